Source: an optimization exercise on an open RTL-to-GDS flow (aim: small area, a short achievable clock period and few clock cycles). Production flows keep margins and buffers that such runs may drop.
At most, simulation tests tie the RTL to the original design; equivalence was not proved.
The runs stand in the order in which they began. Some may have run side by side, so a run need not build on the results above it, and the first need not be the original design.
Some runs may be left out. An edit can pass the tests and still lose a function that they never use.
No functional check of the RTL was part of runs 2 to 8 and 12.

==> design/flow/design.v <==
module s4_rcp (
    input  wire        clk,
    input  wire        rst,
    input  wire        start,
    input  wire [31:0] a,
    output wire        ready,
    output reg         done,
    output reg  [31:0] r,
    output reg         dom
);
    localparam [1:0] IDLE = 2'd0, BUSY = 2'd1;
    reg  [1:0]  state;
    reg  [5:0]  count;       
    reg  [30:0] divisor;
    reg  [31:0] rem;         
    reg  [32:0] quo;         
    assign ready = (state == IDLE);
    wire [32:0] rem_sh  = {rem, 1'b0};
    wire [32:0] rem_sub = rem_sh - {2'b00, divisor};
    wire        q_bit   = ~rem_sub[32];
    wire [31:0] rem_nxt = q_bit ? rem_sub[31:0] : rem_sh[31:0];
    wire [32:0] quo_nxt = {quo[31:0], q_bit};
    wire [31:0] q_trunc = quo_nxt[32:1];
    wire        q_half  = quo_nxt[0];
    wire        sticky  = |rem_nxt;
    wire [32:0] q_round = {1'b0, q_trunc} + {32'd0, q_half & (sticky | q_trunc[0])};
    wire [31:0] q_sat   = (q_round > 33'h0_7FFF_FFFF) ? 32'h7FFF_FFFF : q_round[31:0];
    wire        in_dom  = a[31] | (a[30:25] == 6'd0);
    always @(posedge clk) begin
        if (rst) begin
            state <= IDLE;
            done  <= 1'b0;
        end else begin
            done <= 1'b0;
            case (state)
                IDLE: begin
                    if (start) begin
                        if (in_dom) begin
                            r    <= 32'h7FFF_FFFF;
                            dom  <= 1'b1;
                            done <= 1'b1;
                        end else begin
                            divisor <= a[30:0];
                            rem     <= 32'h0100_0000;
                            quo     <= 33'd0;
                            count   <= 6'd33;
                            state   <= BUSY;
                        end
                    end
                end
                BUSY: begin
                    rem   <= rem_nxt;
                    quo   <= quo_nxt;
                    count <= count - 6'd1;
                    if (count == 6'd1) begin
                        r     <= q_sat;
                        dom   <= 1'b0;
                        done  <= 1'b1;
                        state <= IDLE;
                    end
                end
                default: state <= IDLE;
            endcase
        end
    end
endmodule
==> design/flow/run.sh <==
#!/bin/bash
# synth_recipe.tcl (not shown) runs the flow's synth.tcl, then flattens the netlist and writes it again
# the make line also repeats each setting of config.mk as NAME=value (left out here)
make -C /OpenROAD-flow-scripts/flow DESIGN_CONFIG=/design/flow/config.mk WORK_HOME=/design/flow/orfs CLKGATE_MAP_FILE= SYNTH_SCRIPT=/design/flow/synth_recipe.tcl finish
==> design/flow/config.mk <==
export PLATFORM = sky130hd
export DESIGN_NAME = s4_rcp
export DESIGN_NICKNAME = s4_rcp
export VERILOG_FILES = /design/flow/design.v
export SDC_FILE = /design/flow/constraint.sdc
export NUM_CORES = 4
export LEC_CHECK = 0
export CAP_MARGIN = 20
export CORE_MARGIN = 2
export CORE_UTILIZATION = 40
export SLEW_MARGIN = 20
==> design/flow/constraint.sdc <==
create_clock -name core_clock -period 10.0 [get_ports {clk}]
set_input_delay 2.0000 -clock core_clock [delete_from_list [all_inputs] [get_ports {clk}]]
set_output_delay 2.0000 -clock core_clock [all_outputs]
set_load 0.01 [all_outputs]
==> results of run 1 <==
-- cells by family after synthesis --
| family | Yosys count |
|---|---|
| flip-flops | 136 |
| AND/OR/NAND/NOR | 304 |
| buffers and inverters | 83 |
| multiplexers | 4 |
| XOR/XNOR | 55 |
| other | 1 |
| AO/OA/AOI/OAI | 155 |
| adder cells (fa/ha/maj) | 34 |
-- layout by cell type (no fill, tap or decap), drive strengths merged, types with 17 or more instances in the layout --
master,instances
nand2,118
xnor2,32
xor2,23
a21oi,63
clkdlybuf4s50,69
edfxtp,134
and3,19
nand3,24
nor2,45
inv,55
o21ai,25
ha,33
and2,33
clkbuf,17
-- through the flow --
stage / std cells / util (%) / cell area, um2 / hold slack (ns) / setup WS (ns)
final: 1107 / 48.4 / 9420 / 0.600 / 5.08
after global routing: 1107 / 48.4 / 9420 / 0.607 / 4.52
after CTS: 1107 / 48.4 / 9420 / 0.591 / 5.07
after detailed placement: 1075 / 45.3 / 8820 / 0.570 / 5.09
after global placement: 1075 / 45.3 / 8820 / 0.568 / 5.26
after floorplan: 772 / - / 7930 / 0.544 / 3.77
-- metal layers --
| metal | track usage [%] | up-vias | wire length, um |
|---|---|---|---|
| li1 | - | 2887 | - |
| met1 | 25.6 | 2825 | 8730 |
| met2 | 27.6 | 164 | 8010 |
| met3 | 3.32 | 28 | 848 |
| met4 | 6.13 | 0 | 344 |
| met5 | 0 | - | 0 |
-- final cells by class --
cell class	count	share of cell area, %
flip-flops and latches	136	43.1
well taps	265	3.52
inverters	46	1.83
repair buffers	75	7.81
clock inverters	15	1.86
multi-input cells	553	37.3
clock buffers	17	4.52
-- how the worst max path moves through the flow --
stage,cells past startpoint,slack [ns],to
floorplan,4,3.77,count[0]$_SDFFCE_PN1P_
global route,16,4.52,r[28]$_SDFFCE_PN1P_
detailed placement,16,5.09,r[26]$_SDFFCE_PN1P_
finish,16,5.08,r[26]$_SDFFCE_PN1P_
CTS,16,5.07,r[26]$_SDFFCE_PN1P_
global placement,16,5.26,r[30]$_SDFFCE_PN1P_
-- flip-flops by register name, indices dropped and copies added, names as in the netlist --
name,flops
dom,1
quo,32
r,32
rem,32
count,6
done,1
state,1
divisor,31
-- worst register-to-register path, cell delays in order (launching register included) --
cell      delay, ns
edfxtp_1       0.37
inv_1          0.08
fa_1           0.47
a211oi_1       0.37
o211ai_2       0.18
a211o_1        0.37
a211oi_2       0.27
nor3_2         0.12
nor2_4         0.71
and2_1         0.29
ha_1           0.26
nand2_1        0.10
nor2_1         0.45
nand3_1        0.25
nor2_1         0.17
xnor2_1        0.13
nand2_1        0.07
==> run_results.csv, run 1 <==
group,metric,value,unit
outcome,status,"complete, no violations",
routing,wl_per_cell,16.2,um
timing,tns,0,ns
finish,fillCellCount,1845,
logic_synthesis,muxShareOfSynthArea,0.520,%
logic_synthesis,synth.cells.most_frequent,"134 x edfxtp_1, 118 x nand2_1, 62 x a21oi_1",
logic_synthesis,synthTopCellsByArea,"edfxtp_1 51%, nand2_1 5.6%, ha_1 5.2%",
setup_path,slowest_stage,"nor2_4",
setup_path,startpoint,"divisor[0]$_DFFE_PP_",
cts,clkLatencyLatePin,0.43,ns
logic_synthesis,synthCells,772,
setup_path,r2r-end,"r[26]$_SDFFCE_PN1P_",
finish,multi_input_area,0.00351,mm2
logic_synthesis,synth_comb_area_leader,"simple AND/OR/NAND/NOR gates",
routing,drc,0,
setup_path,rr_startpoint,"divisor[0]$_DFFE_PP_",
cts,cts_resized,0,
setup_path,critPathTopFamily,"simple AND/OR/NAND/NOR gates",
cts,cts_tree,"done",
placed_design,io_buffers,69,
logic_synthesis,synth_fa_ha_area_share,5.46,%
cts,postCtsHoldBufs,0,
grt,grt_pass1_wl,28900,um
floorplanning,fp.dieW,145,um
grt,grt_usage,18.0,%
run,maxCapViolCount,0,
routing,routed_wl,17900,um
routing,ant_nets,0,
logic_synthesis,synth.most_common_cell,"edfxtp_1",
logic_synthesis,netlist.area_leader.share,50.7,%
setup_path,critPathMaxFanout,36,
timing,fin_crit_sh,49.2,%
timing,final.min_clock_period,4.92,ns
grt,grt_overflow_total,0,
worst_hold_path,hold_path_class,"register to register",
logic_synthesis,ys_seq_area_share,51.2,%
timing,rsz0062_at_grt,"no",
floorplanning,dieArea,0.0210,mm2
setup_path,critPathRequiredTime,10.15,ns
logic_synthesis,yosys.area_share.xor_xnor,6.07,%
logic_synthesis,synth_edf_count,134,
logic_synthesis,synth-seq-cells,136,
logic_synthesis,syn-num-nets,841,
grt,grt_max_degree,71,
worst_hold_path,whs_path_depth,1,
placed_design,place_congestion,0.883,
setup_path,crit_buf_inv,1,
cts,cts_root_buffer,"clkbuf_16",
routing,vias,5904,
logic_synthesis,syn-cell-area,0.00793,mm2
timing,hold_viol,0,
logic_synthesis,ys.flop_type,"edfxtp_1",
routing,vias_per_cell,5.33,
logic_synthesis,ys.warnings.count,1,
timing,slew_headroom,37.7,%
finish,seqCellArea,0.00406,mm2
timing,fmax,0.203,GHz
setup_path,cp.arrival,5.08,ns
logic_synthesis,syn_avg_cell_area,10.3,um2
worst_hold_path,holdPathEnd,"quo[7]$_SDFFCE_PN0P_",
timing,tightestPinTransition,0.935,ns
routing,drtIter0Drc,488,
setup_path,endpoint_kind,"register",
timing,maxSlewViolCount,0,
grt,antenna_found_initial,0,
cts,clk_pin_slew,0.07,ns
finish,antennaDiodeCount,0,
floorplanning,start_util,40.8,%
setup_path,crit_type,"register to register",
setup_path,reg2regPathDepth,16,
worst_hold_path,worstHoldStart,"quo[6]$_SDFFCE_PN0P_",
setup_path,path_cells,"inv_1 -> fa_1 -> a211oi_1 -> o211ai_2 -> a211o_1 -> a211oi_2 -> nor3_2 -> nor2_4 -> and2_1 -> ha_1 -> nand2_1 -> nor2_1 -> nand3_1 -> nor2_1 -> xnor2_1 -> nand2_1",
finish,nNetsFinal,898,
cts,postCtsSetupRepairBufs,0,
placed_design,hpwl,12600,um
timing,finalSetupViolations,0,
logic_synthesis,synth_area_leader_cell,"edfxtp_1",
cts,cts_htree_levels,4,
routing,dr.pass1.iters,5,
finish,final_layout_size_suffix_gt1_share,7.13,%
timing,clock_skew,0.0108,ns
logic_synthesis,synth.distinct_cells,78,
logic_synthesis,synth-simple-area-share,19.0,%
cts,cts_buffers,17,
cts,cts.sinks,136,
setup_path,rrSetupSlack,5.08,ns
finish,syn_to_final_growth,18.7,%
floorplanning,rows,51,
logic_synthesis,synth_compound_area_share,13.0,%
cts,clock_path_buffers,2,
floorplanning,io_pins,70,
floorplanning,core-area,0.0195,mm2
floorplanning,die_y,145,um
grt,grt_pass1_vias,5527,
setup_path,cpPeakStageDelay,0.71,ns
setup_path,critPathLaunchType,"register",
logic_synthesis,ys_async_sr_fraction,0,%
Testbench counts, summed over its fixed seeds: cycles 108,800.
Power of run 1 is not shown: the default activity estimate is doubtful for this run.
==> run 2: changes to the inputs <==
==> design/flow/design.v (replaced) <==
module s4_rcp (
    input  wire        clk,
    input  wire        rst,
    input  wire        start,
    input  wire [31:0] a,
    output wire        ready,
    output reg         done,
    output wire [31:0] r,
    output reg         dom
);
    reg         busy;
    reg  [3:0]  count;       
    reg  [30:0] d;           
    reg  [30:0] rem;         
    reg  [31:0] z;           
    assign ready = ~busy;
    wire [31:0] s1  = {rem, z[31]};
    wire [32:0] t1  = {1'b0, s1} - {2'b00, d};
    wire        q1  = ~t1[32];
    wire [30:0] r1  = q1 ? t1[30:0] : s1[30:0];
    wire [31:0] s2  = {r1, z[30]};
    wire [32:0] t2  = {1'b0, s2} - {2'b00, d};
    wire        q2  = ~t2[32];
    wire [30:0] r2  = q2 ? t2[30:0] : s2[30:0];
    wire        sat = dom | z[31];
    assign r = {1'b0, z[30:0] | {31{sat}}};
    wire        in_dom = a[31] | (a[30:25] == 6'd0);
    always @(posedge clk) begin
        if (rst) begin
            busy <= 1'b0;
            done <= 1'b0;
        end else begin
            done <= 1'b0;
            if (busy) begin
                count <= count - 4'd1;
                if (count == 4'd1) begin
                    busy <= 1'b0;
                    done <= 1'b1;
                end
            end else if (start) begin
                count <= 4'd0;
                if (in_dom)
                    done <= 1'b1;
                else begin
                    busy  <= 1'b1;
                    count <= 4'd0;    
                end
            end
        end
    end
    always @(posedge clk) begin
        if (busy) begin
            rem <= r2;
            z   <= {z[29:0], q1, q2};
        end else if (start) begin
            d   <= a[30:0];
            rem <= 31'h0100_0000;         
            z   <= {2'b00, a[30:1]};
            dom <= in_dom;
        end
    end
endmodule
==> run 2 against run 1 <==
- still clean
- via count grew 10%
- register-to-register slack worse by 1.9 ns
- worst setup slack got worse by 1.9 ns
- routed wire length up 15%
- final area shrank 2.8%
- critical path depth rose by 7
- area after synthesis is 0.14% higher
- critical endpoint is now rem[1]$_SDFFCE_PN0N_
- largest cell class is now multi-input combinational cells
- highest routed layer unchanged
==> run_results.csv, run 2 <==
group,metric,value,unit
placed_design,place_congestion,0.884,
logic_synthesis,ys_seq_area_share,37.9,%
routing,routed_wl,20600,um
timing,rsz0062_at_grt,"no",
logic_synthesis,muxShareOfSynthArea,6.77,%
logic_synthesis,synth_edf_count,99,
cts,clock_path_buffers,2,
run,maxCapViolCount,0,
placed_design,hpwl,15800,um
grt,antenna_found_initial,0,
finish,nNetsFinal,981,
timing,tightestPinTransition,1.03,ns
logic_synthesis,synth.distinct_cells,69,
logic_synthesis,synth_fa_ha_area_share,10.6,%
setup_path,path_cells,"inv_1 -> ha_1 -> fa_1 -> nand2b_1 -> a21o_1 -> a31o_1 -> a21oi_2 -> a211oi_1 -> nor2_2 -> nor2_1 -> a21oi_1 -> inv_1 -> fa_1 -> nor2b_1 -> o211ai_1 -> a221oi_1 -> a31oi_2 -> o21ai_2 -> a21oi_2 -> a21oi_2 -> buf_4 -> o21ai_0 -> o211a_1",
grt,grt_pass1_vias,6177,
grt,grt_max_degree,42,
logic_synthesis,ys.flop_type,"edfxtp_1",
setup_path,slowest_stage,"edfxtp_1",
cts,cts_htree_levels,3,
cts,clk_pin_slew,0.07,ns
logic_synthesis,syn-num-nets,928,
finish,layout_common_cells,"99 x edfxtp_1, 86 x a21oi_1, 68 x clkdlybuf4s50_1",
routing,dr.pass1.iters,5,
timing,fmax,0.147,GHz
floorplanning,die_y,145,um
logic_synthesis,yosys.area_share.xor_xnor,4.63,%
setup_path,crit_type,"register to register",
floorplanning,dieArea,0.0210,mm2
timing,hold_viol,0,
timing,slew_headroom,31.2,%
logic_synthesis,synthTopCellsByArea,"edfxtp_1 37%, ha_1 10%, mux2_2 6.5%",
cts,clkLatencyLatePin,0.35,ns
timing,maxSlewViolCount,0,
worst_hold_path,holdPathEnd,"z[30]$_SDFFCE_PN0N_",
logic_synthesis,synth_compound_area_share,20.8,%
logic_synthesis,synth-seq-cells,101,
placed_design,io_buffers,68,
timing,clock_skew,0.00622,ns
floorplanning,fp.dieW,145,um
finish,antennaDiodeCount,0,
logic_synthesis,synth_area_leader_cell,"edfxtp_1",
setup_path,critPathMaxFanout,33,
cts,cts_tree,"done",
setup_path,cpPeakStageDelay,1.02,ns
setup_path,r2r-end,"rem[1]$_SDFFCE_PN0N_",
logic_synthesis,syn_avg_cell_area,9.61,um2
logic_synthesis,synth.cells.most_frequent,"99 x edfxtp_1, 87 x a21oi_1, 64 x ha_1",
logic_synthesis,ys_async_sr_fraction,0,%
cts,cts_buffers,9,
floorplanning,io_pins,70,
setup_path,cp_common_cell,"a21oi_2",
floorplanning,core-area,0.0195,mm2
setup_path,critPathRequiredTime,10.11,ns
timing,tns,0,ns
cts,postCtsHoldBufs,0,
cts,postCtsSetupRepairBufs,0,
cts,cts_resized,0,
logic_synthesis,ys.warnings.count,1,
logic_synthesis,synth_comb_area_leader,"compound AO/OA/AOI/OAI gates",
finish,reg.largest.list,"z (32), d (31), rem (31)",
timing,final.min_clock_period,6.82,ns
logic_synthesis,syn-cell-area,0.00795,mm2
grt,grt_overflow_total,0,
setup_path,critPathLaunchType,"register",
worst_hold_path,hold_path_class,"register to register",
logic_synthesis,synthCells,827,
routing,wl_per_cell,17.9,um
routing,ant_nets,0,
floorplanning,start_util,40.8,%
floorplanning,rows,51,
grt,grt_pass1_wl,33100,um
setup_path,endpoint_kind,"register",
timing,fin_crit_sh,68.2,%
worst_hold_path,worstHoldStart,"z[28]$_DFFE_PN_",
worst_hold_path,whs_path_depth,1,
setup_path,rr_startpoint,"z[31]$_SDFFCE_PN0N_",
finish,layout_commonest_cell,"edfxtp_1",
routing,drtIter0Drc,413,
timing,finalSetupViolations,0,
setup_path,cp.arrival,6.92,ns
outcome,status,"complete, no violations",
logic_synthesis,netlist.area_leader.share,37.4,%
cts,cts.sinks,101,
finish,syn_to_final_growth,15.3,%
setup_path,rrSetupSlack,3.18,ns
grt,grt_usage,19.4,%
routing,drc,0,
routing,vias,6493,
finish,largest_reg_flops,32,
logic_synthesis,synth.most_common_cell,"edfxtp_1",
cts,cts_root_buffer,"clkbuf_16",
finish,final_layout_size_suffix_gt1_share,9.83,%
setup_path,reg2regPathDepth,23,
logic_synthesis,synth-simple-area-share,15.0,%
routing,vias_per_cell,5.65,
finish,largest-register,"z",
==> run 2: changes by cell type after synthesis, sizes merged, moves of 26 or more <==
cell	change
ha	+31
edfxtp	-35
or3	+35
mux2	+45
a21oi	+27
nand2	-79
and2	-26
==> run 2: per-layer routing <==
layer	track usage (%)	vias to the layer above	wire (um)
li1	-	3220	-
met3	1.82	24	1280
met4	5.94	0	369
met5	0	-	0
met1	30.0	3033	10400
met2	28.6	216	8620
==> run 2: critical path: cells and delay by family, from the launching register on <==
kind                     cells  cell delay [ns]
AO/OA/AOI/OAI               13             2.94
adder cells (fa/ha/maj)      3             1.08
flip-flops                   1             1.02
AND/OR/NAND/NOR              4             0.96
buffers and inverters        3             0.54
==> run 2: cell families (layout without fill, tap and decap cells) <==
family                   after synthesis  in the layout
buffers and inverters                 84            142
flip-flops                           101            101
AND/OR/NAND/NOR                      229            229
XOR/XNOR                              42             42
multiplexers                          48             48
adder cells (fa/ha/maj)               66             66
AO/OA/AOI/OAI                        256            256
other                                  1              1
==> run 2: through the flow <==
stage | cell area, um2 | worst slack, ns | util, % | hold slack [ns] | cells
after floorplan | 7950 | 4.61 | - | 0.520 | 827
after global placement | 8870 | 3.32 | 45.6 | 0.539 | 1134
after detailed placement | 8870 | 3.26 | 45.6 | 0.552 | 1134
after CTS | 9160 | 3.23 | 47.1 | 0.572 | 1150
after global routing | 9160 | 2.68 | 47.1 | 0.595 | 1150
final | 9160 | 3.18 | 47.1 | 0.568 | 1150
==> run 2: layout make-up <==
| class | instances | area [um2] |
|---|---|---|
| clock buffers | 10 | 229 |
| well taps | 265 | 332 |
| flip-flops and latches | 101 | 3010 |
| inverters | 51 | 191 |
| fillers | 1846 | 10300 |
| multi-input cells | 642 | 4600 |
| repair buffers | 75 | 733 |
| clock inverters | 6 | 55.1 |
==> run 2: worst max path at each step <==
stage	endpoint	slack [ns]	from	cells after the start
after floorplan	z[0]$_DFFE_PN_	4.61	z[31]$_SDFFCE_PN0N_	23
after global placement	rem[1]$_SDFFCE_PN0N_	3.32	z[31]$_SDFFCE_PN0N_	23
after detailed placement	z[0]$_DFFE_PN_	3.26	z[31]$_SDFFCE_PN0N_	20
after CTS	z[0]$_DFFE_PN_	3.23	z[31]$_SDFFCE_PN0N_	20
after global routing	rem[1]$_SDFFCE_PN0N_	2.68	z[31]$_SDFFCE_PN0N_	23
final	rem[1]$_SDFFCE_PN0N_	3.18	z[31]$_SDFFCE_PN0N_	23
Power of run 2 is not shown: the default activity estimate is doubtful for this run.
==> run 3: changes to the inputs <==
--- a/design/flow/design.v
+++ b/design/flow/design.v
@@ -31,31 +31,20 @@
             done <= 1'b0;
         end else begin
-            done <= 1'b0;
-            if (busy) begin
-                count <= count - 4'd1;
-                if (count == 4'd1) begin
-                    busy <= 1'b0;
-                    done <= 1'b1;
-                end
-            end else if (start) begin
-                count <= 4'd0;
-                if (in_dom)
-                    done <= 1'b1;
-                else begin
-                    busy  <= 1'b1;
-                    count <= 4'd0;    
-                end
-            end
+            busy <= busy ? (count != 4'd1) : (start & ~in_dom);
+            done <= busy ? (count == 4'd1) : (start & in_dom);
         end
     end
     always @(posedge clk) begin
         if (busy) begin
-            rem <= r2;
-            z   <= {z[29:0], q1, q2};
-        end else if (start) begin
-            d   <= a[30:0];
-            rem <= 31'h0100_0000;         
-            z   <= {2'b00, a[30:1]};
-            dom <= in_dom;
+            count <= count - 4'd1;
+            rem   <= r2;
+            z     <= {z[29:0], q1, q2};
+            dom   <= 1'b0;
+        end else begin
+            count <= 4'd0;                  
+            d     <= a[30:0];
+            rem   <= 31'h0100_0000;         
+            z     <= {2'b00, a[30:1]};
+            dom   <= in_dom;
         end
     end
==> run 3 against run 2 <==
- still clean
- sequential share of layout area decreased by 5.1 points
- sequential cell count is the same
- first-iteration DRC count fell by 18%
- largest cell class unchanged
- final cell count decreased by 2.6%
- count of clock-buffer cells in the layout is the same
- via count fell by 6.1%
==> run_results.csv, run 3 <==
group,metric,value,unit
logic_synthesis,synth-seq-cells,101,
finish,reg.largest.list,"z (32), d (31), rem (31)",
logic_synthesis,synth.distinct_cells,69,
grt,busiest_layer,"met2",
logic_synthesis,synth.most_common_cell,"a21oi_1",
finish,final_layout_size_suffix_gt1_share,9.54,%
finish,layout_commonest_cell,"a21oi_1",
setup_path,crit_type,"register to register",
cts,cts_buffers,9,
finish,nNetsFinal,987,
grt,use_met1,28.9,%
setup_path,crit_buf_inv,2,
finish,fillCellCount,1746,
cts,cts_htree_levels,3,
worst_hold_path,hold_path_class,"register to register",
routing,dr.pass1.iters,6,
logic_synthesis,synthTopCellsByArea,"dfxtp_1 19%, edfxtp_1 13%, ha_1 11%",
timing,hold_viol,0,
setup_path,critPathRequiredTime,10.29,ns
logic_synthesis,syn-num-nets,935,
routing,wl_per_cell,16.5,um
placed_design,hpwl,14100,um
finish,largest-register,"z",
cts,cts_root_buffer,"clkbuf_16",
logic_synthesis,syn-cell-area,0.00725,mm2
floorplanning,rows,49,
outcome,status,"complete, no violations",
timing,tightestPinTransition,0.965,ns
logic_synthesis,synth_edf_count,31,
cts,postCtsHoldBufs,0,
finish,antennaDiodeCount,0,
routing,vias_per_cell,5.44,
finish,syn_to_final_growth,15.6,%
grt,met2_usage,29.0,%
placed_design,io_buffers,68,
grt,grt_pass1_vias,5822,
grt,grt_usage,19.3,%
finish,utilization,46.9,%
grt,grt_max_degree,62,
timing,rsz0062_at_grt,"no",
floorplanning,start_util,40.6,%
setup_path,cpPeakStageDelay,0.96,ns
cts,clock_path_buffers,2,
floorplanning,dieArea,0.0192,mm2
logic_synthesis,synth_area_leader_cell,"dfxtp_1",
timing,slew_headroom,35.6,%
floorplanning,core-area,0.0178,mm2
grt,grt_pass1_wl,30100,um
cts,clkLatencyLatePin,0.35,ns
timing,clock_skew,0.0100,ns
run,maxCapViolCount,0,
cts,cts_resized,0,
logic_synthesis,ys.flop_type,"dfxtp_1",
timing,final.min_clock_period,7.87,ns
timing,fin_crit_sh,78.7,%
cts,cts.sinks,101,
logic_synthesis,syn_avg_cell_area,8.69,um2
finish,seqCellArea,0.00233,mm2
routing,routed_wl,18500,um
floorplanning,io_pins,70,
timing,fmax,0.127,GHz
logic_synthesis,synth.cells.most_frequent,"85 x a21oi_1, 70 x dfxtp_1, 70 x nand2_1",
setup_path,path_cells,"inv_1 -> ha_1 -> fa_1 -> nand2b_1 -> a211oi_1 -> o21bai_1 -> a21o_1 -> a211o_1 -> a31oi_4 -> nand2b_1 -> buf_4 -> mux2_2 -> ha_1 -> a21oi_1 -> a21oi_1 -> a221oi_1 -> nand2_1 -> a21o_1 -> a311o_4 -> a2111oi_0 -> a31o_1",
grt,antenna_found_initial,0,
timing,maxSlewViolCount,0,
placed_design,place_congestion,0.870,
cts,cts_tree,"done",
routing,drc,0,
timing,tns,0,ns
logic_synthesis,ys_async_sr_fraction,0,%
cts,postCtsSetupRepairBufs,0,
setup_path,slowest_stage,"dfxtp_1",
finish,multi_input_area,0.00455,mm2
floorplanning,die_y,139,um
logic_synthesis,netlist.area_leader.share,19.3,%
cts,clk_pin_slew,0.08,ns
setup_path,critPathTopFamily,"compound AO/OA/AOI/OAI gates",
finish,layout_common_cells,"85 x a21oi_1, 70 x nand2_1, 69 x dfxtp_1",
finish,largest_reg_flops,32,
setup_path,critPathLaunchType,"register",
logic_synthesis,ys_seq_area_share,32.2,%
timing,timing.hold.ws,0.478,ns
timing,finalSetupViolations,0,
logic_synthesis,ys.warnings.count,1,
grt,use_met3,2.73,%
grt,grt_overflow_total,0,
routing,vias,6095,
setup_path,critPathMaxFanout,33,
routing,ant_nets,0,
setup_path,cp.arrival,8.17,ns
setup_path,endpoint_kind,"register",
floorplanning,fp.dieW,139,um
logic_synthesis,synthCells,834,
routing,drtIter0Drc,339,
## run 3: changes by cell type after synthesis, moves of 6 or more
cell,previous run,this run
o211ai_1,18,3
dfxtp_1,2,70
nor2_1,45,66
nand3_1,33,15
a21o_1,28,20
o21ai_0,46,37
edfxtp_1,99,31
nor2b_1,11,4
inv_1,50,56
and3_1,12,5
nand2_1,39,70
## run 3: kinds of logic after synthesis
group | share of synthesized area, %
flops | 32.2
compound gates | 19.9
other cells | 0.0518
fa+ha+maj | 11.6
simple gates | 17.6
mux | 8.58
xor+xnor | 5.08
buf+inv | 4.99
## run 3: worst reg2reg max path, cell delays in order (launching register included)
cell       delay (ns)
dfxtp_1          0.96
inv_1            0.12
ha_1             0.24
fa_1             0.41
nand2b_1         0.18
a211oi_1         0.46
o21bai_1         0.26
a21o_1           0.26
a211o_1          0.35
a31oi_4          0.34
nand2b_1         0.60
buf_4            0.41
mux2_2           0.40
ha_1             0.38
a21oi_1          0.29
a21oi_1          0.11
a221oi_1         0.36
nand2_1          0.20
a21o_1           0.24
a311o_4          0.56
a2111oi_0        0.55
a31o_1           0.15
## run 3: area by class of cell
cell class                      count  share of cell area [%]
Sequential cell                   101                    27.9
Timing Repair Buffer               72                    8.49
Clock inverter                      6                   0.642
Inverter                           56                    2.51
Multi-Input combinational cell    646                    54.3
Tap cell                          229                    3.42
Clock buffer                       10                    2.73
## run 3: routing by layer
| metal | vias up | part of all wire (%) |
|---|---|---|
| met2 | 148 | 42 |
| met5 | - | 0 |
| met1 | 2813 | 52 |
| met4 | 0 | 1.6 |
| li1 | 3118 | - |
| met3 | 16 | 4.8 |
## run 3: per-stage QoR
stage	cells	worst slack (ns)	instance area [um2]
finish	1120	2.13	8380
global route	1120	1.50	8380
CTS	1120	2.11	8380
detailed placement	1104	2.16	8090
global placement	1104	2.37	8090
floorplan	834	4.12	7250
## run 3: path summary, 6_finish.rpt
| check | start | end | cells after the start | slack, ns |
|---|---|---|---|---|
| min | count[0]$_SDFF_PN0_ | count[0]$_SDFF_PN0_ | 1 | 0.48 |
| max reg2reg | z[31]$_SDFF_PN0_ | rem[22]$_SDFF_PN0_ | 21 | 2.13 |
| min reg2reg | count[0]$_SDFF_PN0_ | count[0]$_SDFF_PN0_ | 1 | 0.48 |
| max | z[31]$_SDFF_PN0_ | rem[22]$_SDFF_PN0_ | 21 | 2.13 |
Power of run 3 is not shown: the default activity estimate is doubtful for this run.
==> run 4: changes to the inputs <==
==> design/flow/design.v (replaced) <==
module s4_rcp (
    input  wire        clk,
    input  wire        rst,
    input  wire        start,
    input  wire [31:0] a,
    output reg         ready,
    output reg         done,
    output wire [31:0] r,
    output reg         dom
);
    reg  [4:0]  count;       
    reg  [30:0] d;           
    reg  [30:0] rem;         
    reg  [30:0] z;           
    wire [31:0] s  = {rem, z[30]};
    wire [32:0] t  = {1'b0, s} - {2'b00, d};
    wire        q  = ~t[32];
    wire [30:0] rn = q ? t[30:0] : s[30:0];
    assign r = {1'b0, z};
    wire        in_dom = a[31] | (a[30:25] == 6'd0);
    always @(posedge clk) begin
        if (rst) begin
            ready <= 1'b1;
            done  <= 1'b0;
        end else if (ready) begin
            ready <= ~(start & ~in_dom);
            done  <= start & in_dom;
        end else begin
            ready <= (count == 5'd0);
            done  <= (count == 5'd0);
        end
    end
    always @(posedge clk) begin
        if (ready) begin
            count <= 5'd30;                          
            d     <= a[30:0];
            rem   <= 31'h0200_0000;                  
            z     <= {1'b0, a[30:1]} | {31{in_dom}};
            dom   <= in_dom;
        end else begin
            count <= count - 5'd1;
            rem   <= rn;
            z     <= {z[29:0], q};
            dom   <= 1'b0;
        end
    end
endmodule
==> run 4 against run 3 <==
- still clean
- core utilization increased by 2.9 points
- first-iteration DRC count decreased by 53%
- critical path depth down 20
- final area decreased by 25%
- clock skew decreased by 0.0037 ns
- count of clock-buffer cells in the layout stayed put
- sequential cell count stayed put
- non-clock buffer count decreased by 2
- maximum frequency grew 110%
- global-route usage fell by 2.5 points
- critical path type is now register to primary output
==> run_results.csv, run 4 <==
group,metric,value,unit
floorplanning,fp.dieW,118,um
placed_design,hpwl,8070,um
routing,routed_wl,11400,um
worst_hold_path,holdPathEnd,"count[0]$_SDFF_PP0_",
cts,cts_buffers,9,
setup_path,crit_type,"register to primary output",
cts,cts_root_buffer,"clkbuf_16",
routing,dr.pass1.iters,4,
setup_path,cpPeakStageDelay,0.79,ns
logic_synthesis,netlist.area_leader.share,26.9,%
cts,cts.sinks,101,
cts,cts_tree,"done",
setup_path,slowest_stage,"dfxtp_4",
logic_synthesis,syn_avg_cell_area,9.31,um2
setup_path,critPathLaunchType,"register",
setup_path,critPathTopFamily,"flip-flops",
logic_synthesis,synth_edf_count,31,
setup_path,critPathRequiredTime,8.00,ns
setup_path,r2r-end,"rem[30]$_SDFF_PP0_",
timing,tightestPinTransition,0.790,ns
setup_path,crit_buf_inv,1,
grt,grt_usage,16.8,%
timing,finalSetupViolations,0,
logic_synthesis,synthTopCellsByArea,"dfxtp_1 27%, edfxtp_1 18%, ha_1 7.7%",
timing,fmax,0.263,GHz
worst_hold_path,whs_path_depth,1,
finish,reg.largest.list,"d (31), rem (31), z (31)",
grt,grt_pass1_vias,3927,
finish,nNetsFinal,686,
floorplanning,dieArea,0.0140,mm2
finish,layout_common_cells,"100 x nor2_1, 69 x dfxtp_1, 68 x clkdlybuf4s50_1",
routing,vias_per_cell,5.02,
timing,fin_crit_sh,38.0,%
floorplanning,core-area,0.0127,mm2
logic_synthesis,syn-num-nets,628,
routing,drc,0,
placed_design,place_congestion,0.855,
logic_synthesis,ys.warnings.count,1,
setup_path,cp.arrival,1.80,ns
logic_synthesis,synth.cells.most_frequent,"100 x nor2_1, 70 x dfxtp_1, 58 x a21oi_1",
grt,grt_max_degree,72,
floorplanning,start_util,41.2,%
grt,grt_overflow_total,0,
routing,ant_nets,0,
logic_synthesis,ys.flop_type,"dfxtp_1",
run,maxCapViolCount,0,
outcome,status,"complete, no violations",
worst_hold_path,hold_path_class,"register to register",
setup_path,rr_startpoint,"z[30]$_DFF_P_",
finish,fillCellCount,1188,
finish,antennaDiodeCount,0,
logic_synthesis,synth-seq-cells,101,
logic_synthesis,ys_async_sr_fraction,0,%
cts,clkLatencyLatePin,0.35,ns
finish,final_cells,795,
grt,antenna_found_initial,0,
setup_path,rrSetupSlack,6.43,ns
timing,clock_skew,0.00638,ns
finish,syn_to_final_growth,21.1,%
timing,hold_viol,0,
setup_path,reg2regPathDepth,12,
placed_design,io_buffers,68,
timing,rsz0062_at_grt,"no",
floorplanning,die_y,118,um
setup_path,path_cells,"clkdlybuf4s50_1",
finish,layout_commonest_cell,"nor2_1",
logic_synthesis,synthCells,560,
logic_synthesis,synth.distinct_cells,60,
floorplanning,rows,41,
timing,slew_headroom,47.4,%
cts,cts_resized,0,
cts,clock_path_buffers,2,
placed_design,dpl.cell_count,779,
worst_hold_path,worstHoldStart,"count[0]$_SDFF_PP0_",
setup_path,critPathMaxFanout,67,
cts,postCtsSetupRepairBufs,0,
logic_synthesis,ys_seq_area_share,44.7,%
floorplanning,io_pins,70,
routing,vias,3993,
grt,grt_pass1_wl,19100,um
routing,wl_per_cell,14.3,um
cts,clk_pin_slew,0.07,ns
logic_synthesis,synth.most_common_cell,"nor2_1",
setup_path,endpoint_kind,"primary output",
routing,drtIter0Drc,161,
cts,cts_htree_levels,3,
logic_synthesis,syn-cell-area,0.00522,mm2
cts,postCtsHoldBufs,0,
logic_synthesis,synth_area_leader_cell,"dfxtp_1",
finish,final_layout_size_suffix_gt1_share,6.74,%
timing,final.min_clock_period,3.80,ns
timing,tns,0,ns
timing,maxSlewViolCount,0,
run 4: logic make-up after synthesis:
logic type                 share of synthesized area [%]
muxes                                               3.67
buffers and inverters                               5.18
DFF                                                 44.7
adders and majority gates                           8.06
AOI/OAI and AO/OA                                   17.9
xor gates and xnor gates                            4.70
other                                             0.0719
and+or+nand+nor                                     15.6
run 4: layout make-up:
class / instances / area [um2] / area share (%)
clock inverter: 6 / 67.6 / 1.07
tap: 172 / 215 / 3.41
clock buffer: 10 / 250 / 3.96
timing repair buffer: 70 / 693 / 11.0
multi-input combinational: 399 / 2610 / 41.4
sequential: 101 / 2340 / 37.0
inverter: 37 / 139 / 2.20
run 4: worst max path at each step:
| stage | from | endpoint | slack, ns | cells past startpoint |
|---|---|---|---|---|
| after floorplan | a[26] | z[10]$_DFF_P_ | 6.89 | 6 |
| after global placement | a[26] | done$_SDFF_PP0_ | 6.07 | 5 |
| after detailed placement | a[26] | z[12]$_DFF_P_ | 6.00 | 5 |
| after CTS | ready$_SDFF_PP1_ | ready | 6.17 | 1 |
| after global routing | ready$_SDFF_PP1_ | ready | 6.11 | 1 |
| final | ready$_SDFF_PP1_ | ready | 6.20 | 1 |
run 4: metal layers:
| layer | up-vias | wire length [um] | GRT usage [%] |
|---|---|---|---|
| met2 | 68 | 4820 | 24.1 |
| met3 | 13 | 365 | 2.56 |
| met1 | 1847 | 5990 | 25.0 |
| met4 | 0 | 214 | 7.08 |
| li1 | 2065 | - | - |
| met5 | - | 0 | 0 |
run 4: through the flow:
stage	instance area [um2]	worst slack, ns	hold slack [ns]	util, %
floorplan	5220	6.89	0.413	-
global placement	5990	6.07	0.429	47.3
detailed placement	6000	6.00	0.447	47.3
CTS	6310	6.17	0.460	49.8
global route	6310	6.11	0.481	49.8
finish	6310	6.20	0.461	49.8
Power of run 4 is not shown: the default activity estimate is doubtful for this run.
==> run 5: changes to the inputs <==
==> design/flow/design.v (replaced) <==
module s4_rcp (
    input  wire        clk,
    input  wire        rst,
    input  wire        start,
    input  wire [31:0] a,
    output reg         ready,
    output reg         done,
    output wire [31:0] r,
    output reg         dom
);
    reg         busy;        
    reg  [4:0]  count;       
    reg  [30:0] d;           
    reg  [30:0] rem;         
    reg  [30:0] z;           
    wire [31:0] s  = {rem, z[30]};
    wire [32:0] t  = {1'b0, s} - {2'b00, d};
    wire        q  = ~t[32];
    wire [30:0] rn = q ? t[30:0] : s[30:0];
    assign r = {1'b0, z};
    wire        in_dom = a[31] | (a[30:25] == 6'd0);
    wire        last   = (count == 5'd0);
    always @(posedge clk) begin
        if (rst) begin
            ready <= 1'b1;
            busy  <= 1'b0;
            done  <= 1'b0;
        end else if (busy) begin
            ready <= last;
            busy  <= ~last;
            done  <= last;
        end else begin
            ready <= ~start;
            busy  <= start;
            done  <= 1'b0;
        end
    end
    always @(posedge clk) begin
        if (busy) begin
            count <= count - 5'd1;
            rem   <= rn;
            z     <= {z[29:0], q | dom};
        end else begin
            count <= 5'd30;                          
            d     <= a[30:0];
            rem   <= 31'h0200_0000;                  
            z     <= {1'b0, a[30:1]};
            dom   <= in_dom;
        end
    end
endmodule
==> design/flow/flow/run.sh (new file) <==
#!/bin/bash
# Standard layout, with two changes to how it is made:
#  - ports are buffered with buf_2 cells rather than the delay buffers
#    buffer_ports picks by default;
#  - timing repair aims for more setup slack than the 10 ns clock needs.
set -euo pipefail
export BUFFER_PORTS_ARGS="-buffer_cell sky130_fd_sc_hd__buf_2"
export SETUP_SLACK_MARGIN=${MARGIN:-7.2}
bash standard.sh > flow_make.log 2>&1
==> design/flow/standard.sh (new file) <==
#!/bin/bash
# synth_recipe.tcl (not shown) runs the flow's synth.tcl, then flattens the netlist and writes it again
# the make line also repeats each setting of config.mk as NAME=value (left out here)
make -C /OpenROAD-flow-scripts/flow DESIGN_CONFIG=/design/flow/config.mk WORK_HOME=/design/flow/orfs CLKGATE_MAP_FILE= SYNTH_SCRIPT=/design/flow/synth_recipe.tcl "${@:-finish}"
removed: design/flow/run.sh
==> run 5 against run 4 <==
- worst setup slack improved by 0.77 ns
- clock skew about the same
- count of clock-buffer cells in the layout increased by 1
- die area decreased by 1.2%
- critical path depth increased by 12
- routed wire length increased by 0.76%
- non-clock buffer count increased by 31
- hold slack got worse by 0.021 ns
- global-route usage increased by 0.13 points
- register-to-register slack improved by 0.53 ns
- final area increased by 9.4%
==> run_results.csv, run 5 <==
group,metric,value,unit
routing,routed_wl,11500,um
timing,fin_crit_sh,30.4,%
routing,drtIter0Drc,132,
logic_synthesis,syn_avg_cell_area,10.1,um2
grt,grt_pass1_vias,4065,
cts,clk_pin_slew,0.07,ns
floorplanning,rows,41,
timing,rsz0062_at_grt,"yes",
logic_synthesis,synth_area_leader_cell,"dfxtp_1",
logic_synthesis,synth-seq-cells,102,
logic_synthesis,synth_edf_count,32,
routing,vias_per_cell,5.17,
setup_path,path_cells,"inv_2 -> ha_4 -> a21o_1 -> a211o_1 -> o21a_4 -> a311oi_4 -> nor3_2 -> or3_4 -> o21ai_4 -> buf_6 -> buf_12 -> mux2i_4 -> nor2_1",
grt,grt_max_degree,58,
grt,grt_usage,17.0,%
logic_synthesis,synth.distinct_cells,57,
timing,tightestPinTransition,0.709,ns
logic_synthesis,netlist.area_leader.share,27.2,%
cts,cts.sinks,102,
logic_synthesis,ys_seq_area_share,45.9,%
timing,setup_ws,6.96,ns
setup_path,endpoint_kind,"register",
setup_path,critPathRequiredTime,10.22,ns
timing,maxSlewViolCount,0,
timing,final.min_clock_period,3.04,ns
setup_path,critPathLaunchType,"register",
timing,tns,0,ns
finish,utilization,54.7,%
cts,cts_htree_levels,3,
cts,cts_buffers,9,
run,maxCapViolCount,0,
logic_synthesis,synthCells,509,
floorplanning,die_y,117,um
placed_design,dp_slack,6.37,ns
logic_synthesis,synth.most_common_cell,"dfxtp_1",
grt,grt_pass1_wl,19100,um
timing,fmax,0.329,GHz
cts,cts_tree,"done",
logic_synthesis,syn-cell-area,0.00515,mm2
timing,hold_viol,0,
cts,clkLatencyLatePin,0.36,ns
floorplanning,dieArea,0.0138,mm2
cts,clock_path_buffers,2,
setup_path,crit_type,"register to register",
finish,final_layout_size_suffix_gt1_share,42.4,%
routing,ant_nets,0,
routing,drc,0,
setup_path,startpoint,"d[5]$_DFFE_PN_",
routing,dr.pass1.iters,5,
logic_synthesis,syn-num-nets,577,
timing,slew_headroom,52.7,%
outcome,status,"complete, no violations",
grt,antenna_found_initial,0,
finish,antennaDiodeCount,0,
floorplanning,core-area,0.0126,mm2
worst_hold_path,worstHoldStart,"count[0]$_SDFF_PN0_",
routing,vias,4012,
worst_hold_path,hold_path_class,"register to register",
placed_design,hpwl,7380,um
floorplanning,fp.dieW,117,um
grt,grt_overflow_total,0,
setup_path,cpPeakStageDelay,0.39,ns
finish,syn_to_final_growth,34.1,%
setup_path,cp.arrival,3.25,ns
logic_synthesis,synthTopCellsByArea,"dfxtp_1 27%, edfxtp_1 19%, ha_1 7.8%",
logic_synthesis,ys.flop_type,"dfxtp_1",
timing,clock_skew,0.00607,ns
finish,nNetsFinal,667,
placed_design,place_congestion,0.890,
timing,finalSetupViolations,0,
routing,wl_per_cell,14.8,um
setup_path,crit_buf_inv,3,
finish,reg.largest.list,"d (31), rem (31), z (31)",
logic_synthesis,ys_async_sr_fraction,0,%
cts,cts_root_buffer,"clkbuf_16",
setup_path,critPathTopFamily,"compound AO/OA/AOI/OAI gates",
floorplanning,io_pins,70,
logic_synthesis,synth.cells.most_frequent,"70 x dfxtp_1, 47 x nor2_1, 40 x inv_1",
floorplanning,start_util,40.8,%
finish,layout_common_cells,"46 x nor2_1, 39 x buf_6, 36 x dfxtp_1",
placed_design,io_buffers,68,
logic_synthesis,ys.warnings.count,1,
setup_path,critPathMaxFanout,6,
setup_path,rr_startpoint,"d[5]$_DFFE_PN_",
setup_path,slowest_stage,"or3_4",
finish,layout_commonest_cell,"nor2_1",
-- run 5: changes by cell type in the layout (fill, tap and decap cells not counted), sizes merged, moves of 6 or more --
cell,previous run,this run
mux2,1,30
o21ai,14,22
nand2b,16,8
a21o,12,21
clkdlybuf4s50,68,0
nor2,100,47
buf,2,100
a211oi,12,6
nand2,27,20
a21oi,62,30
-- run 5: final timing paths --
kind                            slack (ns)  depth (start not counted)             endpoint
worst min register to register        0.44                          1  count[0]$_SDFF_PN0_
worst min-delay path                  0.44                          1  count[0]$_SDFF_PN0_
worst max-delay path                  6.96                         13   rem[24]$_SDFF_PN0_
worst max register to register        6.96                         13   rem[24]$_SDFF_PN0_
-- run 5: through the flow --
step           cells  area (um2)  hold slack [ns]
2_1_floorplan    509        5220            0.413
3_3_place_gp     730        5680            0.428
3_5_place_dp     730        5680            0.431
4_1_cts          764        6570            0.443
5_1_grt          776        6910            0.478
6_report         776        6910            0.440
-- run 5: worst register-to-register path, delay by kind of cell, from the launching register on --
kind,cells,cell delay (ns)
flip-flops,1,0.38
buffers and inverters,3,0.35
AND/OR/NAND/NOR,3,0.53
multiplexers,1,0.23
adder cells (fa/ha/maj),1,0.19
AO/OA/AOI/OAI,5,1.23
-- run 5: routing by layer --
| layer | GRT usage, % | part of all wire (%) | vias up |
|---|---|---|---|
| met1 | 21.0 | 44 | 1916 |
| met3 | 5.38 | 4.7 | 13 |
| met4 | 4.97 | 1.4 | 0 |
| met2 | 28.4 | 50 | 93 |
| li1 | - | - | 1990 |
| met5 | 0 | 0 | - |
-- run 5: final cells by class --
cell class / count / area, um2
Timing Repair Buffer: 101 / 900
Multi-Input combinational cell: 344 / 2960
Inverter: 41 / 154
Fill cell: 1096 / 5710
Clock buffer: 11 / 243
Sequential cell: 102 / 2400
Tap cell: 172 / 215
Clock inverter: 5 / 33.8
-- run 5: logic make-up (layout without fill, tap and decap cells) --
kind of cell,after synthesis,in the layout,share of synthesized area [%]
buffers and inverters,63,158,5.05
XOR/XNOR,26,26,4.42
AO/OA/AOI/OAI,116,116,15.1
multiplexers,50,50,10.4
other,1,1,0.0728
AND/OR/NAND/NOR,118,118,10.9
flip-flops,102,102,45.9
adder cells (fa/ha/maj),33,33,8.16
-- run 5: what timing repair did --
action | 4_1_cts | 5_1_grt
setup endpoints to repair | 66 | 66
pin swaps | 22 | 21
setup buffers | 16 | 11
hold buffers | 0 | 0
gates resized for setup | 109 | 55
cloned | 2 | 1
Power of run 5 is not shown: the default activity estimate is doubtful for this run.
==> run 6: changes to the inputs <==
==> design/flow/run.sh (new file) <==
#!/bin/bash
# synth_recipe.tcl (not shown) runs the flow's synth.tcl, then flattens the netlist and writes it again
# the make line also repeats each setting of config.mk as NAME=value (left out here)
make -C /OpenROAD-flow-scripts/flow DESIGN_CONFIG=/design/flow/config.mk WORK_HOME=/design/flow/orfs CLKGATE_MAP_FILE= SYNTH_SCRIPT=/design/flow/synth_recipe.tcl finish
removed: design/flow/flow/run.sh
removed: design/flow/standard.sh
==> run 6 against run 5 <==
- global-route usage fell by 0.22 points
- critical path type unchanged
- non-clock buffer count is 30 lower
- synthesized cell count is the same
- clock skew grew 0.0073 ns
- maximum frequency shrank 21%
- register-to-register slack got worse by 0.81 ns
- sequential cell count stayed put
- count of clock-buffer cells in the layout decreased by 1
- routed wire length is 4.1% lower
- first-iteration DRC count increased by 26%
- critical path depth is 1 lower
==> run_results.csv, run 6 <==
group,metric,value,unit
logic_synthesis,synth_area_leader_cell,"dfxtp_1",
grt,grt_usage,16.7,%
grt,antenna_found_initial,0,
finish,layout_commonest_cell,"dfxtp_1",
setup_path,critPathMaxFanout,21,
cts,clock_path_buffers,2,
setup_path,critPathTopFamily,"compound AO/OA/AOI/OAI gates",
run,maxCapViolCount,0,
floorplanning,core-area,0.0126,mm2
logic_synthesis,syn_avg_cell_area,10.1,um2
timing,maxSlewViolCount,0,
cts,cts_tree,"done",
setup_path,endpoint_kind,"register",
setup_path,slowest_stage,"o21ai_4",
setup_path,critPathLaunchType,"register",
cts,cts_resized,0,
timing,hold_viol,0,
logic_synthesis,syn-cell-area,0.00515,mm2
placed_design,place_congestion,0.936,
cts,clkLatencyLatePin,0.36,ns
grt,grt_pass1_vias,3750,
logic_synthesis,syn-num-nets,577,
routing,wl_per_cell,14.8,um
setup_path,cpPeakStageDelay,0.53,ns
cts,postCtsSetupRepairBufs,0,
routing,routed_wl,11000,um
logic_synthesis,ys.warnings.count,1,
setup_path,critPathRequiredTime,10.23,ns
logic_synthesis,synth_edf_count,32,
setup_path,crit_buf_inv,2,
grt,grt_max_degree,49,
timing,fmax,0.260,GHz
timing,rsz0062_at_grt,"no",
timing,tns,0,ns
floorplanning,io_pins,70,
setup_path,cp.arrival,4.08,ns
logic_synthesis,ys.flop_type,"dfxtp_1",
grt,grt_overflow_total,0,
cts,cts_htree_levels,3,
finish,final_layout_size_suffix_gt1_share,9.93,%
routing,dr.pass1.iters,4,
logic_synthesis,ys_seq_area_share,45.9,%
setup_path,path_cells,"inv_1 -> ha_1 -> a21o_1 -> a211o_1 -> o21a_1 -> a311oi_2 -> nor3_1 -> or3_4 -> o21ai_4 -> buf_4 -> nand2b_1 -> o21ai_0",
grt,grt_pass1_wl,18500,um
cts,clk_pin_slew,0.07,ns
timing,tightestPinTransition,1.18,ns
setup_path,rrSetupSlack,6.15,ns
finish,antennaDiodeCount,0,
worst_hold_path,hold_path_class,"register to register",
outcome,status,"complete, no violations",
logic_synthesis,synth-seq-cells,102,
timing,final.min_clock_period,3.85,ns
finish,nNetsFinal,637,
finish,reg.largest.list,"d (31), rem (31), z (31)",
routing,ant_nets,0,
logic_synthesis,synth.cells.most_frequent,"70 x dfxtp_1, 47 x nor2_1, 40 x inv_1",
cts,cts_buffers,9,
timing,finalSetupViolations,0,
routing,drtIter0Drc,166,
setup_path,crit_type,"register to register",
floorplanning,rows,41,
floorplanning,start_util,40.8,%
routing,drc,0,
timing,clock_skew,0.0134,ns
logic_synthesis,ys_async_sr_fraction,0,%
logic_synthesis,netlist.area_leader.share,27.2,%
routing,vias_per_cell,5.12,
routing,vias,3819,
finish,layout_common_cells,"69 x dfxtp_1, 68 x clkdlybuf4s50_1, 47 x nor2_1",
logic_synthesis,synthCells,509,
logic_synthesis,synthTopCellsByArea,"dfxtp_1 27%, edfxtp_1 19%, ha_1 7.8%",
cts,cts_root_buffer,"clkbuf_16",
logic_synthesis,synth.distinct_cells,57,
logic_synthesis,synth.most_common_cell,"dfxtp_1",
timing,slew_headroom,19.1,%
floorplanning,fp.dieW,117,um
timing,fin_crit_sh,38.5,%
floorplanning,dieArea,0.0138,mm2
floorplanning,die_y,117,um
placed_design,io_buffers,68,
timing,timing.hold.ws,0.444,ns
cts,postCtsHoldBufs,0,
finish,syn_to_final_growth,22.0,%
placed_design,hpwl,8000,um
cts,cts.sinks,102,
## run 6: cell counts after synthesis
No cell type changed its count.
## run 6: cell families (layout without fill, tap and decap cells)
| family | count (synthesis) | count (layout) | share of synthesized area, % |
|---|---|---|---|
| adder cells (fa/ha/maj) | 33 | 33 | 8.16 |
| buffers and inverters | 63 | 128 | 5.05 |
| XOR/XNOR | 26 | 26 | 4.42 |
| other | 1 | 1 | 0.0728 |
| flip-flops | 102 | 102 | 45.9 |
| multiplexers | 50 | 50 | 10.4 |
| AND/OR/NAND/NOR | 118 | 118 | 10.9 |
| AO/OA/AOI/OAI | 116 | 116 | 15.1 |
## run 6: path summary, 6_finish.rpt
kind                                       endpoint           startpoint  depth (start not counted)
worst min register to register  count[0]$_SDFF_PN0_  count[0]$_SDFF_PN0_                          1
worst min-delay path            count[0]$_SDFF_PN0_  count[0]$_SDFF_PN0_                          1
worst max-delay path             rem[20]$_SDFF_PN0_       d[5]$_DFFE_PN_                         12
worst max register to register   rem[20]$_SDFF_PN0_       d[5]$_DFFE_PN_                         12
## run 6: layout make-up
cell class,instances,area (um2)
Sequential cell,102,2360
Timing Repair Buffer,71,703
Inverter,41,154
Tap cell,172,215
Multi-Input combinational cell,344,2530
Fill cell,1197,6340
Clock buffer,10,229
Clock inverter,6,91.3
## run 6: worst register-to-register path: stages (launching register included)
cell and delay, ns:
edfxtp_1 0.33, inv_1 0.04, ha_1 0.35, a21o_1 0.23, a211o_1 0.22, o21a_1 0.25, a311oi_2 0.39, nor3_1 0.13
or3_4 0.40, o21ai_4 0.53, buf_4 0.42, nand2b_1 0.29, o21ai_0 0.13
## run 6: routing by layer
layer / track usage [%] / vias up / wire length (um)
li1: - / 1924 / -
met1: 22.4 / 1803 / 5340
met2: 25.6 / 75 / 4900
met3: 4.55 / 17 / 539
met4: 6.85 / 0 / 233
met5: 0 / - / 0
## run 6: per-stage QoR
step / util (%) / cells / setup WS [ns] / cell area (um2)
global route: 49.8 / 746 / 5.87 / 6280
CTS: 49.8 / 746 / 6.16 / 6280
global placement: 47.3 / 730 / 6.30 / 5960
finish: 49.8 / 746 / 6.15 / 6280
detailed placement: 47.3 / 730 / 6.19 / 5960
floorplan: - / 509 / 7.02 / 5150
Power of run 6 is not shown: the default activity estimate is doubtful for this run.
==> run 7: changes to the inputs <==
==> design/flow/design.v (replaced) <==
module s4_rcp (
    input  wire        clk,
    input  wire        rst,
    input  wire        start,
    input  wire [31:0] a,
    output reg         ready,
    output reg         done,
    output wire [31:0] r,
    output reg         dom
);
    reg         busy;        
    reg         nld;         
    reg  [4:0]  count;       
    reg  [30:0] d;           
    reg  [30:0] rem;         
    reg         nb;          
    reg         fdom;        
    reg  [30:0] z;           
    wire [31:0] s  = {rem, nb};
    wire [32:0] t  = {1'b0, s} - {2'b00, d};
    wire        q  = ~t[32];
    wire [30:0] rn = q ? t[30:0] : s[30:0];
    assign r = {1'b0, z};
    wire        in_dom = a[31] | (a[30:25] == 6'd0);
    wire        last   = (count == 5'd0);
    wire        accept = ready & start;
    wire        busy_n = accept | (busy & ~last);
    wire        rdy_n  = ~busy_n | (~accept & (count == 5'd1));
    always @(posedge clk) begin
        if (rst) begin
            busy  <= 1'b0;
            ready <= 1'b1;
            nld   <= 1'b0;
            done  <= 1'b0;
        end else begin
            busy  <= busy_n;
            ready <= rdy_n;
            nld   <= ~rdy_n;
            done  <= busy & last;
        end
    end
    always @(posedge clk) begin
        z   <= {z[29:0], q | fdom};
        dom <= fdom;
        if (nld) begin
            count <= count - 5'd1;
            rem   <= rn;
            nb    <= d[count];
        end else begin
            count <= 5'd30;
            d     <= a[30:0];
            rem   <= 31'h0200_0000;                  
            nb    <= 1'b0;                           
            fdom  <= in_dom;
        end
    end
endmodule
==> design/flow/flow/run.sh (new file) <==
#!/bin/bash
# Standard layout, with two changes to how it is made:
#  - ports are buffered with buf_2 cells rather than the delay buffers
#    buffer_ports picks by default;
#  - timing repair aims for more setup slack than the 10 ns clock needs.
set -euo pipefail
export BUFFER_PORTS_ARGS="-buffer_cell sky130_fd_sc_hd__buf_2"
export SETUP_SLACK_MARGIN=${MARGIN:-7.2}
bash standard.sh > flow_make.log 2>&1
==> design/flow/standard.sh (new file) <==
#!/bin/bash
# synth_recipe.tcl (not shown) runs the flow's synth.tcl, then flattens the netlist and writes it again
# the make line also repeats each setting of config.mk as NAME=value (left out here)
make -C /OpenROAD-flow-scripts/flow DESIGN_CONFIG=/design/flow/config.mk WORK_HOME=/design/flow/orfs CLKGATE_MAP_FILE= SYNTH_SCRIPT=/design/flow/synth_recipe.tcl "${@:-finish}"
removed: design/flow/run.sh
==> run 7 against run 6 <==
- area after synthesis increased by 0.97%
- routed wire length increased by 5.5%
- hold slack worse by 0.086 ns
- via count grew 5.1%
- core utilization up 0.42 points
- global-route usage grew 0.45 points
- sequential cell count rose by 3
- final area is 1.3% higher
- still clean on timing, DRC and antenna
- count of clock-buffer cells in the layout decreased by 1
- worst setup slack better by 1.1 ns
- maximum frequency is 38% higher
==> run_results.csv, run 7 <==
group,metric,value,unit
logic_synthesis,syn_avg_cell_area,9.85,um2
run,maxCapViolCount,0,
finish,multi_input_area,0.00261,mm2
setup_path,critPathRequiredTime,8.00,ns
cts,cts_htree_levels,3,
setup_path,cp.arrival,0.79,ns
logic_synthesis,synth.cells.most_frequent,"73 x dfxtp_1, 65 x nand2_1, 56 x a21oi_1",
finish,nNetsFinal,665,
logic_synthesis,synth-seq-cells,105,
timing,clock_skew,0.00728,ns
cts,cts_tree,"done",
routing,vias,4014,
floorplanning,start_util,41.0,%
routing,drtIter0Drc,172,
timing,slew_headroom,44.8,%
grt,grt_pass1_wl,19100,um
setup_path,critPathTopFamily,"flip-flops",
cts,cts_root_buffer,"clkbuf_16",
timing,finalSetupViolations,0,
logic_synthesis,synth.most_common_cell,"dfxtp_1",
timing,final.min_clock_period,2.79,ns
timing,fin_crit_sh,27.9,%
routing,dr.pass1.iters,6,
finish,layout_commonest_cell,"nand2_1",
logic_synthesis,ys_seq_area_share,46.6,%
timing,rsz0062_at_grt,"yes",
logic_synthesis,netlist.area_leader.share,28.1,%
routing,wl_per_cell,15.0,um
floorplanning,dieArea,0.0139,mm2
finish,layout_common_cells,"65 x nand2_1, 54 x a21oi_1, 41 x inv_1",
floorplanning,io_pins,70,
setup_path,crit_type,"register to primary output",
logic_synthesis,ys.flop_type,"dfxtp_1",
floorplanning,fp.dieW,118,um
placed_design,hpwl,8020,um
setup_path,critPathMaxFanout,2,
setup_path,crit_buf_inv,1,
worst_hold_path,hold_path_class,"register to register",
floorplanning,core-area,0.0127,mm2
logic_synthesis,ys_async_sr_fraction,0,%
timing,maxSlewViolCount,0,
logic_synthesis,synth_area_leader_cell,"dfxtp_1",
finish,seqCellArea,0.00246,mm2
logic_synthesis,ys.warnings.count,1,
grt,grt_max_degree,60,
finish,syn_to_final_growth,22.4,%
timing,hold_viol,0,
logic_synthesis,synthTopCellsByArea,"dfxtp_1 28%, edfxtp_1 18%, ha_1 7.9%",
cts,clk_pin_slew,0.07,ns
setup_path,cpPeakStageDelay,0.33,ns
cts,cts.sinks,105,
setup_path,path_cells,"buf_6",
finish,final_layout_size_suffix_gt1_share,27.6,%
grt,antenna_found_initial,0,
cts,clock_path_buffers,2,
routing,drc,0,
floorplanning,die_y,118,um
finish,fillCellCount,1173,
logic_synthesis,synthCells,528,
timing,tightestPinTransition,0.827,ns
logic_synthesis,syn-num-nets,597,
timing,fmax,0.358,GHz
cts,cts_buffers,9,
finish,antennaDiodeCount,0,
grt,grt_overflow_total,0,
cts,clkLatencyLatePin,0.35,ns
logic_synthesis,synth.distinct_cells,65,
setup_path,endpoint_kind,"primary output",
logic_synthesis,syn-cell-area,0.00520,mm2
setup_path,critPathLaunchType,"register",
grt,grt_usage,17.2,%
placed_design,io_buffers,68,
setup_path,slowest_stage,"dfxtp_2",
finish,reg.largest.list,"d (31), rem (31), z (31)",
placed_design,place_congestion,0.858,
grt,grt_pass1_vias,3955,
outcome,status,"complete, no violations",
routing,ant_nets,0,
timing,tns,0,ns
logic_synthesis,synth_edf_count,32,
routing,vias_per_cell,5.19,
routing,routed_wl,11600,um
floorplanning,rows,41,
==> run 7: timing repair <==
action	4_1_cts	5_1_grt
hold buffers	0	0
pin swaps	5	8
setup buffers	6	4
resized for setup	70	18
gates cloned	1	0
endpoints found under the setup margin	55	63
==> run 7: cell type report <==
cell class                 count  share of cell area, %
sequential                   105                   38.7
timing repair buffer          80                   10.2
tap                          172                   3.38
multi-input combinational    358                   41.0
clock buffer                   9                   3.54
inverter                      42                   2.48
clock inverter                 7                  0.688
==> run 7: through the flow <==
| stage | cells | cell area [um2] | hold WS (ns) | setup WS (ns) | utilization (%) |
|---|---|---|---|---|---|
| floorplan | 528 | 5200 | 0.339 | 7.38 | - |
| global placement | 746 | 5650 | 0.326 | 7.02 | 44.6 |
| detailed placement | 746 | 5650 | 0.335 | 6.92 | 44.6 |
| CTS | 769 | 6250 | 0.360 | 7.19 | 49.3 |
| global route | 773 | 6360 | 0.362 | 7.18 | 50.2 |
| finish | 773 | 6360 | 0.358 | 7.21 | 50.2 |
==> run 7: cell families (layout without fill, tap and decap cells) <==
logic type      count (synthesis)  count (layout)  share of synthesized area (%)
flops                         105             105                           46.6
xor+xnor                       20              20                           3.37
fa+ha+maj                      34              34                           8.33
compound gates                143             144                           18.8
simple gates                  148             148                           13.4
other cells                     1               1                         0.0721
mux                            11              11                           4.04
buf+inv                        66             138                           5.46
==> run 7: metal layers <==
layer	share of wire [%]	GRT usage, %	vias up
met2	49	28.6	101
met3	4.2	4.07	17
met1	45	21.7	1873
met5	0	0	-
li1	-	-	2023
met4	2.0	6.48	0
==> run 7: final timing paths <==
check | from | to | slack, ns | cells after the start
worst max-delay path | z[15]$_DFF_P_ | r[15] | 7.21 | 1
worst min-delay path | z[5]$_DFF_P_ | z[6]$_DFF_P_ | 0.36 | 0
worst max register to register | d[0]$_DFFE_PN_ | rem[24]$_SDFF_PN0_ | 7.30 | 10
worst min register to register | z[5]$_DFF_P_ | z[6]$_DFF_P_ | 0.36 | 0
Power of run 7 is not shown: the default activity estimate is doubtful for this run.
==> run 8: changes to the inputs <==
--- a/design/flow/flow/run.sh
+++ b/design/flow/flow/run.sh
@@ -6,4 +6,4 @@
 set -euo pipefail
 export BUFFER_PORTS_ARGS="-buffer_cell sky130_fd_sc_hd__buf_2"
-export SETUP_SLACK_MARGIN=${MARGIN:-7.2}
+export SETUP_SLACK_MARGIN=${MARGIN:-6.9}
 bash standard.sh > flow_make.log 2>&1
==> run 8 against run 7 <==
- still clean on timing, DRC and antenna
- worst setup slack worse by 0.19 ns
- critical path depth rose by 9
- routed wire length is 3.1% lower
- maximum frequency decreased by 6.4%
- final area is 6.3% lower
- global-route usage down 0.74 points
- core utilization is 3.2 points lower
- first-iteration DRC count grew 0.58%
- via count decreased by 0.25%
- area after synthesis did not move
- critical endpoint is now rem[24]$_SDFF_PN0_
==> run_results.csv, run 8 <==
group,metric,value,unit
cts,postCtsHoldBufs,0,
logic_synthesis,synth_area_leader_cell,"dfxtp_1",
floorplanning,io_pins,70,
finish,layout_commonest_cell,"dfxtp_1",
logic_synthesis,synth-seq-cells,105,
timing,finalSetupViolations,0,
cts,clock_path_buffers,2,
cts,clk_pin_slew,0.07,ns
routing,vias,4004,
logic_synthesis,synth_comb_area_leader,"compound AO/OA/AOI/OAI gates",
setup_path,critPathRequiredTime,10.28,ns
setup_path,crit_type,"register to register",
logic_synthesis,synth_edf_count,32,
setup_path,endpoint_kind,"register",
logic_synthesis,synth.distinct_cells,65,
logic_synthesis,synth_fa_ha_area_share,8.33,%
routing,routed_wl,11200,um
timing,final.min_clock_period,2.98,ns
placed_design,place_congestion,0.858,
floorplanning,fp.dieW,118,um
routing,drtIter0Drc,173,
cts,cts_htree_levels,3,
setup_path,critPathTopFamily,"compound AO/OA/AOI/OAI gates",
logic_synthesis,ys_async_sr_fraction,0,%
cts,cts_buffers,9,
timing,fmax,0.335,GHz
timing,maxSlewViolCount,0,
floorplanning,die_y,118,um
timing,tightestPinTransition,0.821,ns
setup_path,critPathLaunchType,"register",
worst_hold_path,hold_path_class,"register to register",
grt,antenna_found_initial,0,
floorplanning,core-area,0.0127,mm2
cts,cts_tree,"done",
logic_synthesis,synthTopCellsByArea,"dfxtp_1 28%, edfxtp_1 18%, ha_1 7.9%",
grt,grt_pass1_wl,18400,um
timing,clock_skew,0.00500,ns
logic_synthesis,netlist.area_leader.share,28.1,%
cts,cts_root_buffer,"clkbuf_16",
placed_design,placed_cell_area,0.00565,mm2
routing,ant_nets,0,
logic_synthesis,synth_compound_area_share,18.8,%
timing,fin_crit_sh,29.8,%
grt,grt_usage,16.5,%
finish,nNetsFinal,657,
cts,cts.sinks,105,
logic_synthesis,synth.cells.most_frequent,"73 x dfxtp_1, 65 x nand2_1, 56 x a21oi_1",
setup_path,path_cells,"ha_1 -> fa_1 -> nand2b_1 -> a211oi_4 -> o21ai_2 -> a21oi_4 -> o21ai_2 -> a31o_4 -> or3b_1 -> a21oi_1",
logic_synthesis,synth.most_common_cell,"dfxtp_1",
grt,grt_max_degree,60,
grt,grt_pass1_vias,3874,
setup_path,slowest_stage,"fa_1",
finish,stdcell_area,0.00596,mm2
logic_synthesis,synthCells,528,
setup_path,cp.arrival,3.26,ns
finish,layout_common_cells,"73 x dfxtp_1, 68 x buf_2, 65 x nand2_1",
timing,tns,0,ns
logic_synthesis,ys_seq_area_share,46.6,%
outcome,status,"complete, no violations",
timing,rsz0062_at_grt,"yes",
routing,wl_per_cell,14.7,um
timing,hold_viol,0,
placed_design,hpwl,8020,um
logic_synthesis,synth-simple-area-share,13.4,%
floorplanning,rows,41,
setup_path,cpPeakStageDelay,0.40,ns
floorplanning,start_util,41.0,%
grt,grt_overflow_total,0,
finish,final_layout_size_suffix_gt1_share,19.4,%
timing,slew_headroom,44.9,%
finish,antennaDiodeCount,0,
routing,dr.pass1.iters,4,
routing,vias_per_cell,5.23,
routing,drc,0,
setup_path,cp_common_cell,"o21ai_2",
placed_design,io_buffers,68,
logic_synthesis,ys.warnings.count,1,
setup_path,crit_buf_inv,0,
logic_synthesis,yosys.area_share.xor_xnor,3.37,%
logic_synthesis,syn-cell-area,0.00520,mm2
logic_synthesis,syn-num-nets,597,
floorplanning,dieArea,0.0139,mm2
run,maxCapViolCount,0,
finish,reg.largest.list,"d (31), rem (31), z (31)",
cts,clkLatencyLatePin,0.35,ns
logic_synthesis,syn_avg_cell_area,9.85,um2
logic_synthesis,ys.flop_type,"dfxtp_1",
logic_synthesis,muxShareOfSynthArea,4.04,%
setup_path,critPathMaxFanout,17,
finish,syn_to_final_growth,14.6,%
[run 8: cell counts after synthesis]
No cell type changed its count.
[run 8: kinds of logic (layout without fill, tap and decap cells)]
family / Yosys count / after routing
and+or+nand+nor: 148 / 148
muxes: 11 / 11
buffers and inverters: 66 / 130
xor gates and xnor gates: 20 / 20
other: 1 / 1
AOI/OAI and AO/OA: 143 / 144
adders and majority gates: 34 / 34
DFF: 105 / 105
[run 8: area by class of cell]
type | count | area [um2]
repair buffers | 72 | 374
clock inverters | 7 | 43.8
well taps | 172 | 215
flip-flops and latches | 105 | 2420
multi-input cells | 358 | 2520
inverters | 42 | 158
clock buffers | 9 | 225
fillers | 1214 | 6710
[run 8: worst paths after layout]
path / slack [ns] / endpoint / start / cells after the start
min: 0.35 / z[29]$_DFF_P_ / z[28]$_DFF_P_ / 0
max: 7.02 / rem[24]$_SDFF_PN0_ / d[0]$_DFFE_PN_ / 10
min reg2reg: 0.35 / z[29]$_DFF_P_ / z[28]$_DFF_P_ / 0
max reg2reg: 7.02 / rem[24]$_SDFF_PN0_ / d[0]$_DFFE_PN_ / 10
[run 8: repair_timing]
action	4_1_cts	5_1_grt
gates resized for setup	1	2
gates cloned	0	1
endpoints found under the setup margin	1	22
pin swaps	0	2
setup buffers	0	2
[run 8: worst reg2reg max path, cell delays in order, from the launching register on]
cell,delay (ns)
edfxtp_1,0.39
ha_1,0.24
fa_1,0.40
nand2b_1,0.24
a211oi_4,0.30
o21ai_2,0.14
a21oi_4,0.16
o21ai_2,0.13
a31o_4,0.37
or3b_1,0.40
a21oi_1,0.15
[run 8: per-stage QoR]
stage	setup WS [ns]	hold WS, ns	instances	util [%]
floorplan	7.38	0.339	528	-
global placement	7.02	0.326	746	44.6
detailed placement	6.92	0.335	746	44.6
CTS	6.95	0.351	762	46.8
global route	6.84	0.354	765	47.0
finish	7.02	0.349	765	47.0
[run 8: per-layer routing]
layer / routed length (um) / vias up / part of all wire [%] / track usage [%]
li1: - / 2008 / - / -
met1: 5210 / 1893 / 46 / 20.9
met2: 5320 / 83 / 47 / 26.6
met3: 443 / 20 / 3.9 / 4.17
met4: 266 / 0 / 2.4 / 6.78
met5: 0 / - / 0 / 0
Power of run 8 is not shown: the default activity estimate is doubtful for this run.
==> run 9: changes to the inputs <==
--- a/design/flow/design.v
+++ b/design/flow/design.v
@@ -11,4 +11,5 @@
     reg         busy;        
     reg         nld;         
+    reg         first;       
     reg  [4:0]  count;       
     reg  [30:0] d;           
@@ -23,4 +24,16 @@
     assign r = {1'b0, z};
     wire        in_dom = a[31] | (a[30:25] == 6'd0);
+    wire        k30 = ~a[31] & a[30];
+    wire        k29 = ~a[31] & ~a[30] & a[29];
+    wire        k28 = ~a[31] & ~a[30] & ~a[29] & a[28];
+    wire        k27 = ~a[31] & ~a[30] & ~a[29] & ~a[28] & a[27];
+    wire        k26 = ~(k30 | k29 | k28 | k27);         
+    wire [4:0]  p0  = k30 ? 5'd26 : k29 ? 5'd27 : k28 ? 5'd28 : k27 ? 5'd29 : 5'd30;
+    wire [30:0] r0  = ({31{k30}} & {2'b01, 26'd0, 1'b1, a[29:28]})    
+                    | ({31{k29}} & {3'b001, 27'd0, 1'b1})             
+                    | ({31{k28}} & {4'b0001, 27'd0})                  
+                    | ({31{k27}} & {5'b00001, 26'd0})                 
+                    | ({31{k26}} & {6'b000001, 25'd0});               
+    wire        b0  = (k30 & a[27]) | (k29 & a[28]);                  
     wire        last   = (count == 5'd0);
     wire        accept = ready & start;
@@ -41,6 +54,7 @@
     end
     always @(posedge clk) begin
-        z   <= {z[29:0], q | fdom};
-        dom <= fdom;
+        first <= ~nld;
+        z     <= {z[29:4], z[3:0] & {4{~first}}, q | fdom};
+        dom   <= fdom;
         if (nld) begin
             count <= count - 5'd1;
@@ -48,8 +62,8 @@
             nb    <= d[count];
         end else begin
-            count <= 5'd30;
+            count <= p0;
             d     <= a[30:0];
-            rem   <= 31'h0200_0000;                  
-            nb    <= 1'b0;                           
+            rem   <= r0;
+            nb    <= b0;
             fdom  <= in_dom;
         end
--- a/design/flow/flow/run.sh
+++ b/design/flow/flow/run.sh
@@ -6,4 +6,4 @@
 set -euo pipefail
 export BUFFER_PORTS_ARGS="-buffer_cell sky130_fd_sc_hd__buf_2"
-export SETUP_SLACK_MARGIN=${MARGIN:-6.9}
+export SETUP_SLACK_MARGIN=${MARGIN:-7.2}
 bash standard.sh > flow_make.log 2>&1
==> run 9 against run 8 <==
- still clean on timing, DRC and antenna
- area after synthesis down 1.3%
- worst setup slack better by 0.17 ns
- sequential share of layout area down 4.2 points
- via count up 2.7%
- largest cell class unchanged
==> run_results.csv, run 9 <==
group,metric,value,unit
timing,fmax,0.355,GHz
timing,final.min_clock_period,2.82,ns
timing,clock_skew,0.00915,ns
logic_synthesis,synth-seq-cells,106,
routing,ant_nets,0,
finish,nNetsFinal,689,
placed_design,place_congestion,0.839,
timing,finalSetupViolations,0,
timing,fin_crit_sh,28.2,%
timing,tns,0,ns
finish,layout_commonest_cell,"nand2_1",
setup_path,crit_type,"register to register",
finish,antennaDiodeCount,0,
finish,layout_common_cells,"55 x nand2_1, 44 x a21oi_1, 43 x dfxtp_1",
logic_synthesis,synthTopCellsByArea,"dfxtp_1 29%, edfxtp_1 19%, ha_1 8.3%",
cts,cts_htree_levels,3,
grt,grt_pass1_wl,20400,um
logic_synthesis,synth.distinct_cells,65,
setup_path,critPathRequiredTime,10.30,ns
outcome,status,"complete, no violations",
logic_synthesis,synth.most_common_cell,"dfxtp_1",
floorplanning,die_y,117,um
placed_design,io_buffers,68,
cts,cts_tree,"done",
grt,grt_max_degree,36,
timing,maxSlewViolCount,0,
logic_synthesis,synthCells,510,
cts,clock_path_buffers,2,
timing,rsz0062_at_grt,"yes",
routing,vias,4114,
grt,grt_overflow_total,0,
routing,routed_wl,13000,um
setup_path,endpoint_kind,"register",
setup_path,critPathLaunchType,"register",
logic_synthesis,syn_avg_cell_area,10.1,um2
cts,cts_buffers,9,
floorplanning,dieArea,0.0138,mm2
timing,slew_headroom,42.3,%
routing,drtIter0Drc,258,
logic_synthesis,ys.warnings.count,1,
logic_synthesis,syn-num-nets,580,
routing,wl_per_cell,16.3,um
setup_path,critPathMaxFanout,5,
logic_synthesis,syn-cell-area,0.00513,mm2
cts,clkLatencyLatePin,0.36,ns
logic_synthesis,ys_async_sr_fraction,0,%
logic_synthesis,ys_seq_area_share,47.6,%
placed_design,hpwl,8060,um
floorplanning,fp.dieW,117,um
grt,grt_usage,18.7,%
logic_synthesis,synth_area_leader_cell,"dfxtp_1",
finish,syn_to_final_growth,32.6,%
logic_synthesis,netlist.area_leader.share,28.8,%
floorplanning,rows,41,
timing,hold_viol,0,
finish,reg.largest.list,"d (31), rem (31), z (31)",
floorplanning,core-area,0.0126,mm2
grt,antenna_found_initial,0,
logic_synthesis,ys.flop_type,"dfxtp_1",
routing,dr.pass1.iters,4,
logic_synthesis,synth.cells.most_frequent,"74 x dfxtp_1, 57 x nand2_1, 50 x a21oi_1",
routing,drc,0,
cts,cts.sinks,106,
cts,clk_pin_slew,0.08,ns
setup_path,cp.arrival,3.12,ns
floorplanning,start_util,40.9,%
grt,grt_pass1_vias,4000,
worst_hold_path,hold_path_class,"register to register",
finish,final_layout_size_suffix_gt1_share,36.5,%
timing,tightestPinTransition,0.864,ns
cts,cts_root_buffer,"clkbuf_16",
logic_synthesis,synth_edf_count,32,
finish,fillCellCount,1092,
floorplanning,io_pins,70,
run,maxCapViolCount,0,
routing,vias_per_cell,5.17,
==> run 9: cell types whose count changed in the layout (fill, tap and decap cells not counted), sizes merged, moves of 3 or more <==
cell / change
clkinv: -3
and2: +4
nand3: -5
o31ai: -4
xor2: +3
inv: +4
a21oi: -4
a211oi: -4
buf: +37
nand4: -4
o22ai: +3
nand2: -5
==> run 9: repair_timing <==
item / CTS / global route
hold buffers: 0 / 0
hold endpoints to repair: 0 / 0
setup buffers: 13 / 27
pin swaps: 10 / 39
resized for setup: 87 / 36
setup endpoints to repair: 64 / 66
gates cloned: 3 / 2
==> run 9: final timing paths <==
check	from	endpoint	slack [ns]	cells after the start
worst max-delay path	d[5]$_DFFE_PN_	rem[30]$_SDFF_PN0_	7.18	11
worst min-delay path	z[4]$_DFF_P_	z[5]$_DFF_P_	0.35	0
worst max register to register	d[5]$_DFFE_PN_	rem[30]$_SDFF_PN0_	7.18	11
worst min register to register	z[4]$_DFF_P_	z[5]$_DFF_P_	0.35	0
==> run 9: area by class of cell <==
class / count / area [um2] / share of cell area, %
clock buffer: 10 / 229 / 3.36
clock inverter: 6 / 58.8 / 0.864
tap: 172 / 215 / 3.16
multi-input combinational: 349 / 2800 / 41.2
sequential: 106 / 2480 / 36.4
inverter: 44 / 165 / 2.43
timing repair buffer: 109 / 857 / 12.6
==> run 9: through the flow <==
| stage | util (%) | instances | cell area (um2) | hold slack, ns | setup slack (ns) |
|---|---|---|---|---|---|
| 4_1_cts | 51.0 | 767 | 6400 | 0.342 | 7.18 |
| 3_5_place_dp | 44.7 | 735 | 5620 | 0.332 | 6.69 |
| 3_3_place_gp | 44.7 | 735 | 5620 | 0.331 | 6.87 |
| 2_1_floorplan | - | 510 | 5150 | 0.339 | 7.17 |
| 5_1_grt | 54.2 | 796 | 6810 | 0.364 | 7.07 |
| 6_report | 54.2 | 796 | 6810 | 0.353 | 7.18 |
==> run 9: worst max-delay path: stages, from the launching register on <==
cell and delay (ns):
edfxtp_1 0.42, inv_2 0.09, ha_4 0.21, a21o_1 0.17, or3_4 0.34, o221a_4 0.26
a211oi_4 0.31, o211ai_4 0.16, and2_4 0.20, a31oi_2 0.19, mux2i_1 0.24, o311a_1 0.19
==> run 9: logic make-up after synthesis <==
family          after synthesis  synth area share (%)
fa+ha+maj                    35                  8.67
mux                          13                  4.51
simple gates                136                  12.8
buf+inv                      60                  5.07
other cells                   1                0.0730
flops                       106                  47.6
compound gates              134                  17.1
xor+xnor                     25                  4.26
==> run 9: routing by layer <==
| layer | vias up | share of wire, % | global-route usage, % |
|---|---|---|---|
| li1 | 2030 | - | - |
| met1 | 1970 | 45 | 24.7 |
| met2 | 104 | 49 | 30.7 |
| met3 | 10 | 4.5 | 4.77 |
| met4 | 0 | 1.2 | 5.12 |
| met5 | - | 0 | 0 |
Testbench counts for the RTL of run 9, summed over its fixed seeds: cycles 89,369.
Power of run 9 is not shown: the default activity estimate is doubtful for this run.
==> run 10: changes to the inputs <==
--- a/design/flow/flow/run.sh
+++ b/design/flow/flow/run.sh
@@ -6,4 +6,4 @@
 set -euo pipefail
 export BUFFER_PORTS_ARGS="-buffer_cell sky130_fd_sc_hd__buf_2"
-export SETUP_SLACK_MARGIN=${MARGIN:-7.2}
+export SETUP_SLACK_MARGIN=${MARGIN:-7.5}
 bash standard.sh > flow_make.log 2>&1
==> run 10 against run 9 <==
- core utilization grew 5.2 points
- non-clock buffer count grew 13
- global-route usage rose by 1.5 points
- final cell count is 1.9% higher
- routed wire length grew 7.1%
- sequential share of layout area down 3.2 points
- hold slack improved by 0.0050 ns
- critical path depth decreased by 10
- final area increased by 9.6%
- area after synthesis is the same
- synthesized cell count stayed put
- count of clock-buffer cells in the layout decreased by 1
- critical endpoint is now r[18]
- highest routed layer unchanged
==> run_results.csv, run 10 <==
group,metric,value,unit
cts,clk_pin_slew,0.08,ns
grt,grt_usage,20.2,%
logic_synthesis,synthCells,510,
setup_path,cp.arrival,0.82,ns
logic_synthesis,synth.cells.most_frequent,"74 x dfxtp_1, 57 x nand2_1, 50 x a21oi_1",
logic_synthesis,synth-simple-area-share,12.8,%
run,maxCapViolCount,0,
logic_synthesis,synth_area_leader_cell,"dfxtp_1",
logic_synthesis,synth-seq-cells,106,
cts,cts_root_buffer,"clkbuf_16",
setup_path,critPathRequiredTime,8.00,ns
routing,vias,4279,
setup_path,endpoint_kind,"primary output",
logic_synthesis,muxShareOfSynthArea,4.51,%
timing,finalSetupViolations,0,
floorplanning,start_util,40.9,%
grt,busiest_layer,"met2",
finish,layout_commonest_cell,"dfxtp_1",
finish,final_cells,811,
setup_path,slowest_stage,"dfxtp_2",
grt,grt_pass1_vias,4307,
finish,utilization,59.4,%
logic_synthesis,synth_comb_area_leader,"compound AO/OA/AOI/OAI gates",
timing,hold_viol,0,
logic_synthesis,netlist.area_leader.share,28.8,%
routing,vias_per_cell,5.28,
cts,clkLatencyLatePin,0.36,ns
finish,fillCellCount,1013,
finish,antennaDiodeCount,0,
floorplanning,rows,41,
timing,tightestPinTransition,0.826,ns
placed_design,dpl.cell_count,736,
cts,clock_path_buffers,2,
setup_path,critPathTopFamily,"flip-flops",
finish,layout_common_cells,"42 x dfxtp_1, 41 x buf_6, 40 x buf_4",
placed_design,hpwl,8250,um
routing,routed_wl,13900,um
logic_synthesis,synth.most_common_cell,"dfxtp_1",
logic_synthesis,synthTopCellsByArea,"dfxtp_1 29%, edfxtp_1 19%, ha_1 8.3%",
cts,cts_tree,"done",
routing,ant_nets,0,
grt,met2_usage,34.0,%
setup_path,critPathMaxFanout,2,
grt,antenna_found_initial,0,
routing,drtIter0Drc,230,
cts,cts.sinks,106,
logic_synthesis,synth_edf_count,32,
placed_design,io_buffers,68,
logic_synthesis,ys_seq_area_share,47.6,%
timing,fin_crit_sh,28.2,%
logic_synthesis,syn-cell-area,0.00513,mm2
timing,fmax,0.355,GHz
logic_synthesis,synth_compound_area_share,17.1,%
logic_synthesis,ys_async_sr_fraction,0,%
floorplanning,die_y,117,um
routing,dr.pass1.iters,5,
logic_synthesis,yosys.area_share.xor_xnor,4.26,%
floorplanning,core-area,0.0126,mm2
logic_synthesis,ys.flop_type,"dfxtp_1",
setup_path,cpPeakStageDelay,0.35,ns
cts,postCtsHoldBufs,0,
timing,clock_skew,0.0104,ns
outcome,status,"complete, no violations",
timing,slew_headroom,44.8,%
timing,final.min_clock_period,2.82,ns
cts,cts_htree_levels,3,
timing,maxSlewViolCount,0,
floorplanning,dieArea,0.0138,mm2
grt,grt_max_degree,36,
logic_synthesis,syn-num-nets,580,
setup_path,crit_buf_inv,1,
grt,use_met1,24.7,%
finish,final_layout_size_suffix_gt1_share,48.2,%
routing,drc,0,
routing,wl_per_cell,17.2,um
grt,use_met3,6.13,%
finish,syn_to_final_growth,45.4,%
logic_synthesis,synth.distinct_cells,65,
logic_synthesis,ys.warnings.count,1,
setup_path,critPathLaunchType,"register",
setup_path,path_cells,"buf_6",
finish,reg.largest.list,"d (31), rem (31), z (31)",
placed_design,place_congestion,0.871,
worst_hold_path,hold_path_class,"register to register",
floorplanning,fp.dieW,117,um
finish,nNetsFinal,704,
logic_synthesis,synth_fa_ha_area_share,8.67,%
setup_path,crit_type,"register to primary output",
grt,grt_pass1_wl,21900,um
logic_synthesis,syn_avg_cell_area,10.1,um2
floorplanning,io_pins,70,
timing,rsz0062_at_grt,"yes",
timing,tns,0,ns
grt,grt_overflow_total,0,
cts,cts_buffers,9,
==> run 10: cells by family after synthesis <==
group           count (synthesis)
buf+inv                        60
other cells                     1
compound gates                134
mux                            13
simple gates                  136
fa+ha+maj                      35
flops                         106
xor+xnor                       25
==> run 10: layout make-up <==
cell class | count | area (um2) | share of cell area, %
Sequential cell | 106 | 2480 | 33.3
Clock inverter | 7 | 72.6 | 0.972
Inverter | 44 | 165 | 2.21
Timing Repair Buffer | 122 | 1050 | 14.0
Clock buffer | 9 | 225 | 3.02
Tap cell | 172 | 215 | 2.88
Multi-Input combinational cell | 351 | 3260 | 43.6
==> run 10: per-layer routing <==
metal	up-vias	share of wire, %	wire [um]
li1	2066	-	-
met1	2029	42	5820
met2	157	49	6890
met3	27	6.3	873
met4	0	2.5	351
met5	-	0	0
==> run 10: timing repair <==
item | 4_1_cts | 5_1_grt
endpoints found under the hold margin | 0 | 0
setup endpoints to repair | 66 | 68
gates resized for setup | 150 | 67
pin swaps | 72 | 43
setup buffers | 42 | 10
cloned | 7 | 0
==> run 10: through the flow <==
stage	instance area (um2)	hold slack [ns]	setup slack (ns)
2_1_floorplan	5300	0.339	7.37
3_3_place_gp	5750	0.329	6.95
3_5_place_dp	5750	0.337	6.91
4_1_cts	7090	0.361	7.18
5_1_grt	7460	0.364	7.14
6_report	7460	0.358	7.18
==> run 10: final timing paths <==
| path | slack (ns) | startpoint | endpoint | depth (start not counted) |
|---|---|---|---|---|
| max | 7.18 | z[18]$_DFF_P_ | r[18] | 1 |
| min | 0.36 | z[5]$_DFF_P_ | z[6]$_DFF_P_ | 0 |
| max reg2reg | 7.26 | d[14]$_DFFE_PN_ | rem[1]$_DFF_P_ | 13 |
| min reg2reg | 0.36 | z[5]$_DFF_P_ | z[6]$_DFF_P_ | 0 |
Power of run 10 is not shown: the default activity estimate is doubtful for this run.
==> run 11: changes to the inputs <==
--- a/design/flow/flow/run.sh
+++ b/design/flow/flow/run.sh
@@ -6,4 +6,4 @@
 set -euo pipefail
 export BUFFER_PORTS_ARGS="-buffer_cell sky130_fd_sc_hd__buf_2"
-export SETUP_SLACK_MARGIN=${MARGIN:-7.5}
+export SETUP_SLACK_MARGIN=${MARGIN:-7.2}
 bash standard.sh > flow_make.log 2>&1
--- a/design/flow/config.mk
+++ b/design/flow/config.mk
@@ -8,4 +8,7 @@
 export CAP_MARGIN = 20
 export CORE_MARGIN = 2
-export CORE_UTILIZATION = 40
+export CORE_UTILIZATION = 65
+export CTS_BUF_LIST = sky130_fd_sc_hd__clkbuf_8
+export CTS_CLUSTER_DIAMETER = 60
+export CTS_CLUSTER_SIZE = 40
 export SLEW_MARGIN = 20
==> run 11 against run 10 <==
- synthesized cell count is the same
- global-route usage rose by 8.0 points
- hold slack improved by 0.0047 ns
- critical endpoint is now r[27]
- sequential cell count stayed put
- still clean
- register-to-register slack worse by 0.09 ns
- die area shrank 37%
- non-clock buffer count down 21
- area after synthesis unchanged
- sequential share of layout area increased by 4.2 points
- critical path depth is the same
- clock skew about the same
- count of clock-buffer cells in the layout is the same
==> run_results.csv, run 11 <==
group,metric,value,unit
setup_path,critPathMaxFanout,2,
logic_synthesis,syn-num-nets,580,
setup_path,critPathTopFamily,"flip-flops",
finish,reg.largest.list,"d (31), rem (31), z (31)",
cts,cts.sinks,106,
grt,grt_pass1_wl,19000,um
logic_synthesis,synth_edf_count,32,
floorplanning,dieArea,0.00863,mm2
finish,antennaDiodeCount,0,
timing,fin_crit_sh,28.4,%
finish,seqCellArea,0.00248,mm2
logic_synthesis,netlist.area_leader.share,28.8,%
grt,grt_overflow_total,0,
logic_synthesis,ys.warnings.count,1,
grt,use_met1,36.6,%
timing,maxSlewViolCount,0,
placed_design,place_congestion,0.865,
logic_synthesis,synth-simple-area-share,12.8,%
timing,clock_skew,0.0107,ns
grt,grt_usage,28.2,%
cts,clock_path_buffers,2,
logic_synthesis,syn-cell-area,0.00513,mm2
logic_synthesis,synth_area_leader_cell,"dfxtp_1",
logic_synthesis,synthTopCellsByArea,"dfxtp_1 29%, edfxtp_1 19%, ha_1 8.3%",
setup_path,slowest_stage,"dfxtp_2",
logic_synthesis,syn_avg_cell_area,10.1,um2
logic_synthesis,ys.flop_type,"dfxtp_1",
routing,drc,0,
floorplanning,start_util,66.8,%
grt,busiest_layer,"met2",
cts,clk_pin_slew,0.11,ns
timing,slew_headroom,37.7,%
logic_synthesis,ys_seq_area_share,47.6,%
floorplanning,rows,32,
finish,layout_commonest_cell,"nand2_1",
cts,clkLatencyLatePin,0.38,ns
cts,cts_tree,"done",
routing,routed_wl,13500,um
finish,nNetsFinal,680,
logic_synthesis,synth_fa_ha_area_share,8.67,%
logic_synthesis,synth.most_common_cell,"dfxtp_1",
grt,use_met3,5.78,%
finish,multi_input_area,0.00283,mm2
timing,fmax,0.352,GHz
grt,grt_pass1_vias,4002,
timing,finalSetupViolations,0,
setup_path,crit_buf_inv,1,
setup_path,endpoint_kind,"primary output",
routing,drtIter0Drc,309,
placed_design,hpwl,7560,um
finish,layout_common_cells,"52 x nand2_1, 42 x dfxtp_1, 39 x a21oi_1",
logic_synthesis,muxShareOfSynthArea,4.51,%
routing,dr.pass1.iters,5,
grt,antenna_found_initial,0,
setup_path,crit_type,"register to primary output",
logic_synthesis,ys_async_sr_fraction,0,%
grt,grt_max_degree,32,
grt,met2_usage,47.3,%
timing,tightestPinTransition,0.933,ns
cts,cts_htree_levels,3,
worst_hold_path,hold_path_class,"register to register",
setup_path,critPathLaunchType,"register",
finish,fillCellCount,404,
logic_synthesis,synthCells,510,
finish,final_layout_size_suffix_gt1_share,37.6,%
routing,vias,4332,
timing,final.min_clock_period,2.84,ns
setup_path,cpPeakStageDelay,0.36,ns
logic_synthesis,synth_compound_area_share,17.1,%
placed_design,io_buffers,68,
cts,cts_buffers,9,
logic_synthesis,synth-seq-cells,106,
timing,rsz0062_at_grt,"yes",
setup_path,critPathRequiredTime,8.00,ns
cts,cts_root_buffer,"clkbuf_8",
routing,vias_per_cell,6.04,
timing,tns,0,ns
floorplanning,io_pins,70,
cts,postCtsHoldBufs,0,
setup_path,cp.arrival,0.84,ns
timing,hold_viol,0,
setup_path,path_cells,"buf_6",
logic_synthesis,synth_comb_area_leader,"compound AO/OA/AOI/OAI gates",
logic_synthesis,synth.cells.most_frequent,"74 x dfxtp_1, 57 x nand2_1, 50 x a21oi_1",
logic_synthesis,synth.distinct_cells,65,
run,maxCapViolCount,0,
floorplanning,core-area,0.00769,mm2
routing,ant_nets,0,
finish,syn_to_final_growth,29.0,%
floorplanning,fp.dieW,92.9,um
floorplanning,die_y,92.9,um
logic_synthesis,yosys.area_share.xor_xnor,4.26,%
routing,wl_per_cell,18.8,um
outcome,status,"complete, no violations",
[run 11: cell counts after synthesis]
Identical to the previous run, type by type.
[run 11: metal layers]
metal / part of all wire, % / wire [um] / vias up
met4: 3.2 / 436 / 0
met5: 0 / 0 / -
met2: 50 / 6710 / 207
met3: 6.2 / 831 / 51
met1: 41 / 5500 / 2064
li1: - / - / 2010
[run 11: what timing repair did]
| action | CTS | global route |
|---|---|---|
| setup buffers | 10 | 22 |
| setup endpoints to repair | 66 | 66 |
| gates resized for setup | 78 | 57 |
| cloned | 3 | 1 |
| pin swaps | 9 | 42 |
[run 11: worst reg2reg max path: cells and delay by family (launching register included)]
kind,cells,cell delay (ns)
compound gates,5,1.02
fa+ha+maj,1,0.22
buf+inv,2,0.24
flops,1,0.43
simple gates,4,0.83
[run 11: area by class of cell]
cell class / count / area share (%)
well taps: 102 / 1.93
inverters: 44 / 2.51
clock buffers: 9 / 1.87
flip-flops and latches: 106 / 37.5
clock inverters: 7 / 0.906
multi-input cells: 348 / 42.7
repair buffers: 101 / 12.6
[run 11: per-stage QoR]
step / cells / setup slack, ns / utilization [%] / hold slack, ns / area [um2]
floorplan: 510 / 7.17 / - / 0.339 / 5150
global placement: 665 / 6.89 / 71.9 / 0.327 / 5530
detailed placement: 665 / 6.68 / 71.9 / 0.333 / 5530
CTS: 694 / 7.16 / 80.4 / 0.347 / 6180
global route: 717 / 7.04 / 86.2 / 0.367 / 6630
finish: 717 / 7.16 / 86.2 / 0.363 / 6630
[run 11: final timing paths]
kind / startpoint / end / slack [ns] / cells after the start
worst max-delay path: z[27]$_DFF_P_ / r[27] / 7.16 / 1
worst min-delay path: z[8]$_DFF_P_ / z[9]$_DFF_P_ / 0.36 / 0
worst max register to register: d[5]$_DFFE_PN_ / rem[11]$_SDFF_PN0_ / 7.17 / 12
worst min register to register: z[8]$_DFF_P_ / z[9]$_DFF_P_ / 0.36 / 0
[run 11: cells by family (layout without fill, tap and decap cells)]
group,count (synthesis),in the layout
simple gates,136,140
compound gates,134,134
flops,106,106
buf+inv,60,161
fa+ha+maj,35,35
xor+xnor,25,25
mux,13,13
other cells,1,1
Power of run 11 is not shown: the default activity estimate is doubtful for this run.
==> run 12: changes to the inputs <==
--- a/design/flow/design.v
+++ b/design/flow/design.v
@@ -13,5 +13,5 @@
     reg         first;       
     reg  [4:0]  count;       
-    reg  [30:0] d;           
+    reg  [30:0] dn;          
     reg  [30:0] rem;         
     reg         nb;          
@@ -19,7 +19,6 @@
     reg  [30:0] z;           
     wire [31:0] s  = {rem, nb};
-    wire [32:0] t  = {1'b0, s} - {2'b00, d};
+    wire [32:0] t  = {1'b0, s} + {2'b11, dn} + 33'd1;    
     wire        q  = ~t[32];
-    wire [30:0] rn = q ? t[30:0] : s[30:0];
     assign r = {1'b0, z};
     wire        in_dom = a[31] | (a[30:25] == 6'd0);
@@ -57,12 +56,11 @@
         z     <= {z[29:4], z[3:0] & {4{~first}}, q | fdom};
         dom   <= fdom;
+        rem <= q ? (nld ? t[30:0] : r0) : (nld ? s[30:0] : r0);
         if (nld) begin
             count <= count - 5'd1;
-            rem   <= rn;
-            nb    <= d[count];
+            nb    <= ~dn[count];
         end else begin
             count <= p0;
-            d     <= a[30:0];
-            rem   <= r0;
+            dn    <= ~a[30:0];
             nb    <= b0;
             fdom  <= in_dom;
--- a/design/flow/config.mk
+++ b/design/flow/config.mk
@@ -8,7 +8,4 @@
 export CAP_MARGIN = 20
 export CORE_MARGIN = 2
-export CORE_UTILIZATION = 65
-export CTS_BUF_LIST = sky130_fd_sc_hd__clkbuf_8
-export CTS_CLUSTER_DIAMETER = 60
-export CTS_CLUSTER_SIZE = 40
+export CORE_UTILIZATION = 40
 export SLEW_MARGIN = 20
==> run 12 against run 11 <==
- worst setup slack worse by 0.045 ns
- critical endpoint is now rem[0]$_DFF_P_
- sequential share of layout area decreased by 0.15 points
- count of clock-buffer cells in the layout up 1
- sequential cell count is the same
- maximum frequency is 1.6% lower
- highest routed layer unchanged
- hold slack lost 0.0038 ns
- area after synthesis increased by 4.6%
- first-iteration DRC count shrank 36%
==> run_results.csv, run 12 <==
group,metric,value,unit
placed_design,io_buffers,68,
grt,grt_pass1_vias,4089,
setup_path,crit_type,"register to register",
cts,cts_htree_levels,3,
logic_synthesis,synth-seq-cells,106,
floorplanning,rows,42,
finish,layout_common_cells,"45 x inv_1, 43 x dfxtp_1, 42 x nor2_1",
setup_path,crit_buf_inv,3,
cts,clkLatencyLatePin,0.35,ns
finish,nNetsFinal,673,
timing,rsz0062_at_grt,"yes",
logic_synthesis,syn_avg_cell_area,10.2,um2
timing,fin_crit_sh,28.9,%
setup_path,endpoint,"rem[0]$_DFF_P_",
logic_synthesis,synth.distinct_cells,67,
timing,hold_viol,0,
logic_synthesis,ys.flop_type,"dfxtp_1",
setup_path,critPathRequiredTime,10.27,ns
timing,maxSlewViolCount,0,
cts,cts.sinks,106,
setup_path,cpPeakStageDelay,0.40,ns
timing,tightestPinTransition,0.831,ns
routing,drc,0,
floorplanning,start_util,40.7,%
worst_hold_path,hold_path_class,"register to register",
cts,postCtsHoldBufs,0,
setup_path,critical_path_depth,13,
run,maxCapViolCount,0,
setup_path,reg2regPathDepth,13,
routing,vias_per_cell,5.29,
logic_synthesis,synth-simple-area-share,12.8,%
grt,antenna_found_initial,0,
finish,reg.largest.list,"dn (31), rem (31), z (31)",
setup_path,critPathMaxFanout,5,
logic_synthesis,ys.warnings.count,1,
timing,clock_skew,0.00958,ns
finish,layout_commonest_cell,"inv_1",
logic_synthesis,synth_comb_area_leader,"compound AO/OA/AOI/OAI gates",
timing,finalSetupViolations,0,
logic_synthesis,syn-cell-area,0.00537,mm2
timing,final.min_clock_period,2.89,ns
routing,ant_nets,0,
routing,routed_wl,12300,um
routing,vias,4153,
finish,antennaDiodeCount,0,
grt,grt_max_degree,33,
grt,grt_usage,17.6,%
cts,cts_root_buffer,"clkbuf_16",
finish,final_layout_size_suffix_gt1_share,29.2,%
logic_synthesis,synth.cells.most_frequent,"74 x dfxtp_1, 47 x inv_1, 42 x nor2_1",
logic_synthesis,synth_area_leader_cell,"dfxtp_1",
logic_synthesis,synth.most_common_cell,"dfxtp_1",
logic_synthesis,netlist.area_leader.share,27.6,%
finish,syn_to_final_growth,23.9,%
timing,fmax,0.347,GHz
setup_path,r2r-end,"rem[0]$_DFF_P_",
logic_synthesis,synthCells,524,
setup_path,rrSetupSlack,7.11,ns
setup_path,rr_startpoint,"dn[0]$_DFFE_PN_",
setup_path,critPathLaunchType,"register",
logic_synthesis,yosys.area_share.xor_xnor,4.40,%
setup_path,slowest_stage,"edfxtp_1",
cts,cts_tree,"done",
setup_path,critPathTopFamily,"compound AO/OA/AOI/OAI gates",
logic_synthesis,synth_compound_area_share,14.7,%
logic_synthesis,synth_edf_count,32,
logic_synthesis,synth_fa_ha_area_share,8.06,%
timing,slew_headroom,44.5,%
floorplanning,io_pins,70,
setup_path,path_cells,"inv_2 -> ha_4 -> inv_2 -> fa_2 -> a211oi_2 -> o21bai_2 -> o2111a_2 -> o21ai_4 -> a41o_1 -> o21ai_4 -> buf_12 -> mux2_4 -> o221ai_2",
placed_design,place_congestion,0.841,
floorplanning,core-area,0.0132,mm2
floorplanning,fp.dieW,120,um
cts,clock_path_buffers,2,
setup_path,startpoint,"dn[0]$_DFFE_PN_",
placed_design,hpwl,8590,um
timing,tns,0,ns
routing,dr.pass1.iters,4,
logic_synthesis,muxShareOfSynthArea,8.48,%
routing,wl_per_cell,15.6,um
grt,grt_overflow_total,0,
logic_synthesis,synthTopCellsByArea,"dfxtp_1 28%, edfxtp_1 18%, ha_1 7.7%",
logic_synthesis,syn-num-nets,593,
setup_path,endpoint_kind,"register",
grt,grt_pass1_wl,19700,um
cts,clk_pin_slew,0.07,ns
logic_synthesis,ys_seq_area_share,45.5,%
cts,cts_buffers,9,
setup_path,cp.arrival,3.16,ns
logic_synthesis,ys_async_sr_fraction,0,%
floorplanning,die_y,120,um
outcome,status,"complete, no violations",
routing,drtIter0Drc,197,
floorplanning,dieArea,0.0144,mm2
-- run 12: cell count changes after synthesis, sizes merged, moves of 8 or more --
cell | previous run | this run
o21ai | 19 | 27
nor2 | 24 | 44
nand2 | 58 | 31
mux2i | 4 | 23
a21oi | 53 | 25
-- run 12: cell type report --
class / instances / area [um2]
clock buffer: 10 / 229
clock inverter: 6 / 60.1
fill: 1172 / 6540
inverter: 48 / 180
multi-input combinational: 350 / 2720
sequential: 106 / 2480
tap: 176 / 220
timing repair buffer: 89 / 756
-- run 12: kinds of logic after synthesis --
kind of cell             Yosys count
multiplexers                      34
AND/OR/NAND/NOR                  143
buffers and inverters             68
flip-flops                       106
XOR/XNOR                          27
other                              1
AO/OA/AOI/OAI                    111
adder cells (fa/ha/maj)           34
-- run 12: metal layers --
| metal | wire length [um] | vias up | track usage [%] |
|---|---|---|---|
| li1 | - | 2033 | - |
| met1 | 5310 | 1988 | 21.6 |
| met2 | 6080 | 103 | 29.4 |
| met3 | 501 | 29 | 3.85 |
| met4 | 367 | 0 | 8.01 |
| met5 | 0 | - | 0 |
-- run 12: what timing repair did --
action,in CTS,in global routing
cloned,1,1
pin swaps,10,11
setup buffers,12,5
gates resized for setup,78,19
setup endpoints to repair,64,67
-- run 12: metrics by stage --
| step | instance area (um2) | utilization [%] | hold slack [ns] | setup WS [ns] | cells |
|---|---|---|---|---|---|
| 6_report | 6650 | 50.4 | 0.359 | 7.11 | 785 |
| 5_1_grt | 6650 | 50.4 | 0.362 | 7.02 | 785 |
| 4_1_cts | 6520 | 49.4 | 0.360 | 7.16 | 779 |
| 3_5_place_dp | 5810 | 44.1 | 0.336 | 6.58 | 750 |
| 3_3_place_gp | 5810 | 44.1 | 0.327 | 6.65 | 750 |
| 2_1_floorplan | 5370 | - | 0.340 | 7.21 | 524 |
-- run 12: worst min path at each step --
stage / startpoint / end / slack, ns / cells after the start
CTS: z[13]$_DFF_P_ / z[14]$_DFF_P_ / 0.36 / 0
global placement: z[10]$_DFF_P_ / z[11]$_DFF_P_ / 0.33 / 0
finish: z[13]$_DFF_P_ / z[14]$_DFF_P_ / 0.36 / 0
floorplan: fdom$_DFFE_PN_ / dom$_DFF_P_ / 0.34 / 0
detailed placement: z[13]$_DFF_P_ / z[14]$_DFF_P_ / 0.34 / 0
global route: z[14]$_DFF_P_ / z[15]$_DFF_P_ / 0.36 / 0
Power of run 12 is not shown: the default activity estimate is doubtful for this run.
==> run 13: changes to the inputs <==
--- a/design/flow/design.v
+++ b/design/flow/design.v
@@ -13,12 +13,13 @@
     reg         first;       
     reg  [4:0]  count;       
-    reg  [30:0] dn;          
+    reg  [30:0] d;           
     reg  [30:0] rem;         
+    reg         qf;          
     reg         nb;          
     reg         fdom;        
     reg  [30:0] z;           
     wire [31:0] s  = {rem, nb};
-    wire [32:0] t  = {1'b0, s} + {2'b11, dn} + 33'd1;    
-    wire        q  = ~t[32];
+    wire [31:0] t  = s + ({1'b0, d} ^ {32{qf}}) + {31'd0, qf};
+    wire        q  = ~t[31];
     assign r = {1'b0, z};
     wire        in_dom = a[31] | (a[30:25] == 6'd0);
@@ -56,11 +57,14 @@
         z     <= {z[29:4], z[3:0] & {4{~first}}, q | fdom};
         dom   <= fdom;
-        rem <= q ? (nld ? t[30:0] : r0) : (nld ? s[30:0] : r0);
         if (nld) begin
             count <= count - 5'd1;
-            nb    <= ~dn[count];
+            rem   <= t[30:0];
+            qf    <= q;
+            nb    <= d[count];
         end else begin
             count <= p0;
-            dn    <= ~a[30:0];
+            d     <= a[30:0];
+            rem   <= r0;
+            qf    <= 1'b1;
             nb    <= b0;
             fdom  <= in_dom;
--- a/design/flow/config.mk
+++ b/design/flow/config.mk
@@ -8,4 +8,7 @@
 export CAP_MARGIN = 20
 export CORE_MARGIN = 2
-export CORE_UTILIZATION = 40
+export CORE_UTILIZATION = 65
+export CTS_BUF_LIST = sky130_fd_sc_hd__clkbuf_8
+export CTS_CLUSTER_DIAMETER = 60
+export CTS_CLUSTER_SIZE = 40
 export SLEW_MARGIN = 20
==> run 13 against run 12 <==
- maximum frequency is 0.41% higher
- non-clock buffer count decreased by 11
- critical path depth is 12 lower
- critical path type is now register to primary output
- worst setup slack improved by 0.012 ns
- first-iteration DRC count shrank 2.5%
- count of clock-buffer cells in the layout fell by 1
- clock skew increased by 0.0066 ns
- routed wire length increased by 4.7%
- sequential share of layout area up 1.9 points
- highest routed layer unchanged
- global-route usage grew 11 points
==> run_results.csv, run 13 <==
group,metric,value,unit
floorplanning,fp.dieW,94.5,um
logic_synthesis,netlist.area_leader.share,28.2,%
timing,rsz0062_at_grt,"yes",
placed_design,hpwl,8930,um
routing,vias_per_cell,6.03,
timing,tns,0,ns
logic_synthesis,syn_avg_cell_area,10.3,um2
worst_hold_path,hold_path_class,"register to register",
cts,cts_htree_levels,3,
logic_synthesis,synth.cells.most_frequent,"75 x dfxtp_1, 46 x nand2_1, 43 x nor2_1, 43 x xor2_1, 37 x a21oi_1",
logic_synthesis,ys_seq_area_share,46.2,%
setup_path,critPathRequiredTime,8.00,ns
grt,grt_max_degree,56,
finish,nNetsFinal,654,
logic_synthesis,ys.flop_type,"dfxtp_1",
setup_path,critPathMaxFanout,2,
timing,maxSlewViolCount,0,
finish,final_layout_size_suffix_gt1_share,27.8,%
routing,wl_per_cell,18.5,um
placed_design,io_buffers,68,
timing,finalSetupViolations,0,
grt,grt_pass1_wl,19300,um
outcome,status,"complete, no violations",
routing,drtIter0Drc,192,
placed_design,dp_slack,6.71,ns
timing,final.min_clock_period,2.87,ns
routing,vias,4186,
grt,grt_usage,28.3,%
logic_synthesis,synth-seq-cells,107,
routing,ant_nets,0,
logic_synthesis,syn-cell-area,0.00533,mm2
logic_synthesis,synthTopCellsByArea,"dfxtp_1 28%, edfxtp_1 18%, ha_1 8.0%",
setup_path,critPathLaunchType,"register",
logic_synthesis,ys_async_sr_fraction,0,%
logic_synthesis,synthCells,518,
setup_path,crit_buf_inv,1,
logic_synthesis,synth_edf_count,32,
floorplanning,core-area,0.00809,mm2
finish,layout_commonest_cell,"nand2_1",
logic_synthesis,synth_area_leader_cell,"dfxtp_1",
finish,syn_to_final_growth,20.1,%
routing,routed_wl,12800,um
timing,hold_viol,0,
logic_synthesis,ys.warnings.count,1,
finish,antennaDiodeCount,0,
timing,slew_headroom,42.4,%
cts,cts_root_buffer,"clkbuf_8",
cts,cts.sinks,107,
floorplanning,start_util,65.8,%
setup_path,slowest_stage,"dfxtp_4",
grt,grt_pass1_vias,4054,
floorplanning,io_pins,70,
finish,reg.largest.list,"d (31), rem (31), z (31)",
cts,clkLatencyLatePin,0.39,ns
setup_path,endpoint_kind,"primary output",
logic_synthesis,synth.distinct_cells,61,
grt,grt_overflow_total,0,
setup_path,crit_type,"register to primary output",
logic_synthesis,syn-num-nets,588,
routing,drc,0,
timing,fmax,0.348,GHz
routing,dr.pass1.iters,5,
timing,clock_skew,0.0162,ns
setup_path,path_cells,"buf_6",
setup_path,critPathTopFamily,"flip-flops",
run,maxCapViolCount,0,
logic_synthesis,synth.most_common_cell,"dfxtp_1",
floorplanning,dieArea,0.00893,mm2
cts,cts_tree,"done",
cts,clock_path_buffers,2,
finish,layout_common_cells,"46 x nand2_1, 43 x nor2_1, 41 x dfxtp_1",
cts,cts_buffers,9,
placed_design,place_congestion,0.911,
setup_path,cpPeakStageDelay,0.38,ns
floorplanning,rows,33,
floorplanning,die_y,94.5,um
timing,setup_ws,7.13,ns
grt,antenna_found_initial,0,
timing,fin_crit_sh,28.7,%
setup_path,cp.arrival,0.87,ns
cts,clk_pin_slew,0.11,ns
timing,tightestPinTransition,0.863,ns
run 13: kinds of logic (layout without fill, tap and decap cells):
kind of cell             Yosys count  in the layout  synth area share [%]
other                              1              1                0.0704
AND/OR/NAND/NOR                  152            152                  13.8
AO/OA/AOI/OAI                    115            115                  14.4
multiplexers                      19             19                  5.50
adder cells (fa/ha/maj)           35             35                  8.36
XOR/XNOR                          56             56                  9.21
flip-flops                       107            107                  46.2
buffers and inverters             33            104                  2.47
run 13: final cells by class:
cell class	instances	area, um2
Inverter	10	37.5
Clock buffer	9	124
Multi-Input combinational cell	378	2850
Tap cell	105	131
Timing Repair Buffer	78	658
Sequential cell	107	2510
Fill cell	554	1700
Clock inverter	7	88.8
run 13: worst paths after layout:
| kind | start | end | slack (ns) | cells after the start |
|---|---|---|---|---|
| hold reg to reg | z[21]$_DFF_P_ | z[22]$_DFF_P_ | 0.36 | 0 |
| setup / recovery | z[0]$_DFF_P_ | r[0] | 7.13 | 1 |
| setup reg to reg | qf$_SDFF_PN1_ | rem[27]$_DFF_P_ | 7.13 | 10 |
| hold / removal | z[21]$_DFF_P_ | z[22]$_DFF_P_ | 0.36 | 0 |
run 13: through the flow:
step                      area, um2  util (%)  hold slack, ns  cells
after detailed placement       5720      70.7           0.333    670
after CTS                      6200      76.7           0.354    690
after floorplan                5330         -           0.339    518
after global placement         5720      70.7           0.328    670
final                          6400      79.1           0.362    694
after global routing           6400      79.1           0.358    694
run 13: timing repair:
item	in CTS	in global routing
resized for setup	66	29
hold buffers	0	0
pin swaps	0	3
setup buffers	4	3
setup endpoints to repair	54	49
run 13: layer usage:
metal | routed length [um] | part of all wire [%] | GRT usage (%) | vias up
met3 | 805 | 6.3 | 5.27 | 31
met1 | 5230 | 41 | 35.2 | 2009
met4 | 379 | 3.0 | 11.6 | 0
li1 | - | - | - | 1980
met2 | 6420 | 50 | 48.6 | 166
met5 | 0 | 0 | 0 | -
Testbench counts for the RTL of run 13, summed over its fixed seeds: cycles 89,369.
Power of run 13 is not shown: the default activity estimate is doubtful for this run.
==> run 14: changes to the inputs <==
--- a/design/flow/config.mk
+++ b/design/flow/config.mk
@@ -8,7 +8,4 @@
 export CAP_MARGIN = 20
 export CORE_MARGIN = 2
-export CORE_UTILIZATION = 65
-export CTS_BUF_LIST = sky130_fd_sc_hd__clkbuf_8
-export CTS_CLUSTER_DIAMETER = 60
-export CTS_CLUSTER_SIZE = 40
+export CORE_UTILIZATION = 40
 export SLEW_MARGIN = 20
==> run 14 against run 13 <==
- still clean
- final area up 1.7%
- non-clock buffer count fell by 3
- hold slack got worse by 0.0054 ns
- count of clock-buffer cells in the layout stayed put
- critical path type unchanged
- critical endpoint unchanged
==> run_results.csv, run 14 <==
group,metric,value,unit
setup_path,path_cells,"buf_6",
logic_synthesis,syn_avg_cell_area,10.3,um2
finish,fillCellCount,1218,
routing,drc,0,
grt,grt_pass1_vias,4046,
finish,nNetsFinal,651,
setup_path,cpPeakStageDelay,0.36,ns
cts,cts_htree_levels,3,
cts,cts_tree,"done",
routing,dr.pass1.iters,5,
placed_design,place_congestion,0.874,
timing,fin_crit_sh,28.2,%
finish,antennaDiodeCount,0,
logic_synthesis,netlist.area_leader.share,28.2,%
grt,grt_max_degree,56,
setup_path,crit_buf_inv,1,
timing,rsz0062_at_grt,"yes",
logic_synthesis,synth.cells.most_frequent,"75 x dfxtp_1, 46 x nand2_1, 43 x nor2_1, 43 x xor2_1, 37 x a21oi_1",
logic_synthesis,ys.flop_type,"dfxtp_1",
grt,grt_pass1_wl,20200,um
logic_synthesis,synth_edf_count,32,
floorplanning,io_pins,70,
routing,routed_wl,12800,um
outcome,status,"complete, no violations",
setup_path,critPathMaxFanout,2,
logic_synthesis,synth.distinct_cells,61,
cts,cts_root_buffer,"clkbuf_16",
worst_hold_path,hold_path_class,"register to register",
floorplanning,rows,42,
cts,cts.sinks,107,
timing,hold_viol,0,
timing,fmax,0.354,GHz
timing,clock_skew,0.0102,ns
floorplanning,dieArea,0.0143,mm2
grt,grt_usage,18.4,%
logic_synthesis,synth_area_leader_cell,"dfxtp_1",
setup_path,cp.arrival,0.82,ns
floorplanning,die_y,119,um
grt,antenna_found_initial,0,
cts,clkLatencyLatePin,0.36,ns
setup_path,slowest_stage,"dfxtp_2",
logic_synthesis,synth.most_common_cell,"dfxtp_1",
setup_path,crit_type,"register to primary output",
placed_design,io_buffers,68,
cts,clk_pin_slew,0.08,ns
timing,slew_headroom,39.1,%
finish,reg.largest.list,"d (31), rem (31), z (31)",
logic_synthesis,synth-seq-cells,107,
setup_path,critPathRequiredTime,8.00,ns
setup_path,critPathLaunchType,"register",
logic_synthesis,ys_seq_area_share,46.2,%
timing,maxSlewViolCount,0,
logic_synthesis,synthTopCellsByArea,"dfxtp_1 28%, edfxtp_1 18%, ha_1 8.0%",
routing,vias,4017,
timing,tightestPinTransition,0.912,ns
timing,finalSetupViolations,0,
setup_path,critPathTopFamily,"flip-flops",
logic_synthesis,ys.warnings.count,1,
finish,syn_to_final_growth,22.1,%
placed_design,hpwl,9060,um
cts,clock_path_buffers,2,
routing,drtIter0Drc,222,
finish,layout_common_cells,"45 x nand2_1, 43 x xor2_1, 43 x nor2_1",
routing,vias_per_cell,5.27,
floorplanning,fp.dieW,119,um
routing,ant_nets,0,
timing,tns,0,ns
floorplanning,core-area,0.0131,mm2
cts,cts_buffers,9,
timing,final.min_clock_period,2.82,ns
run,maxCapViolCount,0,
setup_path,endpoint_kind,"primary output",
logic_synthesis,ys_async_sr_fraction,0,%
routing,wl_per_cell,16.7,um
grt,grt_overflow_total,0,
floorplanning,start_util,40.5,%
finish,layout_commonest_cell,"nand2_1",
logic_synthesis,synthCells,518,
logic_synthesis,syn-num-nets,588,
finish,final_layout_size_suffix_gt1_share,26.8,%
logic_synthesis,syn-cell-area,0.00533,mm2
-- run 14: cell counts after synthesis --
Identical to the previous run, type by type.
-- run 14: layout make-up --
type	instances	area (um2)	share of cell area, %
multi-input combinational	378	2800	43.0
clock inverter	7	93.8	1.44
inverter	10	38.8	0.596
clock buffer	9	225	3.46
tap	176	220	3.39
sequential	107	2510	38.5
timing repair buffer	75	622	9.56
-- run 14: routing by layer --
| metal | share of wire [%] | wire length [um] | up-vias | track usage [%] |
|---|---|---|---|---|
| li1 | - | - | 1979 | - |
| met2 | 49 | 6240 | 94 | 30.5 |
| met4 | 2.6 | 327 | 0 | 8.46 |
| met5 | 0 | 0 | - | 0 |
| met1 | 45 | 5760 | 1927 | 23.3 |
| met3 | 3.4 | 430 | 17 | 3.21 |
-- run 14: stage by stage --
stage / worst slack, ns / hold slack, ns / utilization, % / std cells / instance area (um2)
after floorplan: 7.24 / 0.339 / - / 518 / 5330
after global placement: 6.50 / 0.328 / 44.2 / 741 / 5810
after detailed placement: 6.36 / 0.334 / 44.2 / 741 / 5810
after CTS: 7.17 / 0.359 / 48.8 / 761 / 6420
after global routing: 7.15 / 0.359 / 49.5 / 762 / 6500
final: 7.18 / 0.356 / 49.5 / 762 / 6500
-- run 14: cells by family (layout without fill, tap and decap cells) --
family	count (synthesis)	in the layout	synth area share, %
buffers and inverters	33	101	2.47
AND/OR/NAND/NOR	152	152	13.8
XOR/XNOR	56	56	9.21
AO/OA/AOI/OAI	115	115	14.4
multiplexers	19	19	5.50
other	1	1	0.0704
flip-flops	107	107	46.2
adder cells (fa/ha/maj)	35	35	8.36
-- run 14: what timing repair did --
item,in CTS,in global routing
endpoints found under the setup margin,61,45
gates resized for setup,67,19
setup buffers,4,1
hold buffers,0,0
-- run 14: worst paths after layout --
path,to,start,slack (ns),cells past startpoint
min,z[8]$_DFF_P_,z[7]$_DFF_P_,0.36,0
min reg2reg,z[8]$_DFF_P_,z[7]$_DFF_P_,0.36,0
max reg2reg,rem[26]$_DFF_P_,qf$_SDFF_PN1_,7.30,10
max,r[0],z[0]$_DFF_P_,7.18,1
-- run 14: worst reg2reg max path, cell delays in order (launching register included) --
cell and delay (ns):
dfxtp_4 0.38, buf_12 0.19, xor2_1 0.24, ha_4 0.26, a211oi_1 0.22, nor2_1 0.12
or3_1 0.37, o21a_4 0.23, o21ai_1 0.20, mux2_1 0.36, o211ai_2 0.07
Power of run 14 is not shown: the default activity estimate is doubtful for this run.

[separate check: timing with driven ports]
The results above use ideal ports. As a check the final layouts listed here were re-extracted and re-timed, cells and wires unchanged. Step 1, drivers: a clkbuf_16 drives clk and a buf_2 each remaining input, both assumed. Step 2 times the ports against the registers' clock, not the clock port: input delays grow and output delays shrink by t, the midpoint of the rising clock arrivals with the driver on. a / b / c = ideal ports / drivers / drivers and shift; a / b = the first two.
| run | shift t [ns] | slack for setup (ns) | latest minus earliest clock arrival (ns) | worst slew at a driven data input, ns |
|---|---|---|---|---|
| run 1 | 0.463 | 5.075 / 5.075 / 5.075 | 0.011 / 0.011 | 0.03 |
| run 2 | 0.386 | 3.183 / 3.183 / 3.183 | 0.007 / 0.007 | 0.04 |
| run 3 | 0.391 | 2.125 / 2.125 / 2.125 | 0.010 / 0.011 | 0.04 |
| run 4 | 0.383 | 6.195 / 6.158 / 6.299 | 0.007 / 0.006 | 0.06 |
| run 5 | 0.392 | 6.962 / 6.962 / 6.962 | 0.007 / 0.006 | 0.04 |
| run 6 | 0.393 | 6.151 / 6.151 / 6.151 | 0.014 / 0.013 | 0.04 |
| run 7 | 0.388 | 7.208 / 7.169 / 7.297 | 0.007 / 0.007 | 0.04 |
| run 8 | 0.389 | 7.017 / 7.017 / 7.017 | 0.006 / 0.006 | 0.04 |
| run 9 | 0.400 | 7.184 / 7.144 / 7.020 | 0.009 / 0.009 | 0.03 |
| run 10 | 0.399 | 7.183 / 7.141 / 7.120 | 0.010 / 0.010 | 0.04 |
| run 11 | 0.409 | 7.160 / 7.126 / 7.017 | 0.010 / 0.011 | 0.03 |
| run 12 | 0.386 | 7.115 / 7.115 / 6.886 | 0.010 / 0.010 | 0.03 |
| run 13 | 0.414 | 7.126 / 7.091 / 6.880 | 0.017 / 0.017 | 0.03 |
| run 14 | 0.395 | 7.178 / 7.139 / 6.959 | 0.010 / 0.010 | 0.04 |
After both steps every run listed still meets setup and hold. For run 13, which loses most, drivers alone change the setup slack by -0.035 ns; drivers and shift together by -0.246 ns.
